Background: an optimization exercise with open tools, aiming at small area and a short achievable clock period. Do not read the settings as production practice. At most, simulation tests tie the RTL to the original design; equivalence was not proved. Order is by start time. A run may have started before the one above it ended, and the first run may already hold edits. Not every run is shown, and edits may drop behaviour that the tests do not exercise. Function not checked in runs 3 and 4: the RTL went through the layout flow alone. The clock port is modelled as an ideal driver; clocking choices that lean on that would not hold on a real chip.

**design/flow/run.sh**
```bash
#!/bin/bash
# synth_recipe.tcl (not shown) runs the flow's synth.tcl, then flattens the netlist and writes it again
# the make line also repeats each setting of config.mk as NAME=value (left out here)
make -C /OpenROAD-flow-scripts/flow DESIGN_CONFIG=/design/flow/config.mk WORK_HOME=/design/flow/orfs CLKGATE_MAP_FILE= SYNTH_SCRIPT=/design/flow/synth_recipe.tcl finish
```
**design/flow/config.mk**
```make
export PLATFORM = sky130hd
export DESIGN_NAME = irq_target
export DESIGN_NICKNAME = irq_target
export VERILOG_FILES = /design/flow/design.v
export SDC_FILE = /design/flow/constraint.sdc
export NUM_CORES = 4
export LEC_CHECK = 0
export ABC_CLOCK_PERIOD_IN_PS = 40
export CAP_MARGIN = 20
export CORE_MARGIN = 2
export CORE_UTILIZATION = 40
export SETUP_SLACK_MARGIN = 5
export SLEW_MARGIN = 20
```
**design/flow/constraint.sdc**
```tcl
create_clock -name core_clock -period 240.0 [get_ports {clk}]
set_input_delay 48.0000 -clock core_clock [delete_from_list [all_inputs] [get_ports {clk}]]
set_output_delay 48.0000 -clock core_clock [all_outputs]
set_load 0.01 [all_outputs]
```
**design/flow/design.v**
```verilog
module irq_target #(
    parameter N  = 128,
    parameter IW = 7
) (
    input  wire          clk,
    input  wire          rst,             
    input  wire [N-1:0]  src_line,        
    input  wire          cfg_we,          
    input  wire [IW-1:0] cfg_idx,
    input  wire          cfg_sense,       
    input  wire          cfg_en,
    input  wire [3:0]    cfg_prio,
    input  wire          pend_clr,        
    input  wire [IW-1:0] clr_idx,
    input  wire          ack,             
    input  wire          eoi,             
    output wire [N-1:0]  pend,
    output wire          irq,             
    output wire [IW-1:0] cand_src,
    output wire [3:0]    cand_prio,
    output wire [4:0]    run_prio,        
    output wire          ack_valid,       
    output wire [9:0]    ack_src,         
    output wire [15:0]   spurious_cnt,
    output wire [15:0]   eoi_empty_cnt
);
    reg [N-1:0] sense_q;
    reg [N-1:0] en_q;
    reg [3:0]   prio_q [0:N-1];
    reg [N-1:0] line_q;
    reg [N-1:0] pend_q;
    reg [3:0]   stack_q [0:15];
    reg [4:0]   depth_q;                  
    reg         ack_valid_q;
    reg [9:0]   ack_src_q;
    reg [15:0]  spurious_q;
    reg [15:0]  eoi_empty_q;
    wire [4:0] run = (depth_q == 5'd0) ? 5'd16 : {1'b0, stack_q[depth_q - 5'd1]};
    reg          found;
    reg [IW-1:0] best_idx;
    reg [3:0]    best_prio;
    integer i;
    always @* begin
        found     = 1'b0;
        best_idx  = {IW{1'b0}};
        best_prio = 4'd0;
        for (i = 0; i < N; i = i + 1) begin
            if (pend_q[i] && en_q[i] && {1'b0, prio_q[i]} < run) begin
                if (!found || prio_q[i] < best_prio) begin
                    found     = 1'b1;
                    best_idx  = i[IW-1:0];
                    best_prio = prio_q[i];
                end
            end
        end
    end
    wire claim_ok = ack && found;
    wire       pop      = eoi && (depth_q != 5'd0);
    wire [4:0] depth_ep = pop ? depth_q - 5'd1 : depth_q;
    integer n;
    always @(posedge clk) begin
        if (rst) begin
            sense_q     <= {N{1'b0}};
            en_q        <= {N{1'b0}};
            line_q      <= {N{1'b0}};
            pend_q      <= {N{1'b0}};
            depth_q     <= 5'd0;
            ack_valid_q <= 1'b0;
            ack_src_q   <= 10'd0;
            spurious_q  <= 16'd0;
            eoi_empty_q <= 16'd0;
            for (n = 0; n < N; n = n + 1)
                prio_q[n] <= 4'd15;
            for (n = 0; n < 16; n = n + 1)
                stack_q[n] <= 4'd0;
        end else begin
            line_q <= src_line;
            for (n = 0; n < N; n = n + 1) begin
                if (cfg_we && cfg_idx == n[IW-1:0])
                    pend_q[n] <= src_line[n];
                else if (!sense_q[n])
                    pend_q[n] <= src_line[n];
                else if (src_line[n] && !line_q[n])
                    pend_q[n] <= 1'b1;
                else if ((claim_ok && best_idx == n[IW-1:0]) ||
                         (pend_clr && clr_idx == n[IW-1:0]))
                    pend_q[n] <= 1'b0;
            end
            if (cfg_we) begin
                sense_q[cfg_idx] <= cfg_sense;
                en_q[cfg_idx]    <= cfg_en;
                prio_q[cfg_idx]  <= cfg_prio;
            end
            if (claim_ok) begin
                stack_q[depth_ep[3:0]] <= best_prio;
                depth_q <= depth_ep + 5'd1;
            end else begin
                depth_q <= depth_ep;
            end
            if (eoi && depth_q == 5'd0 && eoi_empty_q != 16'hFFFF)
                eoi_empty_q <= eoi_empty_q + 16'd1;
            ack_valid_q <= ack;
            if (ack)
                ack_src_q <= found ? {{(10-IW){1'b0}}, best_idx} : 10'd1023;
            if (ack && !found && spurious_q != 16'hFFFF)
                spurious_q <= spurious_q + 16'd1;
        end
    end
    assign pend          = pend_q;
    assign irq           = found;
    assign cand_src      = best_idx;
    assign cand_prio     = best_prio;
    assign run_prio      = run;
    assign ack_valid     = ack_valid_q;
    assign ack_src       = ack_src_q;
    assign spurious_cnt  = spurious_q;
    assign eoi_empty_cnt = eoi_empty_q;
endmodule
```
==> results of run 1 <==
## timing repair
action / CTS / global route
pin swaps: 20 / 127
setup buffers: 31 / 185
cloned: 2 / 1
setup endpoints to repair: 11 / 11
hold buffers: 0 / 0
gates resized for setup: 125 / 319
## synthesized netlist by cell type, drive strengths merged, types with 75 or more instances
library cell,n,area [sq um]
mux2i,181,1970
inv,602,2260
clkbuf,365,1770
o211a,110,1120
a211oi,137,1150
nor4,78,576
nor3,195,1080
nor2,910,3500
or2,162,1020
o21a,160,1260
o31ai,75,718
or3,493,3150
edfxtp,576,17300
a21oi,637,3340
a22o,80,707
ha,544,6810
a31oi,129,930
mux2,89,1090
dfxtp,558,11200
a22oi,88,694
a21boi,117,901
o211ai,264,2130
nand2b,203,1300
and2,111,803
nand3,235,1250
a21o,76,638
buf,125,1250
o21ai,970,5040
nand2,948,3630
## routing by layer
metal | wire (um) | global-route usage [%] | vias to the layer above
met3 | 45300 | 8.48 | 1182
met2 | 182000 | 52.7 | 5132
met5 | 239 | 0 | -
met4 | 33600 | 23.5 | 40
li1 | - | - | 40300
met1 | 170000 | 46.1 | 44500
## state kept, by name, summed over array words and instances, names as in the netlist
register,cells
en_q,128
ack_valid_q,1
pend_q,128
sense_q,128
line_q,128
ack_src_q,8
stack_q,64
depth_q,5
spurious_q,16
eoi_empty_q,16
prio_q,512
## cells by family (layout without fill, tap and decap cells)
kind of cell	Yosys count	after routing
AO/OA/AOI/OAI	3537	3537
XOR/XNOR	100	100
adder cells (fa/ha/maj)	616	616
buffers and inverters	1115	1584
flip-flops	1134	1134
multiplexers	286	286
other	0	22
AND/OR/NAND/NOR	3727	3727
## final cells by class
| type | instances | area (sq um) | area share (%) |
|---|---|---|---|
| timing repair buffer | 735 | 6530 | 6.23 |
| sequential | 1134 | 28500 | 27.2 |
| multi-input combinational | 8266 | 59000 | 56.3 |
| clock inverter | 54 | 776 | 0.741 |
| tap | 3009 | 3760 | 3.59 |
| inverter | 603 | 2280 | 2.18 |
| antenna | 22 | 55.1 | 0.0526 |
| clock buffer | 192 | 3840 | 3.66 |
## per-stage QoR
step	hold WS [ps]	util [%]	TNS [ps]	setup WS [ps]
5_1_grt	476	46.1	0	3640
3_5_place_dp	445	42.5	-63210	-6060
6_report	457	46.2	0	14090
3_3_place_gp	440	42.5	0	42.8
4_1_cts	453	44.9	0	5020
2_1_floorplan	425	-	0	15090
==> impl_metrics.xml, run 1 <==
<?xml version="1.0" encoding="UTF-8"?>
<metrics>
  <group name="synthesis">
    <metric name="ys_warn_count" unit="">1</metric>
    <metric name="most_used_flip_flop_cell_after_synthesis" unit="">sky130_fd_sc_hd__edfxtp_1</metric>
    <metric name="post_synth_xor_area_fraction" unit="%">0.986</metric>
    <metric name="synthSimpleGateAreaFrac" unit="%">21.4</metric>
    <metric name="dominant_combinational_cell_family_by_area_after_synthesis" unit="">compound AO/OA/AOI/OAI gates</metric>
    <metric name="syn-mean-instance-area" unit="sq um">8.66</metric>
    <metric name="syn_area" unit="sq um">91100</metric>
    <metric name="synth.mux.area_fraction" unit="%">3.77</metric>
    <metric name="post_synthesis_async_set_or_reset_flop_share" unit="%">0</metric>
    <metric name="synth_seq_cells" unit="">1134</metric>
    <metric name="synth_sequential_area_ratio" unit="%">31.3</metric>
    <metric name="yosys.cell_types.count" unit="">221</metric>
    <metric name="syn_nets" unit="">11200</metric>
    <metric name="synth-edff-count" unit="">576</metric>
    <metric name="synthCells" unit="">10500</metric>
    <metric name="synthesized_area_fraction_occupied_by_adder_cells" unit="%">8.28</metric>
    <metric name="synth_compound_area_share" unit="%">28.2</metric>
  </group>
  <group name="worst_setup_path">
    <metric name="worst-path-buf-inv" unit="">41</metric>
    <metric name="cp_slowest_stage_delay" unit="ps">600</metric>
    <metric name="start_kind" unit="">flip-flop</metric>
    <metric name="critical_path_class" unit="">flip-flop to primary output</metric>
    <metric name="critical_path.reg2reg.startpoint" unit="">depth_q[0]</metric>
    <metric name="rrSetupSlack" unit="ps">62280</metric>
    <metric name="r2r.worst_path.cells" unit="">925</metric>
    <metric name="critical_path_peak_fanout" unit="">11</metric>
    <metric name="beginning_of_the_critical_path" unit="">depth_q[0]</metric>
    <metric name="critical_path.most_common_cell" unit="">sky130_fd_sc_hd__ha_1</metric>
    <metric name="cpMaxStageDelayCell" unit="">sky130_fd_sc_hd__clkdlybuf4s50_1</metric>
    <metric name="crit_path_end" unit="">cand_src[5]</metric>
    <metric name="critical_path_cell_count" unit="">899</metric>
    <metric name="path_delay_family" unit="">compound AO/OA/AOI/OAI gates</metric>
    <metric name="regToRegEndpoint" unit="">pend_q[52]</metric>
    <metric name="worst_ep_arrival_time" unit="ps">177910</metric>
    <metric name="worst-endpoint-required" unit="ps">192000</metric>
    <metric name="timing.critical_path.to_type" unit="">primary output</metric>
  </group>
  <group name="layout">
    <metric name="fillerInstances" unit="">22100</metric>
    <metric name="layout.cells.most_common_list" unit="">sky130_fd_sc_hd__nand2_1, sky130_fd_sc_hd__nor2_1, sky130_fd_sc_hd__o21ai_0, sky130_fd_sc_hd__inv_1, sky130_fd_sc_hd__edfxtp_1</metric>
    <metric name="final_layout_size_suffix_gt1_share" unit="%">18.3</metric>
    <metric name="area_delta_synth_final" unit="%">15.0</metric>
    <metric name="layout_commonest_cell" unit="">sky130_fd_sc_hd__nand2_1</metric>
    <metric name="finalNetCount" unit="">11600</metric>
    <metric name="instances_no_fill" unit="">14000</metric>
    <metric name="final_standard_cell_area_without_fillers" unit="sq um">105000</metric>
  </group>
  <group name="clock_tree">
    <metric name="cts.sink_count" unit="">1134</metric>
    <metric name="insertion_delay_of_the_later_clocked_pin_in_the_worst_skew_pair" unit="ps">850</metric>
    <metric name="numCtsBuffers" unit="">136</metric>
    <metric name="cts_buffer_depth" unit="">3</metric>
    <metric name="cell_at_the_root_of_the_clock_tree" unit="">sky130_fd_sc_hd__clkbuf_16</metric>
    <metric name="clock_tree.htree_level_count" unit="">4</metric>
    <metric name="cts.reportedPaths.clkPinSlew" unit="ps">60</metric>
    <metric name="tritoncts" unit="">done</metric>
  </group>
  <group name="floorplan">
    <metric name="initial_core_util" unit="%">40.1</metric>
    <metric name="core_area" unit="sq um">227000</metric>
    <metric name="floorplan.die.height" unit="um">481</metric>
    <metric name="die-width" unit="um">481</metric>
    <metric name="io_pins" unit="">342</metric>
    <metric name="row_count" unit="">175</metric>
    <metric name="dieArea" unit="sq um">231000</metric>
  </group>
  <group name="grt">
    <metric name="pin_count_of_the_biggest_net_entering_global_routing" unit="">71</metric>
    <metric name="gr-usage-all-layers" unit="%">35.6</metric>
    <metric name="grt_pass1_wl" unit="um">603000</metric>
    <metric name="via_count_of_the_first_global_routing_pass" unit="">83700</metric>
    <metric name="antenna_found_initial" unit="">56</metric>
    <metric name="overflow" unit="">0</metric>
  </group>
  <group name="timing">
    <metric name="tightest_slew" unit="ps">1280</metric>
    <metric name="layout_worst_path_cycle_share" unit="%">94.1</metric>
    <metric name="finalHoldViolations" unit="">0</metric>
    <metric name="fin_worst_skew" unit="ps">52.1</metric>
    <metric name="worst_slew_margin_rel" unit="%">13.8</metric>
    <metric name="grt_setup_unrepaired" unit="">no</metric>
    <metric name="drv_slew" unit="">0</metric>
    <metric name="fmax" unit="MHz">4.43</metric>
    <metric name="finalSetupViolations" unit="">0</metric>
    <metric name="layout_min_cycle_time" unit="ps">225910</metric>
  </group>
  <group name="min_path">
    <metric name="holdPathStages" unit="">2</metric>
    <metric name="hold-path-endpoint" unit="">sense_q[78]</metric>
    <metric name="hold_removal_path_class" unit="">flip-flop to flip-flop</metric>
    <metric name="hold_path.startpoint" unit="">sense_q[78]</metric>
  </group>
  <group name="detailed_routing">
    <metric name="dr.pass1.iters" unit="">7</metric>
    <metric name="drc" unit="">0</metric>
    <metric name="wire_per_inst" unit="um">30.8</metric>
    <metric name="antenna_left" unit="">0</metric>
    <metric name="total_wire_length" unit="um">432000</metric>
    <metric name="total_via_count_after_detailed_routing" unit="">91100</metric>
    <metric name="drt_first_iter_violations" unit="">11400</metric>
    <metric name="routed_via_density" unit="">6.50</metric>
  </group>
  <group name="placement">
    <metric name="io_buffers" unit="">341</metric>
    <metric name="dpl_cell_area" unit="sq um">96400</metric>
    <metric name="dpl.hpwl" unit="um">324000</metric>
    <metric name="post-place-cells" unit="">13500</metric>
    <metric name="gp_congestion" unit="">1.05</metric>
  </group>
  <group name="flow_run">
    <metric name="max_cap_viol_count" unit="">0</metric>
  </group>
  <group name="run_status">
    <metric name="run_status" unit="">no timing/DRC/antenna violations</metric>
  </group>
</metrics>
Power of run 1 is not shown: the default activity estimate is doubtful for this run.
==> run 2, diff against run 1 <==
==> design/flow/design.v (replaced) <==
module irq_target #(
    parameter N  = 128,
    parameter IW = 7
) (
    input  wire          clk,
    input  wire          rst,             
    input  wire [N-1:0]  src_line,        
    input  wire          cfg_we,          
    input  wire [IW-1:0] cfg_idx,
    input  wire          cfg_sense,       
    input  wire          cfg_en,
    input  wire [3:0]    cfg_prio,
    input  wire          pend_clr,        
    input  wire [IW-1:0] clr_idx,
    input  wire          ack,             
    input  wire          eoi,             
    output wire [N-1:0]  pend,
    output wire          irq,             
    output wire [IW-1:0] cand_src,
    output wire [3:0]    cand_prio,
    output wire [4:0]    run_prio,        
    output wire          ack_valid,       
    output wire [9:0]    ack_src,         
    output wire [15:0]   spurious_cnt,
    output wire [15:0]   eoi_empty_cnt
);
    reg [N-1:0] sense_q;
    reg [N-1:0] en_q;
    reg [N-1:0] p0_q, p1_q, p2_q, p3_q;   
    reg [N-1:0] line_q;
    reg [N-1:0] pend_q;
    reg [15:0]  stk_q;                    
    reg         ack_valid_q;
    reg         ack_spur_q;
    reg [IW-1:0] ack_idx_q;
    reg [15:0]  spurious_q;
    reg [15:0]  eoi_empty_q;
    reg [4:0] run;
    integer j;
    always @* begin
        run = 5'd16;
        for (j = 15; j >= 0; j = j - 1)
            if (stk_q[j]) run = j[4:0];
    end
    wire [N-1:0] v  = pend_q & en_q;
    wire [N-1:0] a3 = v  & ~p3_q;
    wire         z3 = |a3;
    wire [N-1:0] s3 = z3 ? a3 : v;
    wire [N-1:0] a2 = s3 & ~p2_q;
    wire         z2 = |a2;
    wire [N-1:0] s2 = z2 ? a2 : s3;
    wire [N-1:0] a1 = s2 & ~p1_q;
    wire         z1 = |a1;
    wire [N-1:0] s1 = z1 ? a1 : s2;
    wire [N-1:0] a0 = s1 & ~p0_q;
    wire         z0 = |a0;
    wire [N-1:0] s0 = z0 ? a0 : s1;
    wire [3:0] m     = {~z3, ~z2, ~z1, ~z0};
    wire       found = (|v) && ({1'b0, m} < run);
    reg [IW-1:0] low;
    integer k;
    always @* begin
        low = {IW{1'b0}};
        for (k = N - 1; k >= 0; k = k - 1)
            if (s0[k]) low = k[IW-1:0];
    end
    wire [IW-1:0] best_idx  = found ? low : {IW{1'b0}};
    wire [3:0]    best_prio = found ? m   : 4'd0;
    wire claim_ok = ack && found;
    wire empty    = (stk_q == 16'd0);
    wire [15:0] stk_pop = (eoi && !empty) ? (stk_q & (stk_q - 16'd1)) : stk_q;
    wire [15:0] stk_nxt = claim_ok ? (stk_pop | (16'd1 << m)) : stk_pop;
    integer n;
    always @(posedge clk) begin
        line_q <= src_line;
        if (rst) begin
            sense_q     <= {N{1'b0}};
            en_q        <= {N{1'b0}};
            pend_q      <= {N{1'b0}};
            stk_q       <= 16'd0;
            ack_valid_q <= 1'b0;
            ack_spur_q  <= 1'b0;
            ack_idx_q   <= {IW{1'b0}};
            spurious_q  <= 16'd0;
            eoi_empty_q <= 16'd0;
        end else begin
            for (n = 0; n < N; n = n + 1) begin
                if (cfg_we && cfg_idx == n[IW-1:0])
                    pend_q[n] <= src_line[n];
                else if (!sense_q[n])
                    pend_q[n] <= src_line[n];
                else if (src_line[n] && !line_q[n])
                    pend_q[n] <= 1'b1;
                else if ((claim_ok && low == n[IW-1:0]) ||
                         (pend_clr && clr_idx == n[IW-1:0]))
                    pend_q[n] <= 1'b0;
            end
            if (cfg_we) begin
                sense_q[cfg_idx] <= cfg_sense;
                en_q[cfg_idx]    <= cfg_en;
            end
            stk_q <= stk_nxt;
            if (eoi && empty && eoi_empty_q != 16'hFFFF)
                eoi_empty_q <= eoi_empty_q + 16'd1;
            ack_valid_q <= ack;
            if (ack) begin
                ack_spur_q <= !found;
                ack_idx_q  <= found ? low : {IW{1'b1}};
            end
            if (ack && !found && spurious_q != 16'hFFFF)
                spurious_q <= spurious_q + 16'd1;
        end
        if (cfg_we) begin
            p0_q[cfg_idx] <= cfg_prio[0];
            p1_q[cfg_idx] <= cfg_prio[1];
            p2_q[cfg_idx] <= cfg_prio[2];
            p3_q[cfg_idx] <= cfg_prio[3];
        end
    end
    assign pend          = pend_q;
    assign irq           = found;
    assign cand_src      = best_idx;
    assign cand_prio     = best_prio;
    assign run_prio      = run;
    assign ack_valid     = ack_valid_q;
    assign ack_src       = {{(10-IW){ack_spur_q}}, ack_idx_q};
    assign spurious_cnt  = spurious_q;
    assign eoi_empty_cnt = eoi_empty_q;
endmodule
==> impl_metrics.xml, run 2 <==
<?xml version="1.0" encoding="UTF-8"?>
<metrics>
  <group name="clock_tree">
    <metric name="post_cts_resized" unit="">0</metric>
    <metric name="clock_tree.htree_level_count" unit="">3</metric>
    <metric name="cell_at_the_root_of_the_clock_tree" unit="">sky130_fd_sc_hd__clkbuf_16</metric>
    <metric name="post_cts.repair.setup_buffers" unit="">0</metric>
    <metric name="insertion_delay_of_the_later_clocked_pin_in_the_worst_skew_pair" unit="ps">810</metric>
    <metric name="tritoncts" unit="">done</metric>
    <metric name="cts.sink_count" unit="">1081</metric>
    <metric name="cts.reportedPaths.clkPinSlew" unit="ps">70</metric>
    <metric name="cts_buffer_depth" unit="">3</metric>
    <metric name="cts_hold_repair.buffers" unit="">0</metric>
    <metric name="numCtsBuffers" unit="">119</metric>
  </group>
  <group name="layout">
    <metric name="finalNetCount" unit="">6796</metric>
    <metric name="seqCellArea" unit="sq um">26800</metric>
    <metric name="area_delta_synth_final" unit="%">15.9</metric>
    <metric name="final_layout_size_suffix_gt1_share" unit="%">8.35</metric>
    <metric name="fillerInstances" unit="">13800</metric>
    <metric name="layout_commonest_cell" unit="">sky130_fd_sc_hd__nand2_1</metric>
    <metric name="layout.cells.most_common_list" unit="">sky130_fd_sc_hd__nand2_1, sky130_fd_sc_hd__o21ai_0, sky130_fd_sc_hd__dfxtp_1, sky130_fd_sc_hd__nor2_1, sky130_fd_sc_hd__edfxtp_1</metric>
    <metric name="instances_no_fill" unit="">8646</metric>
    <metric name="multi_input_area" unit="sq um">28700</metric>
  </group>
  <group name="timing">
    <metric name="final.setup.tns" unit="ps">0</metric>
    <metric name="drv_slew" unit="">0</metric>
    <metric name="layout_min_cycle_time" unit="ps">66490</metric>
    <metric name="grt_setup_unrepaired" unit="">no</metric>
    <metric name="tightest_slew" unit="ps">1310</metric>
    <metric name="finalSetupViolations" unit="">0</metric>
    <metric name="fmax" unit="MHz">15.0</metric>
    <metric name="worst_slew_margin_rel" unit="%">12.4</metric>
    <metric name="finalHoldViolations" unit="">0</metric>
    <metric name="fin_worst_skew" unit="ps">83.1</metric>
    <metric name="layout_worst_path_cycle_share" unit="%">27.7</metric>
  </group>
  <group name="grt">
    <metric name="busiest_layer" unit="">met2</metric>
    <metric name="pin_count_of_the_biggest_net_entering_global_routing" unit="">176</metric>
    <metric name="antenna_found_initial" unit="">17</metric>
    <metric name="grt.met2_usage" unit="%">68.6</metric>
    <metric name="gr-usage-all-layers" unit="%">49.8</metric>
    <metric name="global_route.usage.met1" unit="%">64.8</metric>
    <metric name="grt_pass1_wl" unit="um">500000</metric>
    <metric name="via_count_of_the_first_global_routing_pass" unit="">55300</metric>
    <metric name="overflow" unit="">0</metric>
    <metric name="grt_util_met3" unit="%">16.7</metric>
  </group>
  <group name="floorplan">
    <metric name="floorplan.die.height" unit="um">384</metric>
    <metric name="dieArea" unit="sq um">148000</metric>
    <metric name="initial_core_util" unit="%">40.3</metric>
    <metric name="core_area" unit="sq um">143000</metric>
    <metric name="io_pins" unit="">342</metric>
    <metric name="row_count" unit="">139</metric>
    <metric name="die-width" unit="um">384</metric>
  </group>
  <group name="synthesis">
    <metric name="ys_top_cells_by_count" unit="">sky130_fd_sc_hd__nand2_1, sky130_fd_sc_hd__o21ai_0, sky130_fd_sc_hd__dfxtp_1</metric>
    <metric name="yosys-top-cells-area" unit="">sky130_fd_sc_hd__edfxtp_1, sky130_fd_sc_hd__dfxtp_1, sky130_fd_sc_hd__o21ai_0</metric>
    <metric name="synth-edff-count" unit="">512</metric>
    <metric name="post_synthesis_async_set_or_reset_flop_share" unit="%">0</metric>
    <metric name="yosys.area.top_type" unit="">sky130_fd_sc_hd__edfxtp_1</metric>
    <metric name="synth.most_common_cell" unit="">sky130_fd_sc_hd__nand2_1</metric>
    <metric name="synth_seq_cells" unit="">1081</metric>
    <metric name="most_used_flip_flop_cell_after_synthesis" unit="">sky130_fd_sc_hd__dfxtp_1</metric>
    <metric name="ys_warn_count" unit="">1</metric>
    <metric name="yosys.area.top_type_share" unit="%">26.6</metric>
    <metric name="syn-mean-instance-area" unit="sq um">8.92</metric>
    <metric name="synthCells" unit="">6484</metric>
    <metric name="yosys.cell_types.count" unit="">110</metric>
    <metric name="synth_sequential_area_ratio" unit="%">46.3</metric>
    <metric name="syn_area" unit="sq um">57800</metric>
    <metric name="syn_nets" unit="">6647</metric>
  </group>
  <group name="worst_setup_path">
    <metric name="critical_path.most_common_cell" unit="">sky130_fd_sc_hd__buf_4</metric>
    <metric name="worst-endpoint-required" unit="ps">192000</metric>
    <metric name="cp_slowest_stage_delay" unit="ps">1040</metric>
    <metric name="critical_path_class" unit="">flip-flop to primary output</metric>
    <metric name="start_kind" unit="">flip-flop</metric>
    <metric name="cpMaxStageDelayCell" unit="">sky130_fd_sc_hd__a2111oi_0</metric>
    <metric name="timing.critical_path.to_type" unit="">primary output</metric>
    <metric name="worst_ep_arrival_time" unit="ps">18480</metric>
    <metric name="critical_path_peak_fanout" unit="">151</metric>
    <metric name="critical_path.reg2reg.startpoint" unit="">pend_q[6]</metric>
    <metric name="beginning_of_the_critical_path" unit="">pend_q[80]</metric>
  </group>
  <group name="detailed_routing">
    <metric name="wire_per_inst" unit="um">44.1</metric>
    <metric name="antenna_left" unit="">0</metric>
    <metric name="routed_via_density" unit="">7.23</metric>
    <metric name="total_via_count_after_detailed_routing" unit="">62500</metric>
    <metric name="total_wire_length" unit="um">381000</metric>
    <metric name="drt_first_iter_violations" unit="">11900</metric>
    <metric name="dr.pass1.iters" unit="">7</metric>
    <metric name="drc" unit="">0</metric>
  </group>
  <group name="placement">
    <metric name="io_buffers" unit="">341</metric>
    <metric name="post-place-cells" unit="">8412</metric>
    <metric name="dpl.hpwl" unit="um">296000</metric>
    <metric name="gp_congestion" unit="">1.09</metric>
  </group>
  <group name="flow_run">
    <metric name="max_cap_viol_count" unit="">0</metric>
  </group>
  <group name="run_status">
    <metric name="run_status" unit="">no timing/DRC/antenna violations</metric>
  </group>
  <group name="min_path">
    <metric name="hold_removal_path_class" unit="">flip-flop to flip-flop</metric>
    <metric name="hold_path.startpoint" unit="">en_q[32]</metric>
  </group>
</metrics>
==> run 2: changes by cell type in the layout (fill, tap and decap cells not counted), moves of 112 or more <==
cell and change:
sky130_fd_sc_hd__ha_1 -527, sky130_fd_sc_hd__mux2i_1 -112, sky130_fd_sc_hd__a21oi_1 -320, sky130_fd_sc_hd__buf_4 -264, sky130_fd_sc_hd__nand2b_1 -154, sky130_fd_sc_hd__nor3_1 -127
sky130_fd_sc_hd__or2_2 -123, sky130_fd_sc_hd__inv_1 -404, sky130_fd_sc_hd__nor2_1 -346, sky130_fd_sc_hd__a22oi_1 +163, sky130_fd_sc_hd__or3_1 -432
==> run 2: kinds of logic after synthesis <==
logic type,Yosys count,share of synthesized area (%)
fa+ha+maj,9,0.195
xor+xnor,28,0.424
simple gates,2286,18.8
mux,138,2.64
buf+inv,636,4.52
compound gates,2306,27.1
flops,1081,46.3
==> run 2: worst paths after layout <==
path                       to  slack, ps  depth (start not counted)
setup / recovery  cand_src[1]     173520                         36
hold / removal       en_q[32]        470                          2
setup reg to reg   pend_q[77]     221440                         36
hold reg to reg      en_q[32]        470                          2
==> run 2: critical path: cells and delay by family (launching register included) <==
kind                   cells  cell delay, ps
AOI/OAI and AO/OA         12            6200
buffers and inverters      8            3950
DFF                        1             780
and+or+nand+nor           16            6070
==> run 2: layer usage <==
layer,wire length [um],vias up
met2,150000,5842
met1,142000,30600
met4,34600,8
met3,54500,1138
li1,-,24900
met5,46,-
==> run 2: through the flow <==
stage               util [%]  instance area, sq um  setup WS (ps)  hold slack [ps]
floorplan                  -                 57800         184050              433
global placement        43.8                 62900         175070              443
detailed placement      43.9                 62900         175020              448
CTS                     46.7                 66900         174180              457
global route            46.7                 67000         173970              482
finish                  46.7                 67000         173520              468
==> run 2: final cells by class <==
class / count / share of cell area (%)
Inverter: 195 / 1.10
Multi-Input combinational cell: 4767 / 42.8
Antenna cell: 10 / 0.0374
Clock buffer: 168 / 5.19
Sequential cell: 1081 / 40.0
Timing Repair Buffer: 469 / 6.56
Clock inverter: 53 / 0.777
Tap cell: 1903 / 3.55
Power of run 2 is not shown: the default activity estimate is doubtful for this run.
==> run 3, diff against run 2 <==
--- a/design/flow/design.v
+++ b/design/flow/design.v
@@ -44,24 +44,64 @@
     end
-    wire [N-1:0] v  = pend_q & en_q;
-    wire [N-1:0] a3 = v  & ~p3_q;
-    wire         z3 = |a3;
-    wire [N-1:0] s3 = z3 ? a3 : v;
-    wire [N-1:0] a2 = s3 & ~p2_q;
-    wire         z2 = |a2;
-    wire [N-1:0] s2 = z2 ? a2 : s3;
-    wire [N-1:0] a1 = s2 & ~p1_q;
-    wire         z1 = |a1;
-    wire [N-1:0] s1 = z1 ? a1 : s2;
-    wire [N-1:0] a0 = s1 & ~p0_q;
-    wire         z0 = |a0;
-    wire [N-1:0] s0 = z0 ? a0 : s1;
-    wire [3:0] m     = {~z3, ~z2, ~z1, ~z0};
-    wire       found = (|v) && ({1'b0, m} < run);
-    reg [IW-1:0] low;
+    wire [N-1:0] v = pend_q & en_q;
+    wire [15:0] gv;                       
+    wire [3:0]  gm [0:15];                
+    wire [2:0]  gi [0:15];                
+    genvar g;
+    generate
+        for (g = 0; g < 16; g = g + 1) begin : grp
+            wire [7:0] v8  = v[8*g +: 8];
+            wire [7:0] q3  = p3_q[8*g +: 8];
+            wire [7:0] q2  = p2_q[8*g +: 8];
+            wire [7:0] q1  = p1_q[8*g +: 8];
+            wire [7:0] q0  = p0_q[8*g +: 8];
+            wire [7:0] a3 = v8 & ~q3;
+            wire       z3 = |a3;
+            wire [7:0] s3 = z3 ? a3 : v8;
+            wire [7:0] a2 = s3 & ~q2;
+            wire       z2 = |a2;
+            wire [7:0] s2 = z2 ? a2 : s3;
+            wire [7:0] a1 = s2 & ~q1;
+            wire       z1 = |a1;
+            wire [7:0] s1 = z1 ? a1 : s2;
+            wire [7:0] a0 = s1 & ~q0;
+            wire       z0 = |a0;
+            wire [7:0] s0 = z0 ? a0 : s1;
+            assign gv[g] = |v8;
+            assign gm[g] = {~z3, ~z2, ~z1, ~z0};
+            assign gi[g] = s0[0] ? 3'd0 : s0[1] ? 3'd1 : s0[2] ? 3'd2 : s0[3] ? 3'd3 :
+                           s0[4] ? 3'd4 : s0[5] ? 3'd5 : s0[6] ? 3'd6 : 3'd7;
+        end
+    endgenerate
+    reg [15:0] gq3, gq2, gq1, gq0;
+    integer t;
+    always @* begin
+        for (t = 0; t < 16; t = t + 1) begin
+            gq3[t] = gm[t][3];
+            gq2[t] = gm[t][2];
+            gq1[t] = gm[t][1];
+            gq0[t] = gm[t][0];
+        end
+    end
+    wire [15:0] b3 = gv & ~gq3;
+    wire        y3 = |b3;
+    wire [15:0] r3 = y3 ? b3 : gv;
+    wire [15:0] b2 = r3 & ~gq2;
+    wire        y2 = |b2;
+    wire [15:0] r2 = y2 ? b2 : r3;
+    wire [15:0] b1 = r2 & ~gq1;
+    wire        y1 = |b1;
+    wire [15:0] r1 = y1 ? b1 : r2;
+    wire [15:0] b0 = r1 & ~gq0;
+    wire        y0 = |b0;
+    wire [15:0] r0 = y0 ? b0 : r1;
+    wire [3:0] m     = {~y3, ~y2, ~y1, ~y0};
+    wire       found = (|gv) && ({1'b0, m} < run);
+    reg [3:0] gsel;
     integer k;
     always @* begin
-        low = {IW{1'b0}};
-        for (k = N - 1; k >= 0; k = k - 1)
-            if (s0[k]) low = k[IW-1:0];
+        gsel = 4'd0;
+        for (k = 15; k >= 0; k = k - 1)
+            if (r0[k]) gsel = k[3:0];
     end
+    wire [IW-1:0] low = {gsel, gi[gsel]};
     wire [IW-1:0] best_idx  = found ? low : {IW{1'b0}};
@@ -72,2 +112,7 @@
     wire [15:0] stk_nxt = claim_ok ? (stk_pop | (16'd1 << m)) : stk_pop;
+    wire [N-1:0] we_dec  = cfg_we   ? ({{(N-1){1'b0}}, 1'b1} << cfg_idx) : {N{1'b0}};
+    wire [N-1:0] clr_dec = pend_clr ? ({{(N-1){1'b0}}, 1'b1} << clr_idx) : {N{1'b0}};
+    wire [N-1:0] clm_dec = claim_ok ? ({{(N-1){1'b0}}, 1'b1} << low)     : {N{1'b0}};
+    wire [N-1:0] take     = we_dec | ~sense_q | (src_line & ~line_q);
+    wire [N-1:0] pend_nxt = (take & src_line) | (~take & pend_q & ~(clr_dec | clm_dec));
     integer n;
@@ -75,5 +120,15 @@
         line_q <= src_line;
+        for (n = 0; n < N; n = n + 1) begin
+            if (we_dec[n] | rst) begin
+                sense_q[n] <= cfg_sense & ~rst;
+                en_q[n]    <= cfg_en & ~rst;
+            end
+            if (we_dec[n]) begin
+                p0_q[n] <= cfg_prio[0];
+                p1_q[n] <= cfg_prio[1];
+                p2_q[n] <= cfg_prio[2];
+                p3_q[n] <= cfg_prio[3];
+            end
+        end
         if (rst) begin
-            sense_q     <= {N{1'b0}};
-            en_q        <= {N{1'b0}};
             pend_q      <= {N{1'b0}};
@@ -86,18 +141,4 @@
         end else begin
-            for (n = 0; n < N; n = n + 1) begin
-                if (cfg_we && cfg_idx == n[IW-1:0])
-                    pend_q[n] <= src_line[n];
-                else if (!sense_q[n])
-                    pend_q[n] <= src_line[n];
-                else if (src_line[n] && !line_q[n])
-                    pend_q[n] <= 1'b1;
-                else if ((claim_ok && low == n[IW-1:0]) ||
-                         (pend_clr && clr_idx == n[IW-1:0]))
-                    pend_q[n] <= 1'b0;
-            end
-            if (cfg_we) begin
-                sense_q[cfg_idx] <= cfg_sense;
-                en_q[cfg_idx]    <= cfg_en;
-            end
-            stk_q <= stk_nxt;
+            pend_q <= pend_nxt;
+            stk_q  <= stk_nxt;
             if (eoi && empty && eoi_empty_q != 16'hFFFF)
@@ -111,8 +152,2 @@
                 spurious_q <= spurious_q + 16'd1;
-        end
-        if (cfg_we) begin
-            p0_q[cfg_idx] <= cfg_prio[0];
-            p1_q[cfg_idx] <= cfg_prio[1];
-            p2_q[cfg_idx] <= cfg_prio[2];
-            p3_q[cfg_idx] <= cfg_prio[3];
         end
==> design/flow/flow/run.sh (new file) <==
#!/bin/bash
# The standard ORFS layout (standard.sh), with three changes in how it is made:
# ports buffered with a plain buffer instead of a clock-delay buffer, no dummy
# clock-tree loads, and optionally a larger setup margin for timing repair.
# Each tool's full output goes to its own log in this folder.
set -uo pipefail
MARGIN=$(cat flow/margin.txt 2>/dev/null || echo 5)
export BUFFER_PORTS_ARGS="-buffer_cell sky130_fd_sc_hd__buf_2"
export CTS_ARGS="-sink_clustering_enable -repair_clock_nets -dont_use_dummy_load"
# synthesis exactly as the standard flow runs it
bash standard.sh synth > synth.log 2>&1 || exit 1
# the rest of the standard flow, with the setup margin for repair_timing
sed -e "s/SETUP_SLACK_MARGIN=[0-9.]*/SETUP_SLACK_MARGIN=$MARGIN/" standard.sh > standard_margin.sh
bash standard_margin.sh > layout.log 2>&1
==> design/flow/standard.sh (new file) <==
#!/bin/bash
# synth_recipe.tcl (not shown) runs the flow's synth.tcl, then flattens the netlist and writes it again
# the make line also repeats each setting of config.mk as NAME=value (left out here)
make -C /OpenROAD-flow-scripts/flow DESIGN_CONFIG=/design/flow/config.mk WORK_HOME=/design/flow/orfs CLKGATE_MAP_FILE= SYNTH_SCRIPT=/design/flow/synth_recipe.tcl "${@:-finish}"
removed: design/flow/run.sh
==> impl_metrics.xml, run 3 <==
<?xml version="1.0" encoding="UTF-8"?>
<metrics>
  <group name="run_status">
    <metric name="run_status" unit="">no timing/DRC/antenna violations</metric>
  </group>
  <group name="clock_tree">
    <metric name="tritoncts" unit="">done</metric>
    <metric name="post_cts_resized" unit="">0</metric>
    <metric name="post_cts.repair.setup_buffers" unit="">0</metric>
    <metric name="numCtsBuffers" unit="">117</metric>
    <metric name="cts_buffer_depth" unit="">3</metric>
    <metric name="cts_hold_repair.buffers" unit="">0</metric>
    <metric name="insertion_delay_of_the_later_clocked_pin_in_the_worst_skew_pair" unit="ps">770</metric>
    <metric name="cell_at_the_root_of_the_clock_tree" unit="">sky130_fd_sc_hd__clkbuf_16</metric>
    <metric name="cts.reportedPaths.clkPinSlew" unit="ps">50</metric>
    <metric name="cts.sink_count" unit="">1081</metric>
    <metric name="clock_tree.htree_level_count" unit="">3</metric>
  </group>
  <group name="layout">
    <metric name="area_delta_synth_final" unit="%">13.8</metric>
    <metric name="layout.cells.most_common_list" unit="">sky130_fd_sc_hd__edfxtp_1, sky130_fd_sc_hd__nand2_1, sky130_fd_sc_hd__nor2_1, sky130_fd_sc_hd__buf_2, sky130_fd_sc_hd__o21ai_0</metric>
    <metric name="fillerInstances" unit="">11600</metric>
    <metric name="layout_commonest_cell" unit="">sky130_fd_sc_hd__edfxtp_1</metric>
    <metric name="final_standard_cell_area_without_fillers" unit="sq um">56600</metric>
    <metric name="finalNetCount" unit="">5209</metric>
    <metric name="final_layout_size_suffix_gt1_share" unit="%">12.8</metric>
  </group>
  <group name="synthesis">
    <metric name="yosys.area.top_type" unit="">sky130_fd_sc_hd__edfxtp_1</metric>
    <metric name="synth.most_common_cell" unit="">sky130_fd_sc_hd__edfxtp_1</metric>
    <metric name="post_synthesis_async_set_or_reset_flop_share" unit="%">0</metric>
    <metric name="synth_sequential_area_ratio" unit="%">58.9</metric>
    <metric name="syn-mean-instance-area" unit="sq um">10.6</metric>
    <metric name="most_used_flip_flop_cell_after_synthesis" unit="">sky130_fd_sc_hd__edfxtp_1</metric>
    <metric name="syn_nets" unit="">4834</metric>
    <metric name="ys_top_cells_by_count" unit="">sky130_fd_sc_hd__edfxtp_1, sky130_fd_sc_hd__nand2_1, sky130_fd_sc_hd__nor2_1</metric>
    <metric name="synth_seq_cells" unit="">1081</metric>
    <metric name="synth_compound_area_share" unit="%">20.5</metric>
    <metric name="ys_warn_count" unit="">1</metric>
    <metric name="synth.mux.area_fraction" unit="%">0.108</metric>
    <metric name="yosys.cell_types.count" unit="">81</metric>
    <metric name="synthSimpleGateAreaFrac" unit="%">16.8</metric>
    <metric name="dominant_combinational_cell_family_by_area_after_synthesis" unit="">compound AO/OA/AOI/OAI gates</metric>
    <metric name="yosys.area.top_type_share" unit="%">46.3</metric>
    <metric name="yosys-top-cells-area" unit="">sky130_fd_sc_hd__edfxtp_1, sky130_fd_sc_hd__dfxtp_1, sky130_fd_sc_hd__nand2_1</metric>
    <metric name="post_synth_xor_area_fraction" unit="%">0.352</metric>
    <metric name="synthCells" unit="">4675</metric>
    <metric name="syn_area" unit="sq um">49800</metric>
    <metric name="synth-edff-count" unit="">768</metric>
    <metric name="synthesized_area_fraction_occupied_by_adder_cells" unit="%">0.126</metric>
  </group>
  <group name="worst_setup_path">
    <metric name="r2r.worst_path.cells" unit="">27</metric>
    <metric name="crit_path_end" unit="">cand_src[0]</metric>
    <metric name="beginning_of_the_critical_path" unit="">en_q[25]</metric>
    <metric name="critical_path_peak_fanout" unit="">32</metric>
    <metric name="critical_path.reg2reg.startpoint" unit="">en_q[25]</metric>
    <metric name="rrSetupSlack" unit="ps">226520</metric>
    <metric name="worst_ep_arrival_time" unit="ps">12680</metric>
    <metric name="critical_path_class" unit="">flip-flop to primary output</metric>
    <metric name="start_kind" unit="">flip-flop</metric>
    <metric name="regToRegEndpoint" unit="">pend_q[124]</metric>
    <metric name="worst-endpoint-required" unit="ps">192000</metric>
    <metric name="timing.critical_path.to_type" unit="">primary output</metric>
  </group>
  <group name="timing">
    <metric name="tightest_slew" unit="ps">1290</metric>
    <metric name="drv_slew" unit="">0</metric>
    <metric name="finalSetupViolations" unit="">0</metric>
    <metric name="layout_worst_path_cycle_share" unit="%">25.3</metric>
    <metric name="layout_min_cycle_time" unit="ps">60680</metric>
    <metric name="grt_setup_unrepaired" unit="">no</metric>
    <metric name="fin_worst_skew" unit="ps">71.5</metric>
    <metric name="worst_slew_margin_rel" unit="%">14.1</metric>
    <metric name="fmax" unit="MHz">16.5</metric>
    <metric name="finalHoldViolations" unit="">0</metric>
    <metric name="final.setup.tns" unit="ps">0</metric>
  </group>
  <group name="placement">
    <metric name="gp_congestion" unit="">1.03</metric>
    <metric name="dpl_cell_area" unit="sq um">53700</metric>
    <metric name="dpl.hpwl" unit="um">159000</metric>
    <metric name="io_buffers" unit="">341</metric>
  </group>
  <group name="floorplan">
    <metric name="dieArea" unit="sq um">127000</metric>
    <metric name="die-width" unit="um">357</metric>
    <metric name="floorplan.die.height" unit="um">357</metric>
    <metric name="initial_core_util" unit="%">40.3</metric>
    <metric name="io_pins" unit="">342</metric>
    <metric name="row_count" unit="">129</metric>
    <metric name="core_area" unit="sq um">124000</metric>
  </group>
  <group name="detailed_routing">
    <metric name="total_via_count_after_detailed_routing" unit="">43700</metric>
    <metric name="drc" unit="">0</metric>
    <metric name="drt_first_iter_violations" unit="">6690</metric>
    <metric name="total_wire_length" unit="um">216000</metric>
    <metric name="dr.pass1.iters" unit="">6</metric>
    <metric name="wire_per_inst" unit="um">32.4</metric>
    <metric name="antenna_left" unit="">0</metric>
    <metric name="routed_via_density" unit="">6.53</metric>
  </group>
  <group name="grt">
    <metric name="via_count_of_the_first_global_routing_pass" unit="">40600</metric>
    <metric name="overflow" unit="">0</metric>
    <metric name="gr-usage-all-layers" unit="%">33.2</metric>
    <metric name="pin_count_of_the_biggest_net_entering_global_routing" unit="">129</metric>
    <metric name="grt_pass1_wl" unit="um">302000</metric>
    <metric name="antenna_found_initial" unit="">30</metric>
  </group>
  <group name="min_path">
    <metric name="hold_removal_path_class" unit="">flip-flop to flip-flop</metric>
    <metric name="holdPathStages" unit="">2</metric>
  </group>
  <group name="flow_run">
    <metric name="max_cap_viol_count" unit="">0</metric>
  </group>
</metrics>
[run 3: final cells by class]
| cell class | instances | area [sq um] | share of cell area (%) |
|---|---|---|---|
| inverter | 246 | 931 | 1.64 |
| clock buffer | 117 | 2930 | 5.17 |
| tap | 1637 | 2050 | 3.62 |
| antenna | 7 | 17.5 | 0.0309 |
| multi-input combinational | 3183 | 19000 | 33.6 |
| timing repair buffer | 421 | 2340 | 4.14 |
| sequential | 1081 | 29300 | 51.8 |
[run 3: through the flow]
stage | setup slack [ps] | hold slack [ps] | std cells | utilization, %
after floorplan | 184680 | 472 | 4675 | -
after global placement | 180530 | 469 | 6566 | 43.4
after detailed placement | 181050 | 469 | 6568 | 43.4
after CTS | 180170 | 483 | 6685 | 45.8
after global routing | 179160 | 521 | 6690 | 45.8
final | 179320 | 480 | 6692 | 45.8
[run 3: how the worst min path moves through the flow]
stage                  from      endpoint  slack, ps
6_report       ack_idx_q[6]  ack_idx_q[6]        480
3_5_place_dp   ack_idx_q[5]  ack_idx_q[5]        470
4_1_cts        ack_idx_q[6]  ack_idx_q[6]        480
3_3_place_gp   ack_idx_q[5]  ack_idx_q[5]        470
5_1_grt        ack_idx_q[5]  ack_idx_q[5]        520
2_1_floorplan     stk_q[10]     stk_q[10]        470
[run 3: critical path: stages (launching register included)]
cell                        delay (ps)
sky130_fd_sc_hd__edfxtp_1          440
sky130_fd_sc_hd__nand3b_1          130
sky130_fd_sc_hd__o2111ai_1         540
sky130_fd_sc_hd__nor4_1           1180
sky130_fd_sc_hd__nand4_1          1000
sky130_fd_sc_hd__nor2_1           1130
sky130_fd_sc_hd__a21oi_1           210
sky130_fd_sc_hd__o2111ai_1         400
sky130_fd_sc_hd__nor4_4            200
sky130_fd_sc_hd__buf_4             250
sky130_fd_sc_hd__o211a_1           230
sky130_fd_sc_hd__a2111o_1          430
sky130_fd_sc_hd__nor4_4            330
sky130_fd_sc_hd__buf_4             390
sky130_fd_sc_hd__o221ai_1          230
sky130_fd_sc_hd__o2111ai_1         400
sky130_fd_sc_hd__nor4_4            190
sky130_fd_sc_hd__o221ai_1          710
sky130_fd_sc_hd__nand4_1           550
sky130_fd_sc_hd__nor3_1            920
sky130_fd_sc_hd__nor3b_1           360
sky130_fd_sc_hd__o31ai_1           130
sky130_fd_sc_hd__and3b_1           450
sky130_fd_sc_hd__nand2_1           510
sky130_fd_sc_hd__o21ai_2           280
sky130_fd_sc_hd__nor2_1            150
sky130_fd_sc_hd__buf_2             140
[run 3: layer usage]
| layer | wire, um | vias to the layer above | track usage (%) |
|---|---|---|---|
| li1 | - | 18700 | - |
| met1 | 84100 | 21600 | 44.0 |
| met2 | 93500 | 2770 | 49.7 |
| met3 | 24800 | 562 | 8.21 |
| met4 | 14000 | 18 | 18.6 |
| met5 | 118 | - | 0 |
[run 3: cells by family (layout without fill, tap and decap cells)]
kind of cell             after synthesis  after routing
AND/OR/NAND/NOR                     1710           1710
AO/OA/AOI/OAI                       1443           1443
multiplexers                           5              5
other                                  0              7
adder cells (fa/ha/maj)                5              5
flip-flops                          1081           1081
XOR/XNOR                              20             20
buffers and inverters                411            784
Power of run 3 is not shown: the default activity estimate is doubtful for this run.
==> run 4, diff against run 3 <==
==> design/flow/flow/margin.txt (new file) <==
188
==> impl_metrics.xml, run 4 <==
<?xml version="1.0" encoding="UTF-8"?>
<metrics>
  <group name="worst_setup_path">
    <metric name="worst-endpoint-required" unit="ps">192000</metric>
    <metric name="rrSetupSlack" unit="ps">230140</metric>
    <metric name="timing.critical_path.to_type" unit="">primary output</metric>
    <metric name="start_kind" unit="">flip-flop</metric>
    <metric name="worst_ep_arrival_time" unit="ps">8240</metric>
    <metric name="critical_path_peak_fanout" unit="">16</metric>
    <metric name="critical_path_class" unit="">flip-flop to primary output</metric>
  </group>
  <group name="synthesis">
    <metric name="yosys.cell_types.count" unit="">81</metric>
    <metric name="synthCells" unit="">4675</metric>
    <metric name="ys_top_cells_by_count" unit="">sky130_fd_sc_hd__edfxtp_1, sky130_fd_sc_hd__nand2_1, sky130_fd_sc_hd__nor2_1</metric>
    <metric name="synth-edff-count" unit="">768</metric>
    <metric name="synth_seq_cells" unit="">1081</metric>
    <metric name="yosys.area.top_type_share" unit="%">46.3</metric>
    <metric name="syn_area" unit="sq um">49800</metric>
    <metric name="syn-mean-instance-area" unit="sq um">10.6</metric>
    <metric name="most_used_flip_flop_cell_after_synthesis" unit="">sky130_fd_sc_hd__edfxtp_1</metric>
    <metric name="syn_nets" unit="">4834</metric>
    <metric name="yosys.area.top_type" unit="">sky130_fd_sc_hd__edfxtp_1</metric>
    <metric name="ys_warn_count" unit="">1</metric>
    <metric name="post_synthesis_async_set_or_reset_flop_share" unit="%">0</metric>
    <metric name="yosys-top-cells-area" unit="">sky130_fd_sc_hd__edfxtp_1, sky130_fd_sc_hd__dfxtp_1, sky130_fd_sc_hd__nand2_1</metric>
    <metric name="synth.most_common_cell" unit="">sky130_fd_sc_hd__edfxtp_1</metric>
    <metric name="synth_sequential_area_ratio" unit="%">58.9</metric>
  </group>
  <group name="placement">
    <metric name="gp_congestion" unit="">1.03</metric>
    <metric name="dpl.hpwl" unit="um">160000</metric>
    <metric name="io_buffers" unit="">341</metric>
    <metric name="dpl_cell_area" unit="sq um">53900</metric>
  </group>
  <group name="floorplan">
    <metric name="die-width" unit="um">357</metric>
    <metric name="core_area" unit="sq um">124000</metric>
    <metric name="floorplan.die.height" unit="um">357</metric>
    <metric name="dieArea" unit="sq um">127000</metric>
    <metric name="initial_core_util" unit="%">40.3</metric>
    <metric name="row_count" unit="">129</metric>
    <metric name="io_pins" unit="">342</metric>
  </group>
  <group name="timing">
    <metric name="final.setup.tns" unit="ps">0</metric>
    <metric name="grt_setup_unrepaired" unit="">yes</metric>
    <metric name="layout_worst_path_cycle_share" unit="%">23.4</metric>
    <metric name="drv_slew" unit="">0</metric>
    <metric name="worst_slew_margin_rel" unit="%">19.0</metric>
    <metric name="tightest_slew" unit="ps">1210</metric>
    <metric name="finalSetupViolations" unit="">0</metric>
    <metric name="layout_min_cycle_time" unit="ps">56240</metric>
    <metric name="fmax" unit="MHz">17.8</metric>
    <metric name="fin_worst_skew" unit="ps">98.7</metric>
    <metric name="finalHoldViolations" unit="">0</metric>
  </group>
  <group name="detailed_routing">
    <metric name="routed_via_density" unit="">6.47</metric>
    <metric name="drt_first_iter_violations" unit="">5881</metric>
    <metric name="antenna_left" unit="">0</metric>
    <metric name="drc" unit="">0</metric>
    <metric name="total_wire_length" unit="um">222000</metric>
    <metric name="wire_per_inst" unit="um">32.3</metric>
    <metric name="dr.pass1.iters" unit="">7</metric>
    <metric name="total_via_count_after_detailed_routing" unit="">44400</metric>
  </group>
  <group name="layout">
    <metric name="final_core_util" unit="%">48.4</metric>
    <metric name="area_delta_synth_final" unit="%">20.3</metric>
    <metric name="final_standard_cell_area_without_fillers" unit="sq um">59900</metric>
    <metric name="layout_commonest_cell" unit="">sky130_fd_sc_hd__edfxtp_1</metric>
    <metric name="multi_input_area" unit="sq um">20600</metric>
    <metric name="layout.cells.most_common_list" unit="">sky130_fd_sc_hd__edfxtp_1, sky130_fd_sc_hd__nand2_1, sky130_fd_sc_hd__nor2_1, sky130_fd_sc_hd__buf_2, sky130_fd_sc_hd__dfxtp_1</metric>
    <metric name="fillerInstances" unit="">11400</metric>
    <metric name="seqCellArea" unit="sq um">29300</metric>
    <metric name="final_layout_size_suffix_gt1_share" unit="%">19.0</metric>
    <metric name="finalNetCount" unit="">5369</metric>
  </group>
  <group name="clock_tree">
    <metric name="cell_at_the_root_of_the_clock_tree" unit="">sky130_fd_sc_hd__clkbuf_16</metric>
    <metric name="insertion_delay_of_the_later_clocked_pin_in_the_worst_skew_pair" unit="ps">800</metric>
    <metric name="numCtsBuffers" unit="">116</metric>
    <metric name="cts.sink_count" unit="">1081</metric>
    <metric name="cts.reportedPaths.clkPinSlew" unit="ps">60</metric>
    <metric name="cts_buffer_depth" unit="">3</metric>
    <metric name="clock_tree.htree_level_count" unit="">3</metric>
    <metric name="tritoncts" unit="">done</metric>
  </group>
  <group name="run_status">
    <metric name="run_status" unit="">no timing/DRC/antenna violations</metric>
  </group>
  <group name="flow_run">
    <metric name="max_cap_viol_count" unit="">0</metric>
  </group>
  <group name="grt">
    <metric name="via_count_of_the_first_global_routing_pass" unit="">41700</metric>
    <metric name="overflow" unit="">0</metric>
    <metric name="pin_count_of_the_biggest_net_entering_global_routing" unit="">129</metric>
    <metric name="gr-usage-all-layers" unit="%">33.9</metric>
    <metric name="grt_pass1_wl" unit="um">308000</metric>
    <metric name="antenna_found_initial" unit="">25</metric>
  </group>
  <group name="min_path">
    <metric name="hold_removal_path_class" unit="">flip-flop to flip-flop</metric>
  </group>
</metrics>
[run 4: cell count changes in the layout (fill, tap and decap cells not counted), sizes merged]
cell / before / now
or2: 62 / 63
bufbuf: 0 / 2
clkbuf: 117 / 116
clkinv: 0 / 1
diode: 7 / 13
buf: 421 / 579
inv: 246 / 245
[run 4: cells by family (layout without fill, tap and decap cells)]
kind of cell / count (synthesis) / after routing / share of synthesized area [%]
AO/OA/AOI/OAI: 1443 / 1443 / 20.5
XOR/XNOR: 20 / 20 / 0.352
adder cells (fa/ha/maj): 5 / 5 / 0.126
buffers and inverters: 411 / 943 / 3.20
flip-flops: 1081 / 1081 / 58.9
multiplexers: 5 / 5 / 0.108
other: 0 / 13 / 0
AND/OR/NAND/NOR: 1710 / 1711 / 16.8
[run 4: final cells by class]
| cell class | count | share of cell area, % |
|---|---|---|
| Clock buffer | 116 | 4.85 |
| Timing Repair Buffer | 581 | 6.66 |
| Multi-Input combinational cell | 3184 | 34.5 |
| Sequential cell | 1081 | 49.0 |
| Antenna cell | 13 | 0.0543 |
| Inverter | 246 | 1.58 |
| Tap cell | 1637 | 3.42 |
[run 4: path summary, 6_finish.rpt]
| kind | start | to | depth (start not counted) |
|---|---|---|---|
| worst max-delay path | pend_q[112] | cand_src[1] | 26 |
| worst min-delay path | ack_idx_q[6] | ack_idx_q[6] | 2 |
| worst max register to register | en_q[43] | pend_q[42] | 48 |
| worst min register to register | ack_idx_q[6] | ack_idx_q[6] | 2 |
[run 4: timing repair]
action                                  CTS  global route
hold endpoints to repair                  0             0
gates cloned                              5             0
pin swaps                                71            37
resized for setup                       269            62
endpoints found under the setup margin   12            12
hold buffers                              0             0
setup buffers                           113            29
[run 4: critical path, cell delays in order, from the launching register on]
cell and delay [ps]:
sky130_fd_sc_hd__dfxtp_1 360, sky130_fd_sc_hd__nand2_1 140, sky130_fd_sc_hd__o2111ai_2 470, sky130_fd_sc_hd__or2_4 380, sky130_fd_sc_hd__a211o_1 220, sky130_fd_sc_hd__o2111ai_2 310, sky130_fd_sc_hd__o21ai_0 410, sky130_fd_sc_hd__a22oi_1 110
sky130_fd_sc_hd__nand4_1 200, sky130_fd_sc_hd__buf_4 190, sky130_fd_sc_hd__a211oi_1 90, sky130_fd_sc_hd__nor4_2 690, sky130_fd_sc_hd__nand2_2 440, sky130_fd_sc_hd__o211a_1 260, sky130_fd_sc_hd__a2111o_1 360, sky130_fd_sc_hd__nor4_4 230
sky130_fd_sc_hd__buf_4 180, sky130_fd_sc_hd__buf_6 160, sky130_fd_sc_hd__o21bai_4 90, sky130_fd_sc_hd__and4_4 240, sky130_fd_sc_hd__or4_4 550, sky130_fd_sc_hd__or4_4 570, sky130_fd_sc_hd__and4_4 190, sky130_fd_sc_hd__o22ai_4 150
sky130_fd_sc_hd__o21ai_4 140, sky130_fd_sc_hd__nor2_2 140, sky130_fd_sc_hd__buf_2 140
[run 4: through the flow]
| stage | hold WS [ps] | instances | worst slack, ps |
|---|---|---|---|
| final | 491 | 6858 | 183760 |
| after global routing | 508 | 6847 | 183660 |
| after CTS | 492 | 6816 | 183800 |
| after detailed placement | 484 | 6582 | 180860 |
| after global placement | 479 | 6580 | 180560 |
| after floorplan | 472 | 4675 | 185320 |
[run 4: metal layers]
layer  global-route usage (%)  part of all wire, %
met1                     44.6                   40
met2                     51.9                   44
met3                     7.86                   10
met4                     18.2                  6.2
met5                        0                0.043
Power of run 4 is not shown: the default activity estimate is doubtful for this run.
==> run 5, diff against run 4 <==
--- a/design/flow/design.v
+++ b/design/flow/design.v
@@ -112,20 +112,22 @@
     wire [15:0] stk_nxt = claim_ok ? (stk_pop | (16'd1 << m)) : stk_pop;
-    wire [N-1:0] we_dec  = cfg_we   ? ({{(N-1){1'b0}}, 1'b1} << cfg_idx) : {N{1'b0}};
+    wire [N-1:0] we_dec  = (cfg_we   ? ({{(N-1){1'b0}}, 1'b1} << cfg_idx) : {N{1'b0}}) | {N{rst}};
     wire [N-1:0] clr_dec = pend_clr ? ({{(N-1){1'b0}}, 1'b1} << clr_idx) : {N{1'b0}};
     wire [N-1:0] clm_dec = claim_ok ? ({{(N-1){1'b0}}, 1'b1} << low)     : {N{1'b0}};
-    wire [N-1:0] take     = we_dec | ~sense_q | (src_line & ~line_q);
-    wire [N-1:0] pend_nxt = (take & src_line) | (~take & pend_q & ~(clr_dec | clm_dec));
+    wire [N-1:0] src = src_line & {N{~rst}};
+    wire [N-1:0] take     = we_dec | ~sense_q | (src & ~line_q);
+    wire [N-1:0] pend_nxt = (take & src) | (~take & pend_q & ~(clr_dec | clm_dec));
+    wire cfg_s = cfg_sense & ~rst;
+    wire cfg_e = cfg_en & ~rst;
     integer n;
     always @(posedge clk) begin
-        line_q <= src_line;
+        line_q <= src;
+        pend_q <= pend_nxt;
         for (n = 0; n < N; n = n + 1) begin
-            if (we_dec[n] | rst) begin
-                sense_q[n] <= cfg_sense & ~rst;
-                en_q[n]    <= cfg_en & ~rst;
-            end
             if (we_dec[n]) begin
-                p0_q[n] <= cfg_prio[0];
-                p1_q[n] <= cfg_prio[1];
-                p2_q[n] <= cfg_prio[2];
-                p3_q[n] <= cfg_prio[3];
+                sense_q[n] <= cfg_s;
+                en_q[n]    <= cfg_e;
+                p0_q[n]    <= cfg_prio[0];
+                p1_q[n]    <= cfg_prio[1];
+                p2_q[n]    <= cfg_prio[2];
+                p3_q[n]    <= cfg_prio[3];
             end
@@ -133,3 +135,2 @@
         if (rst) begin
-            pend_q      <= {N{1'b0}};
             stk_q       <= 16'd0;
@@ -141,3 +142,2 @@
         end else begin
-            pend_q <= pend_nxt;
             stk_q  <= stk_nxt;
==> design/flow/flow/run.sh (replaced) <==
#!/bin/bash
# The standard ORFS layout (standard.sh) with two changes in how it is made:
# ports are buffered with a plain buffer (buf_2) instead of a clock-delay
# buffer, and clock tree synthesis inserts no dummy loads.
# Synthesis is the standard one, run unchanged. Each step's full output goes
# to its own log file in this folder.
set -uo pipefail
export BUFFER_PORTS_ARGS="-buffer_cell sky130_fd_sc_hd__buf_2"
export CTS_ARGS="-sink_clustering_enable -repair_clock_nets -dont_use_dummy_load -buf_list sky130_fd_sc_hd__clkbuf_8"
bash standard.sh synth > synth.log 2>&1 || exit 1
bash standard.sh > layout.log 2>&1
removed: design/flow/flow/margin.txt
==> impl_metrics.xml, run 5 <==
<?xml version="1.0" encoding="UTF-8"?>
<metrics>
  <group name="grt">
    <metric name="overflow" unit="">0</metric>
    <metric name="busiest_layer" unit="">met2</metric>
    <metric name="grt.met2_usage" unit="%">50.3</metric>
    <metric name="grt_pass1_wl" unit="um">304000</metric>
    <metric name="antenna_found_initial" unit="">22</metric>
    <metric name="pin_count_of_the_biggest_net_entering_global_routing" unit="">79</metric>
    <metric name="gr-usage-all-layers" unit="%">32.9</metric>
    <metric name="grt_util_met3" unit="%">6.94</metric>
    <metric name="global_route.usage.met1" unit="%">44.1</metric>
    <metric name="via_count_of_the_first_global_routing_pass" unit="">40300</metric>
  </group>
  <group name="layout">
    <metric name="final_layout_size_suffix_gt1_share" unit="%">15.8</metric>
    <metric name="seqCellArea" unit="sq um">29300</metric>
    <metric name="area_delta_synth_final" unit="%">12.3</metric>
    <metric name="layout.cells.most_common_list" unit="">sky130_fd_sc_hd__edfxtp_1, sky130_fd_sc_hd__nand2_1, sky130_fd_sc_hd__buf_2, sky130_fd_sc_hd__nor2_1, sky130_fd_sc_hd__dfxtp_1</metric>
    <metric name="finalNetCount" unit="">5172</metric>
    <metric name="multi_input_area" unit="sq um">19500</metric>
    <metric name="layout_commonest_cell" unit="">sky130_fd_sc_hd__edfxtp_1</metric>
    <metric name="fillerInstances" unit="">11900</metric>
    <metric name="final_standard_cell_area_without_fillers" unit="sq um">56800</metric>
  </group>
  <group name="timing">
    <metric name="tightest_slew" unit="ps">1250</metric>
    <metric name="layout_worst_path_cycle_share" unit="%">24.4</metric>
    <metric name="layout_min_cycle_time" unit="ps">58450</metric>
    <metric name="finalSetupViolations" unit="">0</metric>
    <metric name="fmax" unit="MHz">17.1</metric>
    <metric name="finalHoldViolations" unit="">0</metric>
    <metric name="worst_slew_margin_rel" unit="%">16.4</metric>
    <metric name="fin_worst_skew" unit="ps">79.9</metric>
    <metric name="drv_slew" unit="">0</metric>
    <metric name="final.setup.tns" unit="ps">0</metric>
    <metric name="grt_setup_unrepaired" unit="">no</metric>
  </group>
  <group name="detailed_routing">
    <metric name="antenna_left" unit="">0</metric>
    <metric name="routed_via_density" unit="">6.42</metric>
    <metric name="dr.pass1.iters" unit="">6</metric>
    <metric name="drc" unit="">0</metric>
    <metric name="total_wire_length" unit="um">219000</metric>
    <metric name="drt_first_iter_violations" unit="">5851</metric>
    <metric name="wire_per_inst" unit="um">32.8</metric>
    <metric name="total_via_count_after_detailed_routing" unit="">42900</metric>
  </group>
  <group name="synthesis">
    <metric name="synth.most_common_cell" unit="">sky130_fd_sc_hd__edfxtp_1</metric>
    <metric name="ys_warn_count" unit="">1</metric>
    <metric name="syn_area" unit="sq um">50500</metric>
    <metric name="yosys.area.top_type_share" unit="%">45.6</metric>
    <metric name="synthCells" unit="">4586</metric>
    <metric name="ys_top_cells_by_count" unit="">sky130_fd_sc_hd__edfxtp_1, sky130_fd_sc_hd__nand2_1, sky130_fd_sc_hd__nor2_1</metric>
    <metric name="synth_seq_cells" unit="">1081</metric>
    <metric name="syn_nets" unit="">4745</metric>
    <metric name="yosys-top-cells-area" unit="">sky130_fd_sc_hd__edfxtp_1, sky130_fd_sc_hd__dfxtp_1, sky130_fd_sc_hd__nand2_1</metric>
    <metric name="yosys.cell_types.count" unit="">120</metric>
    <metric name="most_used_flip_flop_cell_after_synthesis" unit="">sky130_fd_sc_hd__edfxtp_1</metric>
    <metric name="post_synthesis_async_set_or_reset_flop_share" unit="%">0</metric>
    <metric name="syn-mean-instance-area" unit="sq um">11.0</metric>
    <metric name="yosys.area.top_type" unit="">sky130_fd_sc_hd__edfxtp_1</metric>
    <metric name="synth-edff-count" unit="">768</metric>
    <metric name="synth_sequential_area_ratio" unit="%">58.0</metric>
  </group>
  <group name="worst_setup_path">
    <metric name="critical_path_cell_count" unit="">25</metric>
    <metric name="critical_path.reg2reg.startpoint" unit="">pend_q[96]</metric>
    <metric name="cp_slowest_stage_delay" unit="ps">940</metric>
    <metric name="worst-endpoint-required" unit="ps">192000</metric>
    <metric name="cpMaxStageDelayCell" unit="">sky130_fd_sc_hd__a2111oi_1</metric>
    <metric name="critical_path_peak_fanout" unit="">14</metric>
    <metric name="crit_path_end" unit="">cand_src[0]</metric>
    <metric name="beginning_of_the_critical_path" unit="">pend_q[96]</metric>
    <metric name="timing.critical_path.to_type" unit="">primary output</metric>
    <metric name="path_delay_family" unit="">compound AO/OA/AOI/OAI gates</metric>
    <metric name="worst_ep_arrival_time" unit="ps">10450</metric>
    <metric name="regToRegEndpoint" unit="">pend_q[21]</metric>
    <metric name="r2r.worst_path.cells" unit="">26</metric>
    <metric name="rrSetupSlack" unit="ps">228850</metric>
    <metric name="critical_path_class" unit="">flip-flop to primary output</metric>
    <metric name="worst-path-buf-inv" unit="">3</metric>
    <metric name="start_kind" unit="">flip-flop</metric>
  </group>
  <group name="floorplan">
    <metric name="floorplan.die.height" unit="um">359</metric>
    <metric name="die-width" unit="um">359</metric>
    <metric name="dieArea" unit="sq um">129000</metric>
    <metric name="io_pins" unit="">342</metric>
    <metric name="initial_core_util" unit="%">40.2</metric>
    <metric name="row_count" unit="">130</metric>
    <metric name="core_area" unit="sq um">126000</metric>
  </group>
  <group name="clock_tree">
    <metric name="cts.reportedPaths.clkPinSlew" unit="ps">60</metric>
    <metric name="numCtsBuffers" unit="">184</metric>
    <metric name="clock_tree.htree_level_count" unit="">4</metric>
    <metric name="tritoncts" unit="">done</metric>
    <metric name="cts.sink_count" unit="">1081</metric>
    <metric name="cts_hold_repair.buffers" unit="">0</metric>
    <metric name="insertion_delay_of_the_later_clocked_pin_in_the_worst_skew_pair" unit="ps">940</metric>
    <metric name="cell_at_the_root_of_the_clock_tree" unit="">sky130_fd_sc_hd__clkbuf_8</metric>
    <metric name="post_cts_resized" unit="">0</metric>
    <metric name="cts_buffer_depth" unit="">3</metric>
    <metric name="post_cts.repair.setup_buffers" unit="">0</metric>
  </group>
  <group name="placement">
    <metric name="dpl_cell_area" unit="sq um">54200</metric>
    <metric name="dpl.hpwl" unit="um">161000</metric>
    <metric name="io_buffers" unit="">341</metric>
    <metric name="gp_congestion" unit="">1.05</metric>
  </group>
  <group name="run_status">
    <metric name="run_status" unit="">no timing/DRC/antenna violations</metric>
  </group>
  <group name="min_path">
    <metric name="hold_removal_path_class" unit="">flip-flop to flip-flop</metric>
  </group>
  <group name="flow_run">
    <metric name="max_cap_viol_count" unit="">0</metric>
  </group>
</metrics>
-- run 5: metal layers --
metal | share of wire (%) | vias to the layer above
met2 | 44 | 2528
met4 | 5.8 | 10
met5 | 0.026 | -
li1 | - | 18500
met1 | 41 | 21400
met3 | 9.6 | 454
-- run 5: tightest hold or removal path, cell delays in order, from the launching register on --
cell and delay (ps):
sky130_fd_sc_hd__dfxtp_1 290, sky130_fd_sc_hd__nand3_1 70, sky130_fd_sc_hd__o2bb2ai_1 100
-- run 5: kinds of logic (layout without fill, tap and decap cells) --
group,count (synthesis),count (layout),share of synthesized area (%)
adder cells (fa/ha/maj),5,5,0.124
XOR/XNOR,28,28,0.485
flip-flops,1081,1081,58.0
AND/OR/NAND/NOR,1506,1506,15.5
buffers and inverters,448,873,3.77
AO/OA/AOI/OAI,1495,1495,21.7
other,0,10,0
multiplexers,23,23,0.456
-- run 5: area by class of cell --
class	count	share of cell area, %
diodes	10	0.0441
inverters	275	1.83
repair buffers	414	4.02
flip-flops and latches	1081	51.7
multi-input cells	3057	34.3
well taps	1650	3.64
clock buffers	184	4.46
-- run 5: metrics by stage --
stage	setup WS (ps)	utilization, %	hold WS, ps	cells
6_report	181550	45.2	456	6671
5_1_grt	181220	45.2	494	6663
4_1_cts	181540	45.2	450	6659
3_5_place_dp	182520	43.2	479	6475
3_3_place_gp	182060	43.1	471	6471
2_1_floorplan	185930	-	466	4586
-- run 5: worst min-delay path by stage --
stage                      start  slack (ps)  cells after the start            to
finish                line_q[97]         460                      2    pend_q[97]
global route          line_q[97]         490                      2    pend_q[97]
floorplan             line_q[54]         470                      2    pend_q[54]
CTS                   line_q[97]         450                      2    pend_q[97]
global placement      line_q[39]         470                      2    pend_q[39]
detailed placement  ack_idx_q[3]         480                      2  ack_idx_q[3]
Power of run 5 is not shown: the default activity estimate is doubtful for this run.
==> run 6, diff against run 5 <==
--- a/design/flow/design.v
+++ b/design/flow/design.v
@@ -112,5 +112,17 @@
     wire [15:0] stk_nxt = claim_ok ? (stk_pop | (16'd1 << m)) : stk_pop;
-    wire [N-1:0] we_dec  = (cfg_we   ? ({{(N-1){1'b0}}, 1'b1} << cfg_idx) : {N{1'b0}}) | {N{rst}};
-    wire [N-1:0] clr_dec = pend_clr ? ({{(N-1){1'b0}}, 1'b1} << clr_idx) : {N{1'b0}};
-    wire [N-1:0] clm_dec = claim_ok ? ({{(N-1){1'b0}}, 1'b1} << low)     : {N{1'b0}};
+    wire [7:0]  we_hi  = ((cfg_we ? 8'd1 : 8'd0) << cfg_idx[6:4]) | {8{rst}};
+    wire [15:0] we_lo  = (16'd1 << cfg_idx[3:0]) | {16{rst}};
+    wire [7:0]  clr_hi = (pend_clr ? 8'd1 : 8'd0) << clr_idx[6:4];
+    wire [15:0] clr_lo = 16'd1 << clr_idx[3:0];
+    wire [7:0]  clm_hi = (claim_ok ? 8'd1 : 8'd0) << low[6:4];
+    wire [15:0] clm_lo = 16'd1 << low[3:0];
+    reg [N-1:0] we_dec, clr_dec, clm_dec;
+    integer d;
+    always @* begin
+        for (d = 0; d < N; d = d + 1) begin
+            we_dec[d]  = we_hi[d / 16]  & we_lo[d % 16];
+            clr_dec[d] = clr_hi[d / 16] & clr_lo[d % 16];
+            clm_dec[d] = clm_hi[d / 16] & clm_lo[d % 16];
+        end
+    end
     wire [N-1:0] src = src_line & {N{~rst}};
==> design/flow/flow/run.sh (replaced) <==
#!/bin/bash
# The standard ORFS layout (standard.sh) with two changes in how it is made:
# ports are buffered with a plain buffer (buf_1) instead of a clock-delay
# buffer, and clock tree synthesis clusters more flip-flops per leaf buffer
# (at most 25 within 100 um) and inserts no dummy loads.
# Synthesis is the standard one, run unchanged. Each step's full output goes
# to its own log file in this folder.
set -uo pipefail
export BUFFER_PORTS_ARGS="-buffer_cell sky130_fd_sc_hd__buf_1"
export CTS_ARGS="-sink_clustering_enable -repair_clock_nets -dont_use_dummy_load -buf_list sky130_fd_sc_hd__clkbuf_16 -sink_clustering_size 25 -sink_clustering_max_diameter 100"
bash standard.sh synth > synth.log 2>&1 || exit 1
bash standard.sh > layout.log 2>&1
==> impl_metrics.xml, run 6 <==
<?xml version="1.0" encoding="UTF-8"?>
<metrics>
  <group name="timing">
    <metric name="fmax" unit="MHz">16.9</metric>
    <metric name="grt_setup_unrepaired" unit="">no</metric>
    <metric name="tightest_slew" unit="ps">1320</metric>
    <metric name="drv_slew" unit="">0</metric>
    <metric name="finalSetupViolations" unit="">0</metric>
    <metric name="fin_worst_skew" unit="ps">85.1</metric>
    <metric name="layout_worst_path_cycle_share" unit="%">24.7</metric>
    <metric name="worst_slew_margin_rel" unit="%">11.8</metric>
    <metric name="finalHoldViolations" unit="">0</metric>
    <metric name="layout_min_cycle_time" unit="ps">59210</metric>
    <metric name="final.setup.tns" unit="ps">0</metric>
  </group>
  <group name="min_path">
    <metric name="hold_removal_path_class" unit="">flip-flop to flip-flop</metric>
  </group>
  <group name="grt">
    <metric name="grt_pass1_wl" unit="um">282000</metric>
    <metric name="overflow" unit="">0</metric>
    <metric name="pin_count_of_the_biggest_net_entering_global_routing" unit="">129</metric>
    <metric name="antenna_found_initial" unit="">19</metric>
    <metric name="via_count_of_the_first_global_routing_pass" unit="">39100</metric>
    <metric name="gr-usage-all-layers" unit="%">30.6</metric>
  </group>
  <group name="detailed_routing">
    <metric name="drc" unit="">0</metric>
    <metric name="routed_via_density" unit="">6.38</metric>
    <metric name="total_wire_length" unit="um">202000</metric>
    <metric name="total_via_count_after_detailed_routing" unit="">41800</metric>
    <metric name="wire_per_inst" unit="um">30.8</metric>
    <metric name="dr.pass1.iters" unit="">7</metric>
    <metric name="antenna_left" unit="">0</metric>
    <metric name="drt_first_iter_violations" unit="">5158</metric>
  </group>
  <group name="layout">
    <metric name="layout_commonest_cell" unit="">sky130_fd_sc_hd__edfxtp_1</metric>
    <metric name="area_delta_synth_final" unit="%">9.62</metric>
    <metric name="finalNetCount" unit="">5063</metric>
    <metric name="final_layout_size_suffix_gt1_share" unit="%">6.30</metric>
    <metric name="instances_no_fill" unit="">6546</metric>
    <metric name="layout.cells.most_common_list" unit="">sky130_fd_sc_hd__edfxtp_1, sky130_fd_sc_hd__nand2_1, sky130_fd_sc_hd__nor2_1, sky130_fd_sc_hd__buf_1, sky130_fd_sc_hd__dfxtp_1</metric>
  </group>
  <group name="placement">
    <metric name="gp_congestion" unit="">1.01</metric>
    <metric name="io_buffers" unit="">341</metric>
    <metric name="post-place-cells" unit="">6485</metric>
    <metric name="dpl.hpwl" unit="um">148000</metric>
  </group>
  <group name="clock_tree">
    <metric name="tritoncts" unit="">done</metric>
    <metric name="cts_buffer_depth" unit="">3</metric>
    <metric name="cts_hold_repair.buffers" unit="">0</metric>
    <metric name="insertion_delay_of_the_later_clocked_pin_in_the_worst_skew_pair" unit="ps">710</metric>
    <metric name="cts.reportedPaths.clkPinSlew" unit="ps">110</metric>
    <metric name="cell_at_the_root_of_the_clock_tree" unit="">sky130_fd_sc_hd__clkbuf_16</metric>
    <metric name="cts.sink_count" unit="">1081</metric>
    <metric name="post_cts.repair.setup_buffers" unit="">0</metric>
    <metric name="numCtsBuffers" unit="">51</metric>
    <metric name="clock_tree.htree_level_count" unit="">2</metric>
    <metric name="post_cts_resized" unit="">0</metric>
  </group>
  <group name="synthesis">
    <metric name="yosys.cell_types.count" unit="">98</metric>
    <metric name="syn_nets" unit="">4745</metric>
    <metric name="synth_sequential_area_ratio" unit="%">58.8</metric>
    <metric name="synthCells" unit="">4586</metric>
    <metric name="yosys-top-cells-area" unit="">sky130_fd_sc_hd__edfxtp_1, sky130_fd_sc_hd__dfxtp_1, sky130_fd_sc_hd__nand2_1</metric>
    <metric name="yosys.area.top_type" unit="">sky130_fd_sc_hd__edfxtp_1</metric>
    <metric name="synth.most_common_cell" unit="">sky130_fd_sc_hd__edfxtp_1</metric>
    <metric name="ys_warn_count" unit="">1</metric>
    <metric name="synth_seq_cells" unit="">1081</metric>
    <metric name="most_used_flip_flop_cell_after_synthesis" unit="">sky130_fd_sc_hd__edfxtp_1</metric>
    <metric name="synth-edff-count" unit="">768</metric>
    <metric name="syn_area" unit="sq um">49800</metric>
    <metric name="yosys.area.top_type_share" unit="%">46.3</metric>
    <metric name="syn-mean-instance-area" unit="sq um">10.9</metric>
    <metric name="ys_top_cells_by_count" unit="">sky130_fd_sc_hd__edfxtp_1, sky130_fd_sc_hd__nand2_1, sky130_fd_sc_hd__nor2_1</metric>
    <metric name="post_synthesis_async_set_or_reset_flop_share" unit="%">0</metric>
  </group>
  <group name="worst_setup_path">
    <metric name="worst-path-buf-inv" unit="">5</metric>
    <metric name="worst_ep_arrival_time" unit="ps">11210</metric>
    <metric name="cp_slowest_stage_delay" unit="ps">940</metric>
    <metric name="critical_path_class" unit="">flip-flop to primary output</metric>
    <metric name="cpMaxStageDelayCell" unit="">sky130_fd_sc_hd__o2111ai_1</metric>
    <metric name="start_kind" unit="">flip-flop</metric>
    <metric name="worst-endpoint-required" unit="ps">192000</metric>
    <metric name="timing.critical_path.to_type" unit="">primary output</metric>
    <metric name="critical_path_peak_fanout" unit="">17</metric>
    <metric name="path_delay_family" unit="">simple AND/OR/NAND/NOR gates</metric>
  </group>
  <group name="floorplan">
    <metric name="floorplan.die.height" unit="um">357</metric>
    <metric name="initial_core_util" unit="%">40.3</metric>
    <metric name="io_pins" unit="">342</metric>
    <metric name="core_area" unit="sq um">124000</metric>
    <metric name="row_count" unit="">129</metric>
    <metric name="dieArea" unit="sq um">127000</metric>
    <metric name="die-width" unit="um">357</metric>
  </group>
  <group name="run_status">
    <metric name="run_status" unit="">no timing/DRC/antenna violations</metric>
  </group>
  <group name="flow_run">
    <metric name="max_cap_viol_count" unit="">0</metric>
  </group>
</metrics>
==> run 6: layout make-up <==
type                    instances  area (sq um)
well taps                    1637          2050
flip-flops and latches       1081         29300
clock buffers                  51          1280
diodes                          7          17.5
fillers                     11800         69000
repair buffers                430          2000
multi-input cells            3027         18800
inverters                     313          1180
==> run 6: per-stage QoR <==
stage / area [sq um] / setup WS (ps) / hold WS [ps] / utilization, %
after global routing: 54600 / 180740 / 518 / 44.2
after CTS: 54600 / 181120 / 490 / 44.1
after detailed placement: 53300 / 181920 / 476 / 43.1
after global placement: 53300 / 181080 / 479 / 43.1
final: 54600 / 180790 / 492 / 44.2
after floorplan: 49800 / 185700 / 467 / -
==> run 6: path summary, 6_finish.rpt <==
path,startpoint,end,slack (ps),depth (start not counted)
max reg2reg,pend_q[42],pend_q[88],228290,27
max,pend_q[42],cand_src[2],180790,25
min,ack_idx_q[1],ack_idx_q[1],490,2
min reg2reg,ack_idx_q[1],ack_idx_q[1],490,2
==> run 6: layer usage <==
layer	vias up	global-route usage, %	wire, um
met5	-	0	143
met1	20900	40.6	81500
met2	2227	48.9	91500
met4	22	12.7	9460
met3	348	6.27	19000
li1	18300	-	-
==> run 6: worst reg2reg max path, delay by kind of cell, from the launching register on <==
kind,cells,cell delay (ps)
compound gates,12,4310
flops,1,450
buf+inv,3,840
simple gates,12,5860
==> run 6: cells by family (layout without fill, tap and decap cells) <==
family	count (synthesis)	after routing	share of synthesized area [%]
buffers and inverters	478	794	3.92
flip-flops	1081	1081	58.8
AND/OR/NAND/NOR	1529	1529	15.1
AO/OA/AOI/OAI	1464	1464	21.5
multiplexers	3	3	0.0628
other	0	7	0
XOR/XNOR	26	26	0.457
adder cells (fa/ha/maj)	5	5	0.126
Power of run 6 is not shown: the default activity estimate is doubtful for this run.
==> run 7, diff against run 6 <==
==> design/flow/flow/run.sh (replaced) <==
#!/bin/bash
# The standard ORFS layout (standard.sh) with three changes in how it is made:
# - ports are buffered with a plain buffer (buf_1) instead of a clock-delay
#   buffer;
# - clock tree synthesis clusters more flip-flops per leaf buffer (at most 25
#   within 100 um) and inserts no dummy loads;
# - timing repair aims at a setup slack of 183 ns (the SDC is unchanged), so
#   that it sizes up the gates of the candidate logic on the slowest paths.
# Synthesis is the standard one, run unchanged. Each step's full output goes
# to its own log file in this folder.
set -uo pipefail
export BUFFER_PORTS_ARGS="-buffer_cell sky130_fd_sc_hd__buf_1"
export CTS_ARGS="-sink_clustering_enable -repair_clock_nets -dont_use_dummy_load -buf_list sky130_fd_sc_hd__clkbuf_16 -sink_clustering_size 25 -sink_clustering_max_diameter 100"
bash standard.sh synth > synth.log 2>&1 || exit 1
sed -e "s/SETUP_SLACK_MARGIN=[0-9.]*/SETUP_SLACK_MARGIN=183/" standard.sh > standard_margin.sh
bash standard_margin.sh > layout.log 2>&1
==> impl_metrics.xml, run 7 <==
<?xml version="1.0" encoding="UTF-8"?>
<metrics>
  <group name="layout">
    <metric name="area_delta_synth_final" unit="%">11.1</metric>
    <metric name="final_standard_cell_area_without_fillers" unit="sq um">55400</metric>
    <metric name="final_core_util" unit="%">44.8</metric>
    <metric name="layout_commonest_cell" unit="">sky130_fd_sc_hd__edfxtp_1</metric>
    <metric name="finalNetCount" unit="">5101</metric>
    <metric name="layout.cells.most_common_list" unit="">sky130_fd_sc_hd__edfxtp_1, sky130_fd_sc_hd__nand2_1, sky130_fd_sc_hd__nor2_1, sky130_fd_sc_hd__buf_1, sky130_fd_sc_hd__dfxtp_1</metric>
    <metric name="final_layout_size_suffix_gt1_share" unit="%">8.36</metric>
  </group>
  <group name="floorplan">
    <metric name="dieArea" unit="sq um">127000</metric>
    <metric name="io_pins" unit="">342</metric>
    <metric name="die-width" unit="um">357</metric>
    <metric name="core_area" unit="sq um">124000</metric>
    <metric name="floorplan.die.height" unit="um">357</metric>
    <metric name="row_count" unit="">129</metric>
    <metric name="initial_core_util" unit="%">40.3</metric>
  </group>
  <group name="clock_tree">
    <metric name="cell_at_the_root_of_the_clock_tree" unit="">sky130_fd_sc_hd__clkbuf_16</metric>
    <metric name="cts.reportedPaths.clkPinSlew" unit="ps">100</metric>
    <metric name="tritoncts" unit="">done</metric>
    <metric name="cts_buffer_depth" unit="">3</metric>
    <metric name="clock_tree.htree_level_count" unit="">2</metric>
    <metric name="insertion_delay_of_the_later_clocked_pin_in_the_worst_skew_pair" unit="ps">710</metric>
    <metric name="cts_hold_repair.buffers" unit="">0</metric>
    <metric name="cts.sink_count" unit="">1081</metric>
    <metric name="numCtsBuffers" unit="">51</metric>
  </group>
  <group name="worst_setup_path">
    <metric name="cp_slowest_stage_delay" unit="ps">600</metric>
    <metric name="worst-path-buf-inv" unit="">4</metric>
    <metric name="worst_ep_arrival_time" unit="ps">8840</metric>
    <metric name="critical_path_class" unit="">flip-flop to primary output</metric>
    <metric name="start_kind" unit="">flip-flop</metric>
    <metric name="cpMaxStageDelayCell" unit="">sky130_fd_sc_hd__o21ai_1</metric>
    <metric name="timing.critical_path.to_type" unit="">primary output</metric>
    <metric name="worst-endpoint-required" unit="ps">192000</metric>
    <metric name="path_delay_family" unit="">compound AO/OA/AOI/OAI gates</metric>
    <metric name="critical_path_peak_fanout" unit="">31</metric>
  </group>
  <group name="synthesis">
    <metric name="syn_nets" unit="">4745</metric>
    <metric name="post_synthesis_async_set_or_reset_flop_share" unit="%">0</metric>
    <metric name="synth-edff-count" unit="">768</metric>
    <metric name="most_used_flip_flop_cell_after_synthesis" unit="">sky130_fd_sc_hd__edfxtp_1</metric>
    <metric name="yosys.area.top_type_share" unit="%">46.3</metric>
    <metric name="syn_area" unit="sq um">49800</metric>
    <metric name="synth_seq_cells" unit="">1081</metric>
    <metric name="synthCells" unit="">4586</metric>
    <metric name="synth_sequential_area_ratio" unit="%">58.8</metric>
    <metric name="ys_top_cells_by_count" unit="">sky130_fd_sc_hd__edfxtp_1, sky130_fd_sc_hd__nand2_1, sky130_fd_sc_hd__nor2_1</metric>
    <metric name="yosys.area.top_type" unit="">sky130_fd_sc_hd__edfxtp_1</metric>
    <metric name="ys_warn_count" unit="">1</metric>
    <metric name="syn-mean-instance-area" unit="sq um">10.9</metric>
    <metric name="synth.most_common_cell" unit="">sky130_fd_sc_hd__edfxtp_1</metric>
    <metric name="yosys.cell_types.count" unit="">98</metric>
    <metric name="yosys-top-cells-area" unit="">sky130_fd_sc_hd__edfxtp_1, sky130_fd_sc_hd__dfxtp_1, sky130_fd_sc_hd__nand2_1</metric>
  </group>
  <group name="grt">
    <metric name="overflow" unit="">0</metric>
    <metric name="gr-usage-all-layers" unit="%">30.8</metric>
    <metric name="grt_pass1_wl" unit="um">284000</metric>
    <metric name="pin_count_of_the_biggest_net_entering_global_routing" unit="">129</metric>
    <metric name="antenna_found_initial" unit="">18</metric>
    <metric name="via_count_of_the_first_global_routing_pass" unit="">39300</metric>
  </group>
  <group name="detailed_routing">
    <metric name="wire_per_inst" unit="um">30.8</metric>
    <metric name="drc" unit="">0</metric>
    <metric name="total_via_count_after_detailed_routing" unit="">42000</metric>
    <metric name="dr.pass1.iters" unit="">7</metric>
    <metric name="routed_via_density" unit="">6.37</metric>
    <metric name="antenna_left" unit="">0</metric>
    <metric name="drt_first_iter_violations" unit="">5312</metric>
    <metric name="total_wire_length" unit="um">203000</metric>
  </group>
  <group name="flow_run">
    <metric name="max_cap_viol_count" unit="">0</metric>
  </group>
  <group name="timing">
    <metric name="grt_setup_unrepaired" unit="">no</metric>
    <metric name="layout_worst_path_cycle_share" unit="%">23.7</metric>
    <metric name="final.setup.tns" unit="ps">0</metric>
    <metric name="finalHoldWorstSlack" unit="ps">491</metric>
    <metric name="worst_slew_margin_rel" unit="%">12.8</metric>
    <metric name="drv_slew" unit="">0</metric>
    <metric name="fin_worst_skew" unit="ps">87.9</metric>
    <metric name="tightest_slew" unit="ps">1300</metric>
    <metric name="finalSetupViolations" unit="">0</metric>
    <metric name="layout_min_cycle_time" unit="ps">56840</metric>
    <metric name="finalHoldViolations" unit="">0</metric>
    <metric name="fmax" unit="MHz">17.6</metric>
  </group>
  <group name="placement">
    <metric name="dpl_cell_area" unit="sq um">53300</metric>
    <metric name="gp_congestion" unit="">1.01</metric>
    <metric name="dpl.hpwl" unit="um">148000</metric>
    <metric name="io_buffers" unit="">341</metric>
  </group>
  <group name="min_path">
    <metric name="hold_removal_path_class" unit="">flip-flop to flip-flop</metric>
  </group>
  <group name="run_status">
    <metric name="run_status" unit="">no timing/DRC/antenna violations</metric>
  </group>
</metrics>
-- run 7: repair_timing --
item | in CTS | in global routing
pin swaps | 11 | 6
gates cloned | 3 | 0
gates resized for setup | 50 | 46
setup buffers | 26 | 10
setup endpoints to repair | 7 | 3
hold endpoints to repair | 0 | 0
-- run 7: worst paths after layout --
kind,start,endpoint,slack (ps),cells after the start
hold / removal,ack_idx_q[4],ack_idx_q[4],490,2
setup / recovery,en_q[56],cand_src[2],183160,27
setup reg to reg,pend_q[48],pend_q[88],230200,28
hold reg to reg,ack_idx_q[4],ack_idx_q[4],490,2
-- run 7: cells by family after synthesis --
kind of cell               after synthesis  share of synthesized area [%]
AOI/OAI and AO/OA                     1464                           21.5
xor gates and xnor gates                26                          0.457
adders and majority gates                5                          0.126
buffers and inverters                  478                           3.92
DFF                                   1081                           58.8
muxes                                    3                         0.0628
and+or+nand+nor                       1529                           15.1
-- run 7: per-layer routing --
| metal | track usage (%) | share of wire, % |
|---|---|---|
| met5 | 0 | 0.070 |
| met4 | 13.5 | 5.1 |
| met3 | 6.28 | 9.4 |
| met2 | 49.0 | 45 |
| met1 | 40.7 | 40 |
-- run 7: final cells by class --
class                           count  area, sq um
Fill cell                       11700        68300
Sequential cell                  1081        29300
Multi-Input combinational cell   3030        19300
Timing Repair Buffer              465         2270
Tap cell                         1637         2050
Clock buffer                       51         1280
Inverter                          313         1180
Antenna cell                        4         10.0
-- run 7: tightest hold or removal path, delay by kind of cell (launching register included) --
kind	cells	cell delay (ps)
flip-flops	1	330
AND/OR/NAND/NOR	2	120
-- run 7: through the flow --
stage / cells / setup slack [ps]
3_3_place_gp: 6483 / 181080
4_1_cts: 6565 / 182950
6_report: 6581 / 183160
5_1_grt: 6578 / 183000
2_1_floorplan: 4586 / 185700
3_5_place_dp: 6485 / 181920
Power of run 7 is not shown: the default activity estimate is doubtful for this run.
==> run 8, diff against run 7 <==
--- a/design/flow/design.v
+++ b/design/flow/design.v
@@ -58,12 +58,12 @@
             wire       z3 = |a3;
-            wire [7:0] s3 = z3 ? a3 : v8;
+            wire [7:0] s3 = v8 & ~(q3 & {8{z3}});
             wire [7:0] a2 = s3 & ~q2;
             wire       z2 = |a2;
-            wire [7:0] s2 = z2 ? a2 : s3;
+            wire [7:0] s2 = s3 & ~(q2 & {8{z2}});
             wire [7:0] a1 = s2 & ~q1;
             wire       z1 = |a1;
-            wire [7:0] s1 = z1 ? a1 : s2;
+            wire [7:0] s1 = s2 & ~(q1 & {8{z1}});
             wire [7:0] a0 = s1 & ~q0;
             wire       z0 = |a0;
-            wire [7:0] s0 = z0 ? a0 : s1;
+            wire [7:0] s0 = s1 & ~(q0 & {8{z0}});
             assign gv[g] = |v8;
@@ -86,22 +86,24 @@
     wire        y3 = |b3;
-    wire [15:0] r3 = y3 ? b3 : gv;
+    wire [15:0] r3 = gv & ~(gq3 & {16{y3}});
     wire [15:0] b2 = r3 & ~gq2;
     wire        y2 = |b2;
-    wire [15:0] r2 = y2 ? b2 : r3;
+    wire [15:0] r2 = r3 & ~(gq2 & {16{y2}});
     wire [15:0] b1 = r2 & ~gq1;
     wire        y1 = |b1;
-    wire [15:0] r1 = y1 ? b1 : r2;
+    wire [15:0] r1 = r2 & ~(gq1 & {16{y1}});
     wire [15:0] b0 = r1 & ~gq0;
     wire        y0 = |b0;
-    wire [15:0] r0 = y0 ? b0 : r1;
+    wire [15:0] r0 = r1 & ~(gq0 & {16{y0}});
     wire [3:0] m     = {~y3, ~y2, ~y1, ~y0};
     wire       found = (|gv) && ({1'b0, m} < run);
-    reg [3:0] gsel;
+    reg [15:0]   gh;
+    reg [IW-1:0] low;
     integer k;
     always @* begin
-        gsel = 4'd0;
-        for (k = 15; k >= 0; k = k - 1)
-            if (r0[k]) gsel = k[3:0];
+        for (k = 0; k < 16; k = k + 1)
+            gh[k] = r0[k] & ~|(r0 & ((16'd1 << k) - 16'd1));
+        low = {IW{1'b0}};
+        for (k = 0; k < 16; k = k + 1)
+            low = low | ({IW{gh[k]}} & {k[3:0], gi[k]});
     end
-    wire [IW-1:0] low = {gsel, gi[gsel]};
     wire [IW-1:0] best_idx  = found ? low : {IW{1'b0}};
@@ -155,4 +157,3 @@
             stk_q  <= stk_nxt;
-            if (eoi && empty && eoi_empty_q != 16'hFFFF)
-                eoi_empty_q <= eoi_empty_q + 16'd1;
+            eoi_empty_q <= eoi_empty_q + {15'd0, eoi && empty && !(&eoi_empty_q)};
             ack_valid_q <= ack;
@@ -162,4 +163,3 @@
             end
-            if (ack && !found && spurious_q != 16'hFFFF)
-                spurious_q <= spurious_q + 16'd1;
+            spurious_q <= spurious_q + {15'd0, ack && !found && !(&spurious_q)};
         end
==> impl_metrics.xml, run 8 <==
<?xml version="1.0" encoding="UTF-8"?>
<metrics>
  <group name="worst_setup_path">
    <metric name="critical_path_class" unit="">flip-flop to primary output</metric>
    <metric name="timing.critical_path.to_type" unit="">primary output</metric>
    <metric name="cpMaxStageDelayCell" unit="">sky130_fd_sc_hd__or4_1</metric>
    <metric name="regToRegEndpoint" unit="">pend_q[121]</metric>
    <metric name="critical_path.reg2reg.startpoint" unit="">en_q[122]</metric>
    <metric name="beginning_of_the_critical_path" unit="">en_q[122]</metric>
    <metric name="crit_path_end" unit="">cand_src[2]</metric>
    <metric name="critical_path.most_common_cell" unit="">sky130_fd_sc_hd__buf_4</metric>
    <metric name="rrSetupSlack" unit="ps">230490</metric>
    <metric name="critical_path_peak_fanout" unit="">16</metric>
    <metric name="r2r.worst_path.cells" unit="">26</metric>
    <metric name="start_kind" unit="">flip-flop</metric>
    <metric name="cp_slowest_stage_delay" unit="ps">720</metric>
    <metric name="worst_ep_arrival_time" unit="ps">8710</metric>
    <metric name="worst-endpoint-required" unit="ps">192000</metric>
  </group>
  <group name="floorplan">
    <metric name="initial_core_util" unit="%">40.3</metric>
    <metric name="dieArea" unit="sq um">127000</metric>
    <metric name="row_count" unit="">129</metric>
    <metric name="io_pins" unit="">342</metric>
    <metric name="core_area" unit="sq um">124000</metric>
    <metric name="die-width" unit="um">357</metric>
    <metric name="floorplan.die.height" unit="um">357</metric>
  </group>
  <group name="min_path">
    <metric name="hold_removal_path_class" unit="">flip-flop to flip-flop</metric>
  </group>
  <group name="clock_tree">
    <metric name="cts_buffer_depth" unit="">3</metric>
    <metric name="clock_tree.htree_level_count" unit="">2</metric>
    <metric name="cts_hold_repair.buffers" unit="">0</metric>
    <metric name="cell_at_the_root_of_the_clock_tree" unit="">sky130_fd_sc_hd__clkbuf_16</metric>
    <metric name="numCtsBuffers" unit="">50</metric>
    <metric name="insertion_delay_of_the_later_clocked_pin_in_the_worst_skew_pair" unit="ps">690</metric>
    <metric name="tritoncts" unit="">done</metric>
    <metric name="cts.reportedPaths.clkPinSlew" unit="ps">100</metric>
    <metric name="cts.sink_count" unit="">1081</metric>
  </group>
  <group name="synthesis">
    <metric name="dominant_combinational_cell_family_by_area_after_synthesis" unit="">compound AO/OA/AOI/OAI gates</metric>
    <metric name="ys_top_cells_by_count" unit="">sky130_fd_sc_hd__edfxtp_1, sky130_fd_sc_hd__nand2_1, sky130_fd_sc_hd__inv_1</metric>
    <metric name="syn_nets" unit="">4627</metric>
    <metric name="synthesized_area_fraction_occupied_by_adder_cells" unit="%">0.176</metric>
    <metric name="synth_sequential_area_ratio" unit="%">58.9</metric>
    <metric name="synth-edff-count" unit="">768</metric>
    <metric name="synthCells" unit="">4466</metric>
    <metric name="ys_warn_count" unit="">1</metric>
    <metric name="syn-mean-instance-area" unit="sq um">11.1</metric>
    <metric name="synth.most_common_cell" unit="">sky130_fd_sc_hd__edfxtp_1</metric>
    <metric name="post_synth_xor_area_fraction" unit="%">0.334</metric>
    <metric name="synthSimpleGateAreaFrac" unit="%">13.4</metric>
    <metric name="post_synthesis_async_set_or_reset_flop_share" unit="%">0</metric>
    <metric name="yosys.cell_types.count" unit="">97</metric>
    <metric name="yosys.area.top_type_share" unit="%">46.3</metric>
    <metric name="syn_area" unit="sq um">49800</metric>
    <metric name="yosys.area.top_type" unit="">sky130_fd_sc_hd__edfxtp_1</metric>
    <metric name="most_used_flip_flop_cell_after_synthesis" unit="">sky130_fd_sc_hd__edfxtp_1</metric>
    <metric name="synth.mux.area_fraction" unit="%">0</metric>
    <metric name="synth_compound_area_share" unit="%">23.1</metric>
    <metric name="synth_seq_cells" unit="">1081</metric>
    <metric name="yosys-top-cells-area" unit="">sky130_fd_sc_hd__edfxtp_1, sky130_fd_sc_hd__dfxtp_1, sky130_fd_sc_hd__a31oi_1</metric>
  </group>
  <group name="detailed_routing">
    <metric name="total_wire_length" unit="um">189000</metric>
    <metric name="drc" unit="">0</metric>
    <metric name="total_via_count_after_detailed_routing" unit="">40600</metric>
    <metric name="dr.pass1.iters" unit="">7</metric>
    <metric name="routed_via_density" unit="">6.28</metric>
    <metric name="wire_per_inst" unit="um">29.2</metric>
    <metric name="drt_first_iter_violations" unit="">5205</metric>
    <metric name="antenna_left" unit="">0</metric>
  </group>
  <group name="timing">
    <metric name="finalHoldViolations" unit="">0</metric>
    <metric name="layout_worst_path_cycle_share" unit="%">23.6</metric>
    <metric name="layout_min_cycle_time" unit="ps">56710</metric>
    <metric name="fin_worst_skew" unit="ps">52.5</metric>
    <metric name="tightest_slew" unit="ps">1200</metric>
    <metric name="final.setup.tns" unit="ps">0</metric>
    <metric name="drv_slew" unit="">0</metric>
    <metric name="finalSetupViolations" unit="">0</metric>
    <metric name="grt_setup_unrepaired" unit="">no</metric>
    <metric name="worst_slew_margin_rel" unit="%">20.1</metric>
    <metric name="fmax" unit="MHz">17.6</metric>
  </group>
  <group name="grt">
    <metric name="pin_count_of_the_biggest_net_entering_global_routing" unit="">80</metric>
    <metric name="via_count_of_the_first_global_routing_pass" unit="">37700</metric>
    <metric name="overflow" unit="">0</metric>
    <metric name="antenna_found_initial" unit="">10</metric>
    <metric name="grt_pass1_wl" unit="um">266000</metric>
    <metric name="gr-usage-all-layers" unit="%">28.6</metric>
  </group>
  <group name="layout">
    <metric name="finalNetCount" unit="">4977</metric>
    <metric name="layout.cells.most_common_list" unit="">sky130_fd_sc_hd__edfxtp_1, sky130_fd_sc_hd__nand2_1, sky130_fd_sc_hd__inv_1, sky130_fd_sc_hd__buf_1, sky130_fd_sc_hd__dfxtp_1</metric>
    <metric name="layout_commonest_cell" unit="">sky130_fd_sc_hd__edfxtp_1</metric>
    <metric name="final_layout_size_suffix_gt1_share" unit="%">9.64</metric>
    <metric name="area_delta_synth_final" unit="%">9.51</metric>
  </group>
  <group name="run_status">
    <metric name="run_status" unit="">no timing/DRC/antenna violations</metric>
  </group>
  <group name="flow_run">
    <metric name="max_cap_viol_count" unit="">0</metric>
  </group>
  <group name="placement">
    <metric name="io_buffers" unit="">341</metric>
    <metric name="dpl.hpwl" unit="um">135000</metric>
    <metric name="gp_congestion" unit="">0.996</metric>
  </group>
</metrics>
-- run 8: cell type report --
type | instances | area, sq um
inverter | 350 | 1320
multi-input combinational | 2889 | 18500
timing repair buffer | 444 | 2090
clock buffer | 50 | 1250
tap | 1637 | 2050
antenna | 5 | 12.5
fill | 11800 | 69100
sequential | 1081 | 29300
-- run 8: cell families (layout without fill, tap and decap cells) --
| kind of cell | Yosys count | in the layout |
|---|---|---|
| fa+ha+maj | 7 | 7 |
| flops | 1081 | 1081 |
| other cells | 0 | 5 |
| xor+xnor | 19 | 19 |
| compound gates | 1563 | 1563 |
| buf+inv | 496 | 844 |
| simple gates | 1300 | 1300 |
-- run 8: critical path: cells and delay by family, from the launching register on --
kind,cells,cell delay (ps)
and+or+nand+nor,13,4090
AOI/OAI and AO/OA,8,1940
DFF,1,370
buffers and inverters,7,1600
-- run 8: worst min path at each step --
stage	from	endpoint	slack (ps)	cells past startpoint
floorplan	stk_q[7]	stk_q[7]	480	2
global route	ack_idx_q[6]	ack_idx_q[6]	530	2
global placement	ack_idx_q[3]	ack_idx_q[3]	460	2
detailed placement	ack_idx_q[4]	ack_idx_q[4]	470	2
CTS	ack_idx_q[4]	ack_idx_q[4]	490	2
finish	ack_idx_q[3]	ack_idx_q[3]	490	2
-- run 8: through the flow --
step / hold slack [ps] / cells / cell area, sq um / util (%) / setup WS [ps]
floorplan: 480 / 4466 / 49800 / - / 186040
global placement: 465 / 6378 / 53000 / 42.9 / 183110
detailed placement: 475 / 6379 / 53000 / 42.9 / 183020
CTS: 492 / 6446 / 54400 / 44.0 / 183180
global route: 532 / 6451 / 54500 / 44.1 / 183030
finish: 493 / 6456 / 54500 / 44.1 / 183290
-- run 8: per-layer routing --
| layer | vias up | GRT usage (%) | wire [um] |
|---|---|---|---|
| met2 | 2058 | 45.2 | 84800 |
| met5 | - | 0 | 56 |
| met4 | 8 | 13.3 | 10400 |
| met3 | 355 | 5.22 | 16600 |
| li1 | 18000 | - | - |
| met1 | 20200 | 38.2 | 76700 |
-- run 8: repair_timing --
item                                    in CTS  in global routing
cloned                                       0                  0
setup buffers                               17                  4
endpoints found under the setup margin       7                  4
pin swaps                                    5                  2
gates resized for setup                      3                  8
Power of run 8 is not shown: the default activity estimate is doubtful for this run.
==> run 9, diff against run 8 <==
--- a/design/flow/flow/run.sh
+++ b/design/flow/flow/run.sh
@@ -6,3 +6,3 @@
 #   within 100 um) and inserts no dummy loads;
-# - timing repair aims at a setup slack of 183 ns (the SDC is unchanged), so
+# - timing repair aims at a setup slack of 183.5 ns (the SDC is unchanged), so
 #   that it sizes up the gates of the candidate logic on the slowest paths.
@@ -14,3 +14,3 @@
 bash standard.sh synth > synth.log 2>&1 || exit 1
-sed -e "s/SETUP_SLACK_MARGIN=[0-9.]*/SETUP_SLACK_MARGIN=183/" standard.sh > standard_margin.sh
+sed -e "s/SETUP_SLACK_MARGIN=[0-9.]*/SETUP_SLACK_MARGIN=183.5/" standard.sh > standard_margin.sh
 bash standard_margin.sh > layout.log 2>&1
--- a/design/flow/config.mk
+++ b/design/flow/config.mk
@@ -10,3 +10,4 @@
 export CORE_MARGIN = 2
-export CORE_UTILIZATION = 40
+export CORE_UTILIZATION = 55
+export PLACE_DENSITY = 0.7
 export SETUP_SLACK_MARGIN = 5
==> impl_metrics.xml, run 9 <==
<?xml version="1.0" encoding="UTF-8"?>
<metrics>
  <group name="layout">
    <metric name="finalNetCount" unit="">4966</metric>
    <metric name="final_layout_size_suffix_gt1_share" unit="%">9.83</metric>
    <metric name="fillerInstances" unit="">7472</metric>
    <metric name="final_standard_cell_area_without_fillers" unit="sq um">54000</metric>
    <metric name="area_delta_synth_final" unit="%">8.49</metric>
    <metric name="layout_commonest_cell" unit="">sky130_fd_sc_hd__edfxtp_1</metric>
    <metric name="instances_no_fill" unit="">5980</metric>
    <metric name="layout.cells.most_common_list" unit="">sky130_fd_sc_hd__edfxtp_1, sky130_fd_sc_hd__nand2_1, sky130_fd_sc_hd__inv_1, sky130_fd_sc_hd__buf_1, sky130_fd_sc_hd__dfxtp_1</metric>
  </group>
  <group name="placement">
    <metric name="dpl.hpwl" unit="um">127000</metric>
    <metric name="io_buffers" unit="">341</metric>
    <metric name="gp_congestion" unit="">1.00</metric>
    <metric name="dpl_cell_area" unit="sq um">52400</metric>
    <metric name="post-place-cells" unit="">5913</metric>
  </group>
  <group name="synthesis">
    <metric name="synth-edff-count" unit="">768</metric>
    <metric name="yosys.area.top_type" unit="">sky130_fd_sc_hd__edfxtp_1</metric>
    <metric name="yosys-top-cells-area" unit="">sky130_fd_sc_hd__edfxtp_1, sky130_fd_sc_hd__dfxtp_1, sky130_fd_sc_hd__a31oi_1</metric>
    <metric name="synth_seq_cells" unit="">1081</metric>
    <metric name="most_used_flip_flop_cell_after_synthesis" unit="">sky130_fd_sc_hd__edfxtp_1</metric>
    <metric name="synthCells" unit="">4466</metric>
    <metric name="ys_warn_count" unit="">1</metric>
    <metric name="syn_nets" unit="">4627</metric>
    <metric name="synth.most_common_cell" unit="">sky130_fd_sc_hd__edfxtp_1</metric>
    <metric name="yosys.area.top_type_share" unit="%">46.3</metric>
    <metric name="syn_area" unit="sq um">49800</metric>
    <metric name="ys_top_cells_by_count" unit="">sky130_fd_sc_hd__edfxtp_1, sky130_fd_sc_hd__nand2_1, sky130_fd_sc_hd__inv_1</metric>
    <metric name="yosys.cell_types.count" unit="">97</metric>
    <metric name="post_synthesis_async_set_or_reset_flop_share" unit="%">0</metric>
    <metric name="synth_sequential_area_ratio" unit="%">58.9</metric>
    <metric name="syn-mean-instance-area" unit="sq um">11.1</metric>
  </group>
  <group name="worst_setup_path">
    <metric name="critical_path.reg2reg.startpoint" unit="">pend_q[32]</metric>
    <metric name="regToRegEndpoint" unit="">pend_q[8]</metric>
    <metric name="r2r.worst_path.cells" unit="">29</metric>
    <metric name="worst-endpoint-required" unit="ps">192000</metric>
    <metric name="critical_path_class" unit="">flip-flop to primary output</metric>
    <metric name="worst-path-buf-inv" unit="">5</metric>
    <metric name="critical_path_peak_fanout" unit="">15</metric>
    <metric name="start_kind" unit="">flip-flop</metric>
    <metric name="timing.critical_path.to_type" unit="">primary output</metric>
    <metric name="worst_ep_arrival_time" unit="ps">8400</metric>
    <metric name="path_delay_family" unit="">simple AND/OR/NAND/NOR gates</metric>
    <metric name="cpMaxStageDelayCell" unit="">sky130_fd_sc_hd__or4_1</metric>
    <metric name="rrSetupSlack" unit="ps">230670</metric>
    <metric name="cp_slowest_stage_delay" unit="ps">740</metric>
  </group>
  <group name="clock_tree">
    <metric name="cts_buffer_depth" unit="">3</metric>
    <metric name="cts.reportedPaths.clkPinSlew" unit="ps">100</metric>
    <metric name="clock_tree.htree_level_count" unit="">2</metric>
    <metric name="cell_at_the_root_of_the_clock_tree" unit="">sky130_fd_sc_hd__clkbuf_16</metric>
    <metric name="cts.sink_count" unit="">1081</metric>
    <metric name="insertion_delay_of_the_later_clocked_pin_in_the_worst_skew_pair" unit="ps">670</metric>
    <metric name="tritoncts" unit="">done</metric>
    <metric name="cts_hold_repair.buffers" unit="">0</metric>
    <metric name="numCtsBuffers" unit="">49</metric>
  </group>
  <group name="floorplan">
    <metric name="row_count" unit="">110</metric>
    <metric name="io_pins" unit="">342</metric>
    <metric name="core_area" unit="sq um">89900</metric>
    <metric name="initial_core_util" unit="%">55.4</metric>
    <metric name="floorplan.die.height" unit="um">305</metric>
    <metric name="die-width" unit="um">305</metric>
    <metric name="dieArea" unit="sq um">92900</metric>
  </group>
  <group name="min_path">
    <metric name="hold-path-endpoint" unit="">ack_idx_q[4]</metric>
    <metric name="holdPathStages" unit="">2</metric>
    <metric name="hold_path.startpoint" unit="">ack_idx_q[4]</metric>
    <metric name="hold_removal_path_class" unit="">flip-flop to flip-flop</metric>
  </group>
  <group name="grt">
    <metric name="pin_count_of_the_biggest_net_entering_global_routing" unit="">107</metric>
    <metric name="grt_pass1_wl" unit="um">254000</metric>
    <metric name="antenna_found_initial" unit="">7</metric>
    <metric name="gr-usage-all-layers" unit="%">37.3</metric>
    <metric name="overflow" unit="">0</metric>
    <metric name="via_count_of_the_first_global_routing_pass" unit="">37600</metric>
  </group>
  <group name="detailed_routing">
    <metric name="dr.pass1.iters" unit="">6</metric>
    <metric name="drc" unit="">0</metric>
    <metric name="antenna_left" unit="">0</metric>
    <metric name="routed_via_density" unit="">6.79</metric>
    <metric name="wire_per_inst" unit="um">29.8</metric>
    <metric name="total_wire_length" unit="um">178000</metric>
    <metric name="drt_first_iter_violations" unit="">5591</metric>
    <metric name="total_via_count_after_detailed_routing" unit="">40600</metric>
  </group>
  <group name="run_status">
    <metric name="run_status" unit="">no timing/DRC/antenna violations</metric>
  </group>
  <group name="timing">
    <metric name="layout_worst_path_cycle_share" unit="%">23.5</metric>
    <metric name="layout_min_cycle_time" unit="ps">56400</metric>
    <metric name="tightest_slew" unit="ps">1270</metric>
    <metric name="finalSetupViolations" unit="">0</metric>
    <metric name="fmax" unit="MHz">17.7</metric>
    <metric name="grt_setup_unrepaired" unit="">no</metric>
    <metric name="finalHoldViolations" unit="">0</metric>
    <metric name="final.setup.tns" unit="ps">0</metric>
    <metric name="drv_slew" unit="">0</metric>
    <metric name="fin_worst_skew" unit="ps">61.4</metric>
    <metric name="worst_slew_margin_rel" unit="%">15.5</metric>
  </group>
  <group name="flow_run">
    <metric name="max_cap_viol_count" unit="">0</metric>
  </group>
</metrics>
[run 9: cell counts after synthesis]
Identical to the previous run, type by type.
[run 9: layout make-up]
cell class              count  area [sq um]  area share [%]
repair buffers            432          2020            3.74
multi-input cells        2891         18600            34.5
inverters                 350          1320            2.44
flip-flops and latches   1081         29300            54.3
well taps                1176          1470            2.72
diodes                      1          2.50         0.00463
clock buffers              49          1230            2.27
[run 9: kinds of logic after synthesis]
family	synth area share (%)
adder cells (fa/ha/maj)	0.176
AND/OR/NAND/NOR	13.4
buffers and inverters	4.13
flip-flops	58.9
XOR/XNOR	0.334
AO/OA/AOI/OAI	23.1
[run 9: how the worst max path moves through the flow]
| stage | from | end | cells after the start |
|---|---|---|---|
| finish | en_q[39] | cand_src[2] | 25 |
| global route | en_q[39] | cand_src[2] | 27 |
| CTS | en_q[40] | cand_src[1] | 25 |
| detailed placement | en_q[40] | cand_src[2] | 25 |
| global placement | en_q[40] | cand_src[2] | 25 |
| floorplan | pend_q[40] | cand_src[2] | 26 |
[run 9: worst reg2reg max path, delay by kind of cell (launching register included)]
kind,cells,cell delay [ps]
flip-flops,1,380
AO/OA/AOI/OAI,12,3070
AND/OR/NAND/NOR,10,3940
buffers and inverters,7,1790
[run 9: through the flow]
step / util, % / hold WS, ps / setup slack (ps)
after floorplan: - / 480 / 186040
after global placement: 58.3 / 472 / 183160
after global routing: 60.1 / 543 / 183510
final: 60.1 / 492 / 183600
after CTS: 59.8 / 489 / 183600
after detailed placement: 58.3 / 472 / 182880
[run 9: what timing repair did]
action                     CTS  global route
pin swaps                    4             5
hold endpoints to repair     0             0
setup endpoints to repair   12            10
gates cloned                 0             2
resized for setup            6            32
setup buffers               11             4
[run 9: per-layer routing]
metal | global-route usage [%] | vias to the layer above | share of wire [%]
met3 | 7.43 | 367 | 10
met2 | 57.7 | 2335 | 45
met4 | 19.9 | 10 | 6.3
met1 | 49.7 | 19900 | 39
met5 | 0 | - | 0.038
li1 | - | 18000 | -
Power of run 9 is not shown: the default activity estimate is doubtful for this run.
==> run 10, diff against run 9 <==
--- a/design/flow/flow/run.sh
+++ b/design/flow/flow/run.sh
@@ -4,4 +4,4 @@
 #   buffer;
-# - clock tree synthesis clusters more flip-flops per leaf buffer (at most 25
-#   within 100 um) and inserts no dummy loads;
+# - clock tree synthesis clusters more flip-flops per leaf buffer (at most 30
+#   within 110 um) and inserts no dummy loads;
 # - timing repair aims at a setup slack of 183.5 ns (the SDC is unchanged), so
@@ -12,3 +12,3 @@
 export BUFFER_PORTS_ARGS="-buffer_cell sky130_fd_sc_hd__buf_1"
-export CTS_ARGS="-sink_clustering_enable -repair_clock_nets -dont_use_dummy_load -buf_list sky130_fd_sc_hd__clkbuf_16 -sink_clustering_size 25 -sink_clustering_max_diameter 100"
+export CTS_ARGS="-sink_clustering_enable -repair_clock_nets -dont_use_dummy_load -buf_list sky130_fd_sc_hd__clkbuf_16 -sink_clustering_size 30 -sink_clustering_max_diameter 110"
 bash standard.sh synth > synth.log 2>&1 || exit 1
==> impl_metrics.xml, run 10 <==
<?xml version="1.0" encoding="UTF-8"?>
<metrics>
  <group name="layout">
    <metric name="final_core_util" unit="%">59.9</metric>
    <metric name="area_delta_synth_final" unit="%">8.16</metric>
    <metric name="final_layout_size_suffix_gt1_share" unit="%">9.68</metric>
    <metric name="instances_no_fill" unit="">5975</metric>
    <metric name="finalNetCount" unit="">4958</metric>
    <metric name="layout_commonest_cell" unit="">sky130_fd_sc_hd__edfxtp_1</metric>
    <metric name="fillerInstances" unit="">7498</metric>
    <metric name="layout.cells.most_common_list" unit="">sky130_fd_sc_hd__edfxtp_1, sky130_fd_sc_hd__nand2_1, sky130_fd_sc_hd__inv_1, sky130_fd_sc_hd__buf_1, sky130_fd_sc_hd__dfxtp_1</metric>
  </group>
  <group name="worst_setup_path">
    <metric name="timing.critical_path.to_type" unit="">primary output</metric>
    <metric name="rrSetupSlack" unit="ps">230620</metric>
    <metric name="worst_ep_arrival_time" unit="ps">8360</metric>
    <metric name="r2r.worst_path.cells" unit="">26</metric>
    <metric name="critical_path_peak_fanout" unit="">16</metric>
    <metric name="worst-endpoint-required" unit="ps">192000</metric>
    <metric name="critical_path_class" unit="">flip-flop to primary output</metric>
    <metric name="start_kind" unit="">flip-flop</metric>
  </group>
  <group name="synthesis">
    <metric name="yosys.cell_types.count" unit="">97</metric>
    <metric name="synth-edff-count" unit="">768</metric>
    <metric name="synthCells" unit="">4466</metric>
    <metric name="most_used_flip_flop_cell_after_synthesis" unit="">sky130_fd_sc_hd__edfxtp_1</metric>
    <metric name="syn-mean-instance-area" unit="sq um">11.1</metric>
    <metric name="synth.most_common_cell" unit="">sky130_fd_sc_hd__edfxtp_1</metric>
    <metric name="syn_area" unit="sq um">49800</metric>
    <metric name="synth_sequential_area_ratio" unit="%">58.9</metric>
    <metric name="ys_top_cells_by_count" unit="">sky130_fd_sc_hd__edfxtp_1, sky130_fd_sc_hd__nand2_1, sky130_fd_sc_hd__inv_1</metric>
    <metric name="yosys-top-cells-area" unit="">sky130_fd_sc_hd__edfxtp_1, sky130_fd_sc_hd__dfxtp_1, sky130_fd_sc_hd__a31oi_1</metric>
    <metric name="ys_warn_count" unit="">1</metric>
    <metric name="syn_nets" unit="">4627</metric>
    <metric name="post_synthesis_async_set_or_reset_flop_share" unit="%">0</metric>
    <metric name="yosys.area.top_type_share" unit="%">46.3</metric>
    <metric name="synth_seq_cells" unit="">1081</metric>
    <metric name="yosys.area.top_type" unit="">sky130_fd_sc_hd__edfxtp_1</metric>
  </group>
  <group name="timing">
    <metric name="fin_worst_skew" unit="ps">58.7</metric>
    <metric name="final.setup.tns" unit="ps">0</metric>
    <metric name="fmax" unit="MHz">17.7</metric>
    <metric name="layout_worst_path_cycle_share" unit="%">23.5</metric>
    <metric name="layout_min_cycle_time" unit="ps">56360</metric>
    <metric name="grt_setup_unrepaired" unit="">no</metric>
    <metric name="finalHoldViolations" unit="">0</metric>
    <metric name="drv_slew" unit="">0</metric>
    <metric name="tightest_slew" unit="ps">1190</metric>
    <metric name="worst_slew_margin_rel" unit="%">20.2</metric>
    <metric name="finalSetupViolations" unit="">0</metric>
  </group>
  <group name="detailed_routing">
    <metric name="dr.pass1.iters" unit="">7</metric>
    <metric name="wire_per_inst" unit="um">29.8</metric>
    <metric name="total_wire_length" unit="um">178000</metric>
    <metric name="drt_first_iter_violations" unit="">5478</metric>
    <metric name="antenna_left" unit="">0</metric>
    <metric name="drc" unit="">0</metric>
    <metric name="total_via_count_after_detailed_routing" unit="">40600</metric>
    <metric name="routed_via_density" unit="">6.79</metric>
  </group>
  <group name="run_status">
    <metric name="run_status" unit="">no timing/DRC/antenna violations</metric>
  </group>
  <group name="min_path">
    <metric name="holdPathStages" unit="">2</metric>
    <metric name="hold_removal_path_class" unit="">flip-flop to flip-flop</metric>
  </group>
  <group name="placement">
    <metric name="dpl.hpwl" unit="um">127000</metric>
    <metric name="post-place-cells" unit="">5913</metric>
    <metric name="io_buffers" unit="">341</metric>
    <metric name="gp_congestion" unit="">1.00</metric>
  </group>
  <group name="grt">
    <metric name="gr-usage-all-layers" unit="%">37.2</metric>
    <metric name="grt_pass1_wl" unit="um">253000</metric>
    <metric name="overflow" unit="">0</metric>
    <metric name="antenna_found_initial" unit="">6</metric>
    <metric name="pin_count_of_the_biggest_net_entering_global_routing" unit="">107</metric>
    <metric name="via_count_of_the_first_global_routing_pass" unit="">37500</metric>
  </group>
  <group name="clock_tree">
    <metric name="tritoncts" unit="">done</metric>
    <metric name="cts.sink_count" unit="">1081</metric>
    <metric name="cts_buffer_depth" unit="">3</metric>
    <metric name="clock_tree.htree_level_count" unit="">2</metric>
    <metric name="numCtsBuffers" unit="">42</metric>
    <metric name="insertion_delay_of_the_later_clocked_pin_in_the_worst_skew_pair" unit="ps">660</metric>
    <metric name="cts_hold_repair.buffers" unit="">0</metric>
    <metric name="cell_at_the_root_of_the_clock_tree" unit="">sky130_fd_sc_hd__clkbuf_16</metric>
    <metric name="cts.reportedPaths.clkPinSlew" unit="ps">120</metric>
  </group>
  <group name="floorplan">
    <metric name="row_count" unit="">110</metric>
    <metric name="core_area" unit="sq um">89900</metric>
    <metric name="io_pins" unit="">342</metric>
    <metric name="initial_core_util" unit="%">55.4</metric>
    <metric name="floorplan.die.height" unit="um">305</metric>
    <metric name="die-width" unit="um">305</metric>
    <metric name="dieArea" unit="sq um">92900</metric>
  </group>
  <group name="flow_run">
    <metric name="max_cap_viol_count" unit="">0</metric>
  </group>
</metrics>
==> run 10: cell count changes in the layout (fill, tap and decap cells not counted), sizes merged <==
cell    delta
buf        -1
clkbuf     -7
diode      +3
==> run 10: area by class of cell <==
type                            count  area, sq um  area share [%]
Multi-Input combinational cell   2891        18600            34.6
Clock buffer                       42         1050            1.95
Timing Repair Buffer              431         2030            3.77
Antenna cell                        4         10.0          0.0186
Tap cell                         1176         1470            2.73
Inverter                          350         1320            2.45
Sequential cell                  1081        29300            54.5
==> run 10: worst paths after layout <==
path                                   start           end
worst max-delay path                en_q[42]   cand_src[2]
worst min-delay path            ack_idx_q[4]  ack_idx_q[4]
worst max register to register      en_q[42]    pend_q[56]
worst min register to register  ack_idx_q[4]  ack_idx_q[4]
==> run 10: cell families (layout without fill, tap and decap cells) <==
logic type | Yosys count | after routing | synth area share (%)
buffers and inverters | 496 | 823 | 4.13
XOR/XNOR | 19 | 19 | 0.334
flip-flops | 1081 | 1081 | 58.9
AO/OA/AOI/OAI | 1563 | 1563 | 23.1
AND/OR/NAND/NOR | 1300 | 1302 | 13.4
other | 0 | 4 | 0
adder cells (fa/ha/maj) | 7 | 7 | 0.176
==> run 10: layer usage <==
| metal | GRT usage (%) | routed length (um) | vias up |
|---|---|---|---|
| met4 | 20.6 | 11700 | 12 |
| li1 | - | - | 18000 |
| met2 | 57.5 | 78900 | 2311 |
| met3 | 7.86 | 18700 | 415 |
| met5 | 0 | 81 | - |
| met1 | 49.0 | 68800 | 19900 |
==> run 10: stage by stage <==
step	instance area [sq um]	worst slack (ps)	hold slack (ps)
2_1_floorplan	49800	186040	480
3_3_place_gp	52400	183160	472
3_5_place_dp	52400	182880	472
4_1_cts	53600	183610	491
5_1_grt	53800	183510	545
6_report	53800	183640	494
==> run 10: worst max-delay path, cell delays in order, from the launching register on <==
cell,delay (ps)
sky130_fd_sc_hd__edfxtp_1,380
sky130_fd_sc_hd__nand2_1,140
sky130_fd_sc_hd__o22ai_1,100
sky130_fd_sc_hd__or4_4,670
sky130_fd_sc_hd__nor4_2,650
sky130_fd_sc_hd__and4_4,470
sky130_fd_sc_hd__a21oi_1,100
sky130_fd_sc_hd__o22ai_1,290
sky130_fd_sc_hd__nor4_4,120
sky130_fd_sc_hd__buf_4,180
sky130_fd_sc_hd__nand2_2,300
sky130_fd_sc_hd__inv_2,170
sky130_fd_sc_hd__o21ai_0,410
sky130_fd_sc_hd__inv_1,170
sky130_fd_sc_hd__o21ai_0,320
sky130_fd_sc_hd__o22ai_1,250
sky130_fd_sc_hd__or4_4,660
sky130_fd_sc_hd__nor2_4,280
sky130_fd_sc_hd__nor2_1,60
sky130_fd_sc_hd__or4b_1,540
sky130_fd_sc_hd__or3_1,340
sky130_fd_sc_hd__or4_4,530
sky130_fd_sc_hd__and4_4,250
sky130_fd_sc_hd__nor2_1,120
sky130_fd_sc_hd__buf_1,170
==> run 10: repair_timing <==
| item | CTS | global route |
|---|---|---|
| gates resized for setup | 7 | 30 |
| gates cloned | 0 | 2 |
| endpoints found under the setup margin | 12 | 9 |
| setup buffers | 11 | 2 |
| pin swaps | 4 | 3 |
Power of run 10 is not shown: the default activity estimate is doubtful for this run.

## what the ideal ports hide
In the flow no input, the clock included, has a driving cell. The finished layouts below were timed again as built, in two steps. Step 1 assumes that a clkbuf_16 drives the clock port and a buf_2 every other input. Step 2 times the ports against the registers' clock, not the clock port: input delays grow and output delays shrink by t, the midpoint of the rising clock arrivals with the driver on. Slacks: ideal ports / drivers / drivers and shift; pairs: ideal ports / drivers.
| run | t, ns | setup slack, ns | latest minus earliest clock arrival (ns) |
|---|---|---|---|
| run 1 | 0.934 | 14.090 / 13.979 / 14.914 | 0.052 / 0.053 |
| run 2 | 0.855 | 173.515 / 173.425 / 174.281 | 0.084 / 0.083 |
| run 3 | 0.813 | 179.319 / 179.241 / 180.054 | 0.071 / 0.072 |
| run 4 | 0.824 | 183.761 / 183.686 / 184.509 | 0.099 / 0.099 |
| run 5 | 0.971 | 181.549 / 181.476 / 182.446 | 0.080 / 0.079 |
| run 6 | 0.748 | 180.789 / 180.711 / 181.459 | 0.086 / 0.085 |
| run 7 | 0.748 | 183.159 / 183.078 / 183.826 | 0.088 / 0.088 |
| run 8 | 0.739 | 183.286 / 183.211 / 183.950 | 0.052 / 0.052 |
| run 9 | 0.709 | 183.601 / 183.528 / 184.237 | 0.062 / 0.062 |
| run 10 | 0.701 | 183.643 / 183.570 / 184.271 | 0.059 / 0.059 |
After both steps setup and hold are still met in every run listed.
